Background: an optimization exercise with open tools, aiming at small area, a short achievable clock period and few clock cycles per item. Do not read the settings as production practice.
The RTL was checked by simulation tests, not by an equivalence proof against the original design.
Runs are listed by start time; runs that overlapped did not see each other's results, and the first one shown may already differ from the original design.
Some runs may be left out. An edit can pass the tests and still lose a function that they never use.
No activity file was given, so power comes from the tool's default toggle rates.

File: design/flow/run.sh
#!/bin/bash
# synth_recipe.tcl (not shown) runs the flow's synth.tcl, then flattens the netlist and writes it again
# the make line also repeats each setting of config.mk as NAME=value (left out here)
make -C /OpenROAD-flow-scripts/flow DESIGN_CONFIG=/design/flow/config.mk WORK_HOME=/design/flow/orfs CLKGATE_MAP_FILE= SYNTH_SCRIPT=/design/flow/synth_recipe.tcl finish
File: design/flow/config.mk
export PLATFORM = sky130hd
export DESIGN_NAME = q31_law
export DESIGN_NICKNAME = q31_law
export VERILOG_FILES = /design/flow/design.v
export SDC_FILE = /design/flow/constraint.sdc
export NUM_CORES = 4
export LEC_CHECK = 0
export CAP_MARGIN = 20
export CORE_MARGIN = 2
export CORE_UTILIZATION = 30
export PLACE_DENSITY = 0.5
export SLEW_MARGIN = 20
File: design/flow/constraint.sdc
create_clock -name core_clock -period 25.0 [get_ports {clk}]
set_input_delay 5.0000 -clock core_clock [delete_from_list [all_inputs] [get_ports {clk}]]
set_output_delay 5.0000 -clock core_clock [all_outputs]
set_load 0.01 [all_outputs]
File: design/flow/design.v
module q31_law (
    input  wire        clk,
    input  wire        rst,           
    input  wire        cfg_we,
    input  wire [4:0]  cfg_addr,
    input  wire [31:0] cfg_value,
    input  wire [4:0]  cfg_shift,
    input  wire        clr,           
    input  wire        start,
    input  wire [31:0] sp,
    input  wire [31:0] fb,
    input  wire [31:0] ff,
    output wire        ready,
    output reg         done,
    output reg  [31:0] u
);
    function [31:0] sat32;
        input [63:0] x;
        begin
            if ($signed(x) > 64'sd2147483647)
                sat32 = 32'h7fff_ffff;
            else if ($signed(x) < -64'sd2147483648)
                sat32 = 32'h8000_0000;
            else
                sat32 = x[31:0];
        end
    endfunction
    function [63:0] sext;
        input [31:0] x;
        begin
            sext = {{32{x[31]}}, x};
        end
    endfunction
    reg [31:0] coef_val   [0:15];
    reg [4:0]  coef_shift [0:15];
    reg [1:0]  law_struct;
    reg [1:0]  law_secs;
    wire [3:0] lim_idx = (law_struct == 2'd1) ? 4'd3 :
                         (law_struct == 2'd3) ? 4'd0 : 4'd2;
    wire [31:0] lim = coef_val[lim_idx];
    function [31:0] clamp;
        input [63:0] x;
        input [31:0] l;
        reg   [63:0] pl;
        begin
            pl = {32'd0, l};
            if ($signed(x) > $signed(pl))
                clamp = sat32(pl);
            else if ($signed(x) < -$signed(pl))
                clamp = sat32(-pl);
            else
                clamp = sat32(x);
        end
    endfunction
    wire [1:0] last_sec = (law_secs == 2'd0) ? 2'd0 : law_secs - 2'd1;
    localparam S_IDLE = 4'd0,
               S_D1   = 4'd1,
               S_D2   = 4'd2,
               S_P    = 4'd3,
               S_F1   = 4'd4,
               S_F2   = 4'd5,
               S_VU   = 4'd6,
               S_I    = 4'd7,
               S_AW   = 4'd8,
               S_BQ   = 4'd9,
               S_OUT  = 4'd10;
    reg [3:0]  state;
    reg [1:0]  sec;         
    reg [2:0]  k;           
    reg [31:0] st_i, st_d, st_ep, st_spp;
    reg [31:0] bq_x1 [0:2];
    reg [31:0] bq_x2 [0:2];
    reg [31:0] bq_y1 [0:2];
    reg [31:0] bq_y2 [0:2];
    reg [31:0] e_r, sp_r, ff_r;
    reg [31:0] t1;          
    reg [31:0] bx;          
    reg [31:0] v_r, u_r;
    reg [63:0] acc;
    assign ready = (state == S_IDLE);
    reg [3:0]  tsel;
    reg [31:0] tx;
    always @* begin
        tsel = 4'd0;
        tx   = 32'd0;
        case (state)
            S_D1: begin tsel = 4'd2; tx = sat32(sext(e_r) - sext(st_ep)); end
            S_D2: begin tsel = 4'd5; tx = t1; end
            S_P:  begin tsel = 4'd0; tx = e_r; end
            S_F1: begin tsel = 4'd4; tx = sp_r; end
            S_F2: begin tsel = 4'd5; tx = sat32(sext(sp_r) - sext(st_spp)); end
            S_I:  begin tsel = 4'd1; tx = e_r; end
            S_AW: begin
                tsel = (law_struct == 2'd1) ? 4'd4 : 4'd3;
                tx   = sat32(sext(u_r) - sext(v_r));
            end
            S_BQ: begin
                tsel = 4'd1 + 4'd5 * {2'd0, sec} + {1'b0, k};
                case (k)
                    3'd0:    tx = bx;
                    3'd1:    tx = bq_x1[sec];
                    3'd2:    tx = bq_x2[sec];
                    3'd3:    tx = bq_y1[sec];
                    default: tx = bq_y2[sec];
                endcase
            end
            default: ;
        endcase
    end
    wire signed [31:0] tc   = coef_val[tsel];
    wire        [4:0]  ts   = coef_shift[tsel];
    wire        [5:0]  tsh  = 6'd31 - {ts[4], ts};
    wire signed [63:0] prod = tc * $signed(tx);
    wire signed [63:0] rnd  = 64'sd1 <<< (tsh - 6'd1);
    wire signed [63:0] term = (prod + rnd) >>> tsh;
    wire [63:0] bq_sum = acc - term;
    wire [31:0] bq_y   = sat32(bq_sum);
    wire [31:0] bq_v   = sat32(sext(bx) + sext(ff_r));
    wire [31:0] pi_v   = sat32(acc + sext(ff_r));
    integer n;
    always @(posedge clk) begin
        if (rst) begin
            state      <= S_IDLE;
            sec        <= 2'd0;
            k          <= 3'd0;
            done       <= 1'b0;
            u          <= 32'd0;
            law_struct <= 2'd0;
            law_secs   <= 2'd0;
            for (n = 0; n < 16; n = n + 1) begin
                coef_val[n]   <= 32'd0;
                coef_shift[n] <= 5'd0;
            end
            st_i   <= 32'd0;
            st_d   <= 32'd0;
            st_ep  <= 32'd0;
            st_spp <= 32'd0;
            for (n = 0; n < 3; n = n + 1) begin
                bq_x1[n] <= 32'd0;
                bq_x2[n] <= 32'd0;
                bq_y1[n] <= 32'd0;
                bq_y2[n] <= 32'd0;
            end
            e_r  <= 32'd0;
            sp_r <= 32'd0;
            ff_r <= 32'd0;
            t1   <= 32'd0;
            bx   <= 32'd0;
            v_r  <= 32'd0;
            u_r  <= 32'd0;
            acc  <= 64'd0;
        end else begin
            done <= 1'b0;
            case (state)
                S_IDLE: begin
                    if (cfg_we) begin
                        if (cfg_addr[4] == 1'b0) begin
                            coef_val[cfg_addr[3:0]]   <= cfg_value;
                            coef_shift[cfg_addr[3:0]] <= cfg_shift;
                        end else if (cfg_addr == 5'd16) begin
                            law_struct <= cfg_value[1:0];
                            law_secs   <= cfg_value[3:2];
                        end
                    end
                    if (clr) begin
                        st_i   <= 32'd0;
                        st_d   <= 32'd0;
                        st_ep  <= 32'd0;
                        st_spp <= 32'd0;
                        for (n = 0; n < 3; n = n + 1) begin
                            bq_x1[n] <= 32'd0;
                            bq_x2[n] <= 32'd0;
                            bq_y1[n] <= 32'd0;
                            bq_y2[n] <= 32'd0;
                        end
                    end
                    if (start) begin
                        e_r  <= sat32(sext(sp) - sext(fb));
                        bx   <= sat32(sext(sp) - sext(fb));
                        sp_r <= sp;
                        ff_r <= ff;
                        sec  <= 2'd0;
                        k    <= 3'd0;
                        case (law_struct)
                            2'd1:    state <= S_D1;
                            2'd3:    state <= S_BQ;
                            default: state <= S_P;
                        endcase
                    end
                end
                S_D1: begin
                    t1    <= sat32(term - sext(st_d));
                    state <= S_D2;
                end
                S_D2: begin
                    st_d  <= sat32(sext(st_d) + term);
                    state <= S_P;
                end
                S_P: begin
                    acc   <= term + sext(st_i) +
                             ((law_struct == 2'd1) ? sext(st_d) : 64'd0);
                    state <= (law_struct == 2'd2) ? S_F1 : S_VU;
                end
                S_F1: begin
                    acc   <= acc + term;
                    state <= S_F2;
                end
                S_F2: begin
                    acc   <= acc + term;
                    state <= S_VU;
                end
                S_VU: begin
                    v_r   <= pi_v;
                    u_r   <= clamp(sext(pi_v), lim);
                    state <= S_I;
                end
                S_I: begin
                    acc   <= sext(st_i) + term;
                    state <= S_AW;
                end
                S_AW: begin
                    st_i   <= clamp(acc + term, lim);
                    st_ep  <= e_r;
                    st_spp <= sp_r;
                    u      <= u_r;
                    done   <= 1'b1;
                    state  <= S_IDLE;
                end
                S_BQ: begin
                    if (k == 3'd0)
                        acc <= term;
                    else if (k < 3'd3)
                        acc <= acc + term;
                    else
                        acc <= acc - term;
                    if (k == 3'd4) begin
                        bq_x1[sec] <= bx;
                        bq_x2[sec] <= bq_x1[sec];
                        bq_y1[sec] <= bq_y;
                        bq_y2[sec] <= bq_y1[sec];
                        bx         <= bq_y;
                        k          <= 3'd0;
                        if (sec == last_sec)
                            state <= S_OUT;
                        else
                            sec <= sec + 2'd1;
                    end else begin
                        k <= k + 3'd1;
                    end
                end
                S_OUT: begin
                    u     <= clamp(sext(bq_v), lim);
                    done  <= 1'b1;
                    state <= S_IDLE;
                end
                default: state <= S_IDLE;
            endcase
        end
    end
endmodule
==> results of run 1 <==
[final timing paths]
check / startpoint / to / slack (ps) / cells past startpoint
setup reg to reg: state[3]$_SDFFE_PP0P_ / acc[63]$_SDFFE_PP0P_ / 1790 / 67
hold / removal: v_r[12]$_SDFFE_PP0P_ / v_r[12]$_SDFFE_PP0P_ / 470 / 2
setup / recovery: state[3]$_SDFFE_PP0P_ / acc[63]$_SDFFE_PP0P_ / 1790 / 67
hold reg to reg: v_r[12]$_SDFFE_PP0P_ / v_r[12]$_SDFFE_PP0P_ / 470 / 2
[per-stage QoR]
stage	area [um2]	worst slack (ps)
finish	174200	1787
global route	174100	464.8
CTS	174100	2279
detailed placement	168100	2385
global placement	168100	2267
floorplan	157300	6529
[routing by layer]
metal / part of all wire, % / vias up
met3: 7.5 / 1087
met2: 44 / 5219
met5: 0.068 / -
met1: 43 / 67539
li1: - / 60874
met4: 5.0 / 48
[worst max-delay path: cells and delay by family (launching register included)]
family                     cells  cell delay [ps]
AOI/OAI and AO/OA             34            11970
xor gates and xnor gates       3              670
adders and majority gates     12             5830
buffers and inverters          7              790
DFF                            1             1020
muxes                          1              220
and+or+nand+nor               10             2510
[registers in the layout (all words and copies together) (netlist names), 64 cells and up, named ones only]
register,count
bq_y1,128
bq_y2,128
coef_val,512
bq_x2,128
bq_x1,128
coef_shift,80
acc,64
[area by class of cell]
| type | count | area, um2 | area share, % |
|---|---|---|---|
| clock buffer | 250 | 5220 | 2.997 |
| clock inverter | 96 | 815.8 | 0.4684 |
| multi-input combinational | 13352 | 104900 | 60.20 |
| sequential | 1568 | 42450 | 24.37 |
| inverter | 1898 | 7127 | 4.092 |
| tap | 6942 | 8686 | 4.987 |
| antenna | 20 | 50.05 | 0.02873 |
| timing repair buffer | 589 | 4967 | 2.852 |
[cell usage in the layout, fill, tap and decap left out, types with 215 or more instances in the layout]
cell | Yosys | final
a21o_1 | 363 | 363
a21oi_1 | 1108 | 1099
and2_1 | 993 | 990
buf_4 | 2 | 405
dfxtp_1 | 464 | 458
edfxtp_1 | 1104 | 1104
fa_1 | 1223 | 1223
ha_1 | 1116 | 1115
inv_1 | 1880 | 1877
nand2_1 | 1891 | 1885
nand2b_1 | 216 | 215
nand3_1 | 579 | 575
nor2_1 | 1319 | 1286
nor2b_1 | 278 | 275
nor3_1 | 247 | 232
o21ai_0 | 761 | 718
xnor2_1 | 420 | 419
[cells by family after synthesis]
kind of cell / share of synthesized area, %
AOI/OAI and AO/OA: 16.07
buffers and inverters: 7.029
other: 0.004778
muxes: 2.930
DFF: 27.00
xor gates and xnor gates: 3.371
and+or+nand+nor: 18.98
adders and majority gates: 24.62
==> metrics.yaml, run 1 <==
start_util_pct: 30.15
synth.most_common_cell: "nand2_1"
io_pins: 177
grt_pass1_vias: 130468
worstPathArrival_ps: 24030
fin_worst_skew_ps: 180.6
final.min_clock_period_ps: 23210
ys_ff_latch: 1568
numPlacedInstances: 24348
cp-end-kind: "flip-flop"
area_growth_pct: 10.82
met2_usage_pct: 38.09
fillers: 54386
setup_tns_ps: 0
required_ps: 25810
grtUsageMet1_pct: 33.30
fin_crit_sh_pct: 92.85
synthDominantCellAreaShare_pct: 21.09
yosysWarnings: 1
cap_violations: 0
relSlewSlack_pct: 12.54
ys.flop_type: "edfxtp_1"
avgSynthCellArea_um2: 8.824
ant_nets: 0
clockBufferDepth: 4
synth_area_leaders: "edfxtp_1 21%, fa_1 16%, ha_1 8.9%"
holdWs_ps: 470.5
postSynthCellCount: 17811
slowest_delay_ps: 1020
rsz0062_at_grt: "no"
fp.dieArea_um2: 529700
postLayoutCoreUtil_pct: 33.42
yosys-top-cells-count: "1891 x nand2_1, 1880 x inv_1, 1319 x nor2_1"
synth.largest_area_cell: "edfxtp_1"
num_rows: 265
cpMaxStageDelayCell: "dfxtp_1"
insertion_delay_ps: 1010
post-cts-setup-buffers: 0
setup_viol: 0
ys_types: 114
clock-sinks: 1568
cts_tree: "done"
grt_max_degree: 140
grt-busiest-layer: "met2"
synthArstFlopShare_pct: 0
remaining_drc_errors: 0
fin_nets: 20083
die_x_um: 727.8
min_path_type: "reg -> reg"
viasPerCell: 5.453
postCtsHoldBufs: 0
synth_edf_count: 1104
clk_pin_slew_ps: 60
path_common_cell: "fa_1"
vias: 134767
antenna_found_initial: 60
hpwlAfterDp_mm: 514.8
synth-seq-area-share_pct: 27.00
instances_no_fill: 24715
fmax_mhz: 43.08
drtIter0Drc: 14312
cts_max_level: 4
drtPass1Iterations: 8
hold_violations: 0
drv_slew: 0
wl_mm: 664.6
numCtsBuffers: 192
syn-cell-area_um2: 157200
tightest_slew_ps: 1298
cts_resized: 0
grt_first_pass_wirelength_mm: 956.2
portBuffers: 176
critPathKind: "reg -> reg"
status: "no timing/DRC/antenna violations"
place.gp.congestion: 1.002
use_met3_pct: 4.332
die_y_um: 727.8
grt_util_all_layers_pct: 24.42
core_area_um2: 521200
overflow: 0
root_buffer: "clkbuf_16"
wl_per_cell_um: 26.89
start_kind: "flip-flop"
drive_above_1_share_pct: 6.348
crit_path_max_fanout: 45
Testbench counts, summed over its fixed seeds: cycles 32,860, steps 4,096.
Power of run 1 is left out: the tool's default activity adds up to more than one toggle a clock period on the data nets, which glitch-free logic cannot reach.
==> run 2: changes to the inputs <==
==> design/flow/design.v (replaced) <==
module q31_law (
    input  wire        clk,
    input  wire        rst,           
    input  wire        cfg_we,
    input  wire [4:0]  cfg_addr,
    input  wire [31:0] cfg_value,
    input  wire [4:0]  cfg_shift,
    input  wire        clr,
    input  wire        start,
    input  wire [31:0] sp,
    input  wire [31:0] fb,
    input  wire [31:0] ff,
    output wire        ready,
    output reg         done,
    output reg  [31:0] u
);
    function [31:0] sat50;
        input [49:0] x;
        begin
            if (x[49:31] == {19{1'b0}} || x[49:31] == {19{1'b1}})
                sat50 = x[31:0];
            else
                sat50 = x[49] ? 32'h8000_0000 : 32'h7fff_ffff;
        end
    endfunction
    function [31:0] sat33;
        input [32:0] x;
        begin
            if (x[32] == x[31])
                sat33 = x[31:0];
            else
                sat33 = x[32] ? 32'h8000_0000 : 32'h7fff_ffff;
        end
    endfunction
    function [49:0] sx32;
        input [31:0] x;
        begin
            sx32 = {{18{x[31]}}, x};
        end
    endfunction
    reg [31:0] coef_val   [0:15];
    reg [4:0]  coef_shift [0:15];
    reg [1:0]  law_struct;
    reg [1:0]  law_secs;
    wire [1:0] last_sec = (law_secs == 2'd0) ? 2'd0 : law_secs - 2'd1;
    wire [31:0] lim = (law_struct == 2'd1) ? coef_val[3] :
                      (law_struct == 2'd3) ? coef_val[0] : coef_val[2];
    wire [49:0] lhi = {18'd0, lim[31] ? 32'h7fff_ffff : lim};
    wire [49:0] llo = -{17'd0, (lim[31] && lim[30:0] != 31'd0) ? 33'h0_8000_0000
                                                               : {1'b0, lim}};
    function [31:0] clampf;
        input [49:0] z;
        input [49:0] hi;
        input [49:0] lo;
        begin
            if ($signed(z) > $signed(hi))
                clampf = hi[31:0];
            else if ($signed(z) < $signed(lo))
                clampf = lo[31:0];
            else
                clampf = z[31:0];
        end
    endfunction
    reg [31:0] S [0:7];
    reg        ex;            
    reg [1:0]  m;             
    reg [2:0]  k;             
    reg        pend;          
    reg        fin;           
    reg [31:0] e_r, sp_r, ff_r;
    reg [49:0] acc, acc2, acc3;
    reg [31:0] cr;            
    reg [4:0]  kr;            
    reg [31:0] xr;            
    wire law0 = (law_struct == 2'd0);
    wire law1 = (law_struct == 2'd1);
    wire law2 = (law_struct == 2'd2);
    wire law3 = (law_struct == 2'd3);
    wire last = law0 ? (k == 3'd2) :
                law1 ? (k == 3'd5) :
                law2 ? (k == 3'd4) :
                       (m == last_sec && k == 3'd4);
    assign ready = !ex || last;
    wire go = start && ready;
    wire signed [63:0] prod = $signed(cr) * $signed(xr);
    wire signed [48:0] qsh  = $signed(prod[63:15]) >>> kr;
    wire [49:0] tq  = {{2{qsh[48]}}, qsh[48:1]};
    wire        trb = qsh[0];
    wire [31:0] i_eff = pend ? clampf(acc3, lhi, llo) : S[0];
    reg        t_neg;         
    reg [49:0] t_add;         
    always @* begin
        t_neg = 1'b0;
        t_add = 50'd0;
        if (law3) begin
            t_neg = (k == 3'd2) || (k == 3'd3);
            t_add = (k == 3'd0) ? 50'd0 : acc;
        end else begin
            case (k)
                3'd0: t_add = sx32(i_eff) + sx32(ff_r);
                3'd1: t_add = law1 ? -sx32(S[1]) : (law2 ? acc : sx32(i_eff));
                3'd2: t_add = law2 ? acc : (law0 ? acc3 : sx32(i_eff));
                3'd3: t_add = law1 ? sx32(S[1]) : sx32(i_eff);
                default: t_add = acc3;
            endcase
        end
    end
    wire [49:0] tsum = t_add + (t_neg ? ~tq : tq) + {49'd0, t_neg ^ trb};
    wire [49:0] vsum  = law1 ? acc + sx32(sat50(acc2)) : acc;
    wire [31:0] pv    = sat50(vsum);
    wire [31:0] pu    = clampf(sx32(pv), lhi, llo);
    wire [31:0] paw   = sat33({pu[31], pu} - {pv[31], pv});
    wire        prep  = ex && ((law0 && k == 3'd1) || (law1 && k == 3'd4) ||
                               (law2 && k == 3'd3));
    wire [31:0] by    = sat50(acc);
    wire [31:0] bv    = sat33({by[31], by} + {acc2[31], acc2[31:0]});
    wire [31:0] bu    = clampf(sx32(bv), lhi, llo);
    reg        nex;
    reg [1:0]  nm;
    reg [2:0]  nk;
    always @* begin
        nex = 1'b0;
        nm  = 2'd0;
        nk  = 3'd0;
        if (go) begin
            nex = 1'b1;
        end else if (ex && !last) begin
            nex = 1'b1;
            if (law3 && k == 3'd4) begin
                nm = m + 2'd1;
                nk = 3'd0;
            end else begin
                nm = m;
                nk = k + 3'd1;
            end
        end
    end
    wire [31:0] e_in = sat33({sp[31], sp} - {fb[31], fb});
    reg [3:0]  lidx;
    reg [31:0] lx;
    reg [2:0]  sidx;
    always @* begin
        lidx = 4'd0;
        lx   = 32'd0;
        sidx = {nm, 1'b0} + ((nk == 3'd4) ? 3'd0 : nk);
        if (law3) begin
            lidx = (nk == 3'd4) ? (4'd1 + 4'd5 * {2'd0, nm})
                                : (4'd2 + 4'd5 * {2'd0, nm} + {1'b0, nk});
            lx   = S[sidx];
        end else if (law0) begin
            case (nk)
                3'd0:    begin lidx = 4'd0; lx = e_in; end
                3'd1:    begin lidx = 4'd1; lx = e_r;  end
                default: begin lidx = 4'd3; lx = paw;  end
            endcase
        end else if (law1) begin
            case (nk)
                3'd0:    begin lidx = 4'd0; lx = e_in; end
                3'd1:    begin lidx = 4'd2; lx = sat33({e_r[31], e_r} - {S[2][31], S[2]}); end
                3'd2:    begin lidx = 4'd1; lx = e_r;  end
                3'd3:    begin lidx = 4'd5; lx = sat50(acc2); end
                default: begin lidx = 4'd4; lx = paw;  end
            endcase
        end else begin
            case (nk)
                3'd0:    begin lidx = 4'd0; lx = e_in; end
                3'd1:    begin lidx = 4'd4; lx = sp_r; end
                3'd2:    begin lidx = 4'd5; lx = sat33({sp_r[31], sp_r} - {S[3][31], S[3]}); end
                3'd3:    begin lidx = 4'd1; lx = e_r;  end
                default: begin lidx = 4'd3; lx = paw;  end
            endcase
        end
    end
    integer n;
    always @(posedge clk) begin
        if (rst) begin
            ex   <= 1'b0;
            m    <= 2'd0;
            k    <= 3'd0;
            pend <= 1'b0;
            fin  <= 1'b0;
            done <= 1'b0;
            law_struct <= 2'd0;
            law_secs   <= 2'd0;
            for (n = 0; n < 16; n = n + 1) begin
                coef_val[n]   <= 32'd0;
                coef_shift[n] <= 5'd0;
            end
            for (n = 0; n < 8; n = n + 1)
                S[n] <= 32'd0;
        end else begin
            done <= 1'b0;
            ex   <= nex;
            m    <= nm;
            k    <= nk;
            cr   <= coef_val[lidx];
            kr   <= 5'd15 - coef_shift[lidx];
            xr   <= lx;
            if (cfg_we) begin
                if (cfg_addr[4] == 1'b0) begin
                    coef_val[cfg_addr[3:0]]   <= cfg_value;
                    coef_shift[cfg_addr[3:0]] <= cfg_shift;
                end else if (cfg_addr == 5'd16) begin
                    law_struct <= cfg_value[1:0];
                    law_secs   <= cfg_value[3:2];
                end
            end
            if (go) begin
                e_r  <= e_in;
                sp_r <= sp;
                ff_r <= ff;
            end
            pend <= 1'b0;
            if (pend)
                S[0] <= i_eff;
            fin <= 1'b0;
            if (fin) begin
                S[{last_sec, 1'b0} + 3'd2] <= by;
                S[{last_sec, 1'b0} + 3'd3] <= S[{last_sec, 1'b0} + 3'd2];
                u    <= bu;
                done <= 1'b1;
            end
            if (prep) begin
                u    <= pu;
                done <= 1'b1;
            end
            if (ex) begin
                if (law3) begin
                    acc <= tsum;
                    if (m == 2'd0 && k == 3'd0)
                        acc2 <= sx32(ff_r);
                    if (k == 3'd0 && m != 2'd0) begin
                        S[{m, 1'b0}]        <= by;
                        S[{m, 1'b0} + 3'd1] <= S[{m, 1'b0}];
                    end
                    if (k == 3'd1 && m == 2'd0) begin
                        S[0] <= e_r;
                        S[1] <= S[0];
                    end
                    if (k == 3'd4 && m == last_sec)
                        fin <= 1'b1;
                end else begin
                    case (k)
                        3'd0: acc <= tsum;
                        3'd1: if (law1) acc2 <= tsum; else if (law2) acc <= tsum; else acc3 <= tsum;
                        3'd2: if (law2) acc <= tsum; else if (law1) acc3 <= tsum; else begin
                                  acc3 <= tsum; pend <= 1'b1;
                              end
                        3'd3: if (law1) acc2 <= tsum; else acc3 <= tsum;
                        3'd4: if (law1) begin
                                  S[1] <= sat50(acc2);
                                  S[2] <= e_r;
                              end else begin
                                  acc3 <= tsum; pend <= 1'b1;
                                  S[3] <= sp_r;
                              end
                        default: begin acc3 <= tsum; pend <= 1'b1; end
                    endcase
                end
            end
            if (clr) begin
                pend <= 1'b0;
                for (n = 0; n < 8; n = n + 1)
                    S[n] <= 32'd0;
            end
        end
    end
endmodule
==> run 2 against run 1 <==
Setup slack improved by 6700 ps; final area fell by 18%; cell count fell by 22%; clock skew fell by 110 ps; register-to-register slack improved by 6700 ps; largest cell class unchanged; routed wire length fell by 17%; synthesized area fell by 18%; synthesized cell count fell by 23%; utilization fell by 0.17 points; sequential share of layout area rose by 1.1 points; critical path depth fell by 10.
==> metrics.yaml, run 2 <==
overflow: 0  # unchanged
fillers: 44158  # -19%
largest_register_ff_count: 512  # unchanged
yosys-top-cells-count: "1678 x nand2_1, 1473 x inv_1, 1195 x edfxtp_1"
drtPass1Iterations: 9  # +1
cts_tree: "done"
final_cell_mix: "1676 x nand2_1, 1469 x inv_1, 1195 x edfxtp_1"
remaining_drc_errors: 0  # unchanged
synth.most_common_cell: "nand2_1"
synthArstFlopShare_pct: 0  # unchanged
clockBufferDepth: 4  # unchanged
status: "no timing/DRC/antenna violations"
avgSynthCellArea_um2: 9.379  # +6.3%
drtIter0Drc: 12760  # -11%
grt_max_degree: 128  # -8.6%
fin_worst_skew_ps: 70.05  # -110.5 ps
tightest_slew_ps: 1338  # +40.26 ps
area_growth_pct: 10.42
die_y_um: 658.7  # -9.5%
ys_ff_latch: 1208  # -23%
core_area_um2: 427000  # -18%
seqCellArea_um2: 36150  # -15%
setup_tns_ps: 0  # unchanged
synth.largest_area_cell: "edfxtp_1"
die_x_um: 658.7  # -9.5%
rsz0062_at_grt: "no"
relSlewSlack_pct: 10.13  # -2.4 points
slowest_delay_ps: 990  # -30 ps
syn-cell-area_um2: 128600  # -18%
yosysWarnings: 1  # unchanged
fmax_mhz: 60.50  # +40%
grt_util_all_layers_pct: 24.80  # +0.38 points
final_common_cell: "nand2_1"
required_ps: 25730  # -80 ps
io_pins: 177  # unchanged
wl_mm: 550.9  # -17%
cts_resized: 0  # unchanged
crit_path_max_fanout: 32  # -29%
fp.dieArea_um2: 433800  # -18%
portBuffers: 176  # unchanged
final.min_clock_period_ps: 16530  # -6683 ps
rrSetupSlack_ps: 8470  # +6680 ps
grt_first_pass_wirelength_mm: 783.8  # -18%
cp-end-kind: "flip-flop"
drive_above_1_share_pct: 7.166  # +0.82 points
clock-sinks: 1208  # -23%
clk_pin_slew_ps: 60  # about the same
num_rows: 240  # -9.4%
hpwlAfterDp_mm: 418.9  # -19%
viasPerCell: 5.556  # +1.9%
synth-seq-area-share_pct: 28.11  # +1.1 points
post-cts-setup-buffers: 0  # unchanged
numCtsBuffers: 154  # -20%
synth_area_leaders: "edfxtp_1 28%, fa_1 17%, ha_1 7.2%"
fin_nets: 15482  # -23%
insertion_delay_ps: 930  # -80 ps
critPathKind: "reg -> reg"
postSynthCellCount: 13709  # -23%
worstPathArrival_ps: 17260  # -6770 ps
ant_nets: 0  # unchanged
place.gp.congestion: 1.043  # +4.1%
drv_slew: 0  # unchanged
fin_crit_sh_pct: 66.12  # -27 points
wl_per_cell_um: 28.51  # +6.0%
cts_max_level: 4  # unchanged
multi_input_area_um2: 84130  # -20%
synth_edf_count: 1195  # +8.2%
path_common_cell: "a21o_1"
antenna_found_initial: 42  # -30%
synthDominantCellAreaShare_pct: 27.91  # +6.8 points
start_kind: "flip-flop"
cap_violations: 0  # unchanged
setup_viol: 0  # unchanged
grt_pass1_vias: 103806  # -20%
vias: 107366  # -20%
hold_violations: 0  # unchanged
postCtsHoldBufs: 0  # unchanged
ys_types: 127  # +11%
cpMaxStageDelayCell: "a21boi_1"
root_buffer: "clkbuf_16"
ys.flop_type: "edfxtp_1"
min_path_type: "reg -> reg"
start_util_pct: 30.11  # -0.044 points
[run 2: changes by cell type in the layout (fill, tap and decap cells not counted), moves of 99 or more]
| cell | delta |
|---|---|
| inv_1 | -408 |
| mux2i_1 | +255 |
| nor2_1 | -576 |
| fa_1 | -133 |
| nand3_1 | -425 |
| dfxtp_1 | -448 |
| nand2_1 | -209 |
| nor3_1 | -132 |
| xnor2_1 | -168 |
| ha_1 | -386 |
| a21oi_1 | -364 |
| nor2b_1 | -203 |
| a221oi_1 | -99 |
[run 2: cell families after synthesis]
group	after synthesis	share of synthesized area, %
XOR/XNOR	388	2.655
AO/OA/AOI/OAI	3080	15.92
buffers and inverters	2330	6.956
adder cells (fa/ha/maj)	1840	24.25
multiplexers	610	6.189
AND/OR/NAND/NOR	4253	15.92
flip-flops	1208	28.11
[run 2: layer usage]
metal	share of wire (%)	global-route usage, %
met5	0.015	0
met2	42	36.28
met3	11	6.863
met1	44	35.08
met4	3.9	8.121
[run 2: per-stage QoR]
| step | instances | instance area [um2] | hold slack, ps | utilization [%] | worst slack, ps |
|---|---|---|---|---|---|
| finish | 19324 | 142000 | 610.6 | 33.25 | 8470 |
| floorplan | 13709 | 128600 | 451.7 | - | 12480 |
| global route | 19308 | 141900 | 655.9 | 33.24 | 7653 |
| global placement | 19038 | 137000 | 591.8 | 32.09 | 8909 |
| detailed placement | 19040 | 137100 | 608.3 | 32.11 | 9007 |
| CTS | 19303 | 141800 | 619.4 | 33.21 | 8933 |
[run 2: area by class of cell]
| class | count | share of cell area (%) |
|---|---|---|
| antenna | 17 | 0.02997 |
| clock buffer | 176 | 2.795 |
| clock inverter | 87 | 0.5244 |
| inverter | 1477 | 3.910 |
| multi-input combinational | 10171 | 59.26 |
| sequential | 1208 | 25.46 |
| tap | 5687 | 5.012 |
| timing repair buffer | 501 | 3.006 |
[run 2: worst max-delay path: cells and delay by family (launching register included)]
family | cells | cell delay, ps
buf+inv | 6 | 1950
fa+ha+maj | 4 | 1400
flops | 1 | 360
compound gates | 31 | 8530
xor+xnor | 1 | 470
simple gates | 13 | 3110
mux | 2 | 460
[run 2: worst paths after layout]
kind	from	to	depth (start not counted)
setup / recovery	acc2[49]$_DFFE_PP_	xr[3]$_DFFE_PN_	57
hold / removal	law_struct[1]$_SDFFE_PP0P_	law_struct[1]$_SDFFE_PP0P_	2
setup reg to reg	acc2[49]$_DFFE_PP_	xr[3]$_DFFE_PN_	57
hold reg to reg	law_struct[1]$_SDFFE_PP0P_	law_struct[1]$_SDFFE_PP0P_	2
Testbench counts for the RTL of run 2, summed over its fixed seeds: cycles 25,448, steps 4,096.
Power of run 2 is left out for the same reason.
## Run 3: large edit since run 2, in outline
design/flow/design.v: 268 -> 1919 lines; modules unchanged: 0
  q31_law: edited, 268 -> 356 lines
  q31_mul_tree: new, 1563 lines, shown in part
==> module q31_law as of run 3 <==
module q31_law (
    input  wire        clk,
    input  wire        rst,           
    input  wire        cfg_we,
    input  wire [4:0]  cfg_addr,
    input  wire [31:0] cfg_value,
    input  wire [4:0]  cfg_shift,
    input  wire        clr,
    input  wire        start,
    input  wire [31:0] sp,
    input  wire [31:0] fb,
    input  wire [31:0] ff,
    output wire        ready,
    output reg         done,
    output reg  [31:0] u
);
    function [31:0] sat50;
        input [49:0] x;
        begin
            if (x[49:31] == {19{1'b0}} || x[49:31] == {19{1'b1}})
                sat50 = x[31:0];
            else
                sat50 = x[49] ? 32'h8000_0000 : 32'h7fff_ffff;
        end
    endfunction
    function [31:0] sat33;
        input [32:0] x;
        begin
            if (x[32] == x[31])
                sat33 = x[31:0];
            else
                sat33 = x[32] ? 32'h8000_0000 : 32'h7fff_ffff;
        end
    endfunction
    function [49:0] sx32;
        input [31:0] x;
        begin
            sx32 = {{18{x[31]}}, x};
        end
    endfunction
    reg [31:0] coef_val   [0:15];
    reg [4:0]  coef_shift [0:15];
    reg [1:0]  law_struct;
    reg [1:0]  law_secs;
    wire [1:0] last_sec = (law_secs == 2'd0) ? 2'd0 : law_secs - 2'd1;
    wire [31:0] lim = (law_struct == 2'd1) ? coef_val[3] :
                      (law_struct == 2'd3) ? coef_val[0] : coef_val[2];
    reg  [31:0] lhi_r, llo_r;
    always @(posedge clk) begin
        lhi_r <= lim[31] ? 32'h7fff_ffff : lim;
        llo_r <= lim[31] ? 32'h8000_0000 : -lim;
    end
    wire [49:0] lhi = sx32(lhi_r);
    wire [49:0] llo = sx32(llo_r);
    function [31:0] clampf;
        input [49:0] z;
        input [49:0] hi;
        input [49:0] lo;
        begin
            if ($signed(z) > $signed(hi))
                clampf = hi[31:0];
            else if ($signed(z) < $signed(lo))
                clampf = lo[31:0];
            else
                clampf = z[31:0];
        end
    endfunction
    wire law0 = (law_struct == 2'd0);
    wire law1 = (law_struct == 2'd1);
    wire law2 = (law_struct == 2'd2);
    wire law3 = (law_struct == 2'd3);
    reg [31:0] S [0:7];           
    reg        nv;                
    reg        busy;              
    reg [3:0]  j;                 
    reg [1:0]  m;                 
    reg [2:0]  k;                 
    reg        pend;              
    reg        fin;               
    reg        e2_v;              
    reg        e2_pend;
    reg        e2_fin;
    reg [31:0] sp_n, fb_n, ff_n;  
    reg [31:0] e_r, sp_r, ff_r;   
    reg [49:0] acc, acc2, acc3;
    reg [31:0] cr;                
    reg [4:0]  kr;                
    reg [31:0] xr;                
    reg [63:0] ra, rb;            
    reg [4:0]  kr2;
    reg [1:0]  e2_dst;            
    reg [2:0]  e2_add;            
    reg        e2_neg;
    assign ready = !nv;
    wire [63:0] prod = ra + rb;
    wire signed [48:0] qsh = $signed(prod[63:15]) >>> kr2;
    wire [49:0] tq  = {{2{qsh[48]}}, qsh[48:1]};
    wire        trb = qsh[0];
    wire [31:0] i_cl  = clampf(acc3, lhi, llo);
    wire [31:0] i_eff = pend ? i_cl : S[0];
    reg [49:0] t_add;
    always @* begin
        case (e2_add)
            3'd0:    t_add = 50'd0;
            3'd1:    t_add = acc;
            3'd2:    t_add = sx32(i_eff) + sx32(ff_r);
            3'd3:    t_add = sx32(i_eff);
            3'd4:    t_add = -sx32(S[1]);
            3'd5:    t_add = sx32(S[1]);
            default: t_add = acc3;
        endcase
    end
    wire [49:0] tsum = t_add + (e2_neg ? ~tq : tq) + {49'd0, e2_neg ^ trb};
    wire [31:0] pv    = sat50(acc);
    wire        p_hi  = $signed(sx32(pv)) > $signed(lhi);
    wire        p_lo  = $signed(sx32(pv)) < $signed(llo);
    wire [31:0] pu    = p_hi ? lhi[31:0] : p_lo ? llo[31:0] : pv;
    wire [31:0] paw   = sat33({pu[31], pu} - {pv[31], pv});
    wire        skip  = !(p_hi || p_lo);           
    wire [31:0] dn    = sat50(acc2);
    wire [31:0] by    = sat50(acc);
    wire [31:0] bv    = sat33({by[31], by} + {acc2[31], acc2[31:0]});
    wire [31:0] bu    = clampf(sx32(bv), lhi, llo);
    wire [3:0] prep_j = law0 ? 4'd2 : law1 ? 4'd7 : 4'd4;
    wire       prep   = busy && !law3 && (j == prep_j);
    wire last = law3 ? (m == last_sec && k == 3'd4)
                     : (j == prep_j + 4'd1 || (prep && skip));
    wire take = nv && (!busy || last);
    reg        nbusy;
    reg [3:0]  nj;
    reg [1:0]  nm;
    reg [2:0]  nk;
    always @* begin
        nbusy = 1'b0;
        nj    = 4'd0;
        nm    = 2'd0;
        nk    = 3'd0;
        if (take) begin
            nbusy = 1'b1;
        end else if (busy && !last) begin
            nbusy = 1'b1;
            nj    = j + 4'd1;
            if (k == 3'd4) begin
                nm = m + 2'd1;
                nk = 3'd0;
            end else begin
                nm = m;
                nk = k + 3'd1;
            end
        end
    end
    wire [31:0] e_n = sat33({sp_n[31], sp_n} - {fb_n[31], fb_n});
    reg        lv;                
    reg [3:0]  lidx;
    reg [31:0] lx;
    always @* begin
        lv   = 1'b0;
        lidx = 4'd0;
        lx   = 32'd0;
        if (nbusy) begin
            if (law3) begin
                lv = 1'b1;
                case (nk)
                    3'd0:    begin lidx = 4'd2 + 4'd5 * {2'd0, nm}; lx = S[{nm, 1'b0}]; end
                    3'd1:    begin lidx = 4'd3 + 4'd5 * {2'd0, nm}; lx = S[{nm, 1'b1}]; end
                    3'd2:    begin lidx = 4'd5 + 4'd5 * {2'd0, nm};
                                   lx = (fin && nm == last_sec) ? S[{nm, 1'b0} + 3'd2]
                                                                : S[{nm, 1'b0} + 3'd3]; end
                    3'd3:    begin lidx = 4'd4 + 4'd5 * {2'd0, nm}; lx = S[{nm, 1'b0} + 3'd2]; end
                    default: begin lidx = 4'd1 + 4'd5 * {2'd0, nm}; lx = S[{nm, 1'b0}]; end
                endcase
            end else if (nj == 4'd0) begin
                lv = 1'b1; lidx = 4'd0; lx = e_n;
            end else if (law0) begin
                case (nj)
                    4'd1:    begin lv = 1'b1; lidx = 4'd1; lx = e_r; end
                    4'd3:    begin lv = 1'b1; lidx = 4'd3; lx = paw; end
                    default: ;
                endcase
            end else if (law1) begin
                case (nj)
                    4'd1:    begin lv = 1'b1; lidx = 4'd2; lx = sat33({e_r[31], e_r} - {S[2][31], S[2]}); end
                    4'd2:    begin lv = 1'b1; lidx = 4'd1; lx = e_r; end
                    4'd4:    begin lv = 1'b1; lidx = 4'd5; lx = dn; end
                    4'd8:    begin lv = 1'b1; lidx = 4'd4; lx = paw; end
                    default: ;
                endcase
            end else begin
                case (nj)
                    4'd1:    begin lv = 1'b1; lidx = 4'd4; lx = sp_r; end
                    4'd2:    begin lv = 1'b1; lidx = 4'd5; lx = sat33({sp_r[31], sp_r} - {S[3][31], S[3]}); end
                    4'd3:    begin lv = 1'b1; lidx = 4'd1; lx = e_r; end
                    4'd5:    begin lv = 1'b1; lidx = 4'd3; lx = paw; end
                    default: ;
                endcase
            end
        end
    end
    reg        iv;
    reg [1:0]  i_dst;
    reg [2:0]  i_add;
    reg        i_neg, i_pend, i_fin;
    always @* begin
        iv = 1'b0; i_dst = 2'd0; i_add = 3'd0; i_neg = 1'b0; i_pend = 1'b0; i_fin = 1'b0;
        if (busy) begin
            if (law3) begin
                iv    = 1'b1;
                i_add = (k == 3'd0) ? 3'd0 : 3'd1;
                i_neg = (k == 3'd2) || (k == 3'd3);
                i_fin = (m == last_sec && k == 3'd4);
            end else if (j == 4'd0) begin
                iv = 1'b1; i_dst = 2'd0; i_add = 3'd2;
            end else if (law0) begin
                case (j)
                    4'd1: begin iv = 1'b1; i_dst = 2'd2; i_add = 3'd3; end
                    4'd3: begin iv = 1'b1; i_dst = 2'd2; i_add = 3'd6; i_pend = 1'b1; end
                    default: ;
                endcase
            end else if (law1) begin
                case (j)
                    4'd1: begin iv = 1'b1; i_dst = 2'd1; i_add = 3'd4; end
                    4'd2: begin iv = 1'b1; i_dst = 2'd2; i_add = 3'd3; end
                    4'd4: begin iv = 1'b1; i_dst = 2'd1; i_add = 3'd5; end
                    4'd8: begin iv = 1'b1; i_dst = 2'd2; i_add = 3'd6; i_pend = 1'b1; end
                    default: ;
                endcase
            end else begin
                case (j)
                    4'd1: begin iv = 1'b1; i_dst = 2'd0; i_add = 3'd1; end
                    4'd2: begin iv = 1'b1; i_dst = 2'd0; i_add = 3'd1; end
                    4'd3: begin iv = 1'b1; i_dst = 2'd2; i_add = 3'd3; end
                    4'd5: begin iv = 1'b1; i_dst = 2'd2; i_add = 3'd6; i_pend = 1'b1; end
                    default: ;
                endcase
            end
        end
    end
    wire [1:0] fs = last_sec;
    integer n;
    always @(posedge clk) begin
        if (rst) begin
            nv      <= 1'b0;
            busy    <= 1'b0;
            j       <= 4'd0;
            m       <= 2'd0;
            k       <= 3'd0;
            pend    <= 1'b0;
            fin     <= 1'b0;
            done    <= 1'b0;
            e2_v    <= 1'b0;
            e2_pend <= 1'b0;
            e2_fin  <= 1'b0;
            law_struct <= 2'd0;
            law_secs   <= 2'd0;
            for (n = 0; n < 16; n = n + 1) begin
                coef_val[n]   <= 32'd0;
                coef_shift[n] <= 5'd0;
            end
            for (n = 0; n < 8; n = n + 1)
                S[n] <= 32'd0;
        end else begin
            if (start && !nv)
                nv <= 1'b1;
            else if (take)
                nv <= 1'b0;
            busy    <= nbusy;
            j       <= nj;
            m       <= nm;
            k       <= nk;
            e2_v    <= iv;
            e2_pend <= iv && i_pend;
            e2_fin  <= iv && i_fin;
            if (cfg_we) begin
                if (cfg_addr[4] == 1'b0) begin
                    coef_val[cfg_addr[3:0]]   <= cfg_value;
                    coef_shift[cfg_addr[3:0]] <= cfg_shift;
                end else if (cfg_addr == 5'd16) begin
                    law_struct <= cfg_value[1:0];
                    law_secs   <= cfg_value[3:2];
                end
            end
            pend <= (e2_v && e2_pend) || (prep && skip);
            done <= (e2_v && e2_pend) || (prep && skip) || fin;
            if (pend)
                S[0] <= i_cl;
            fin <= e2_v && e2_fin;
            if (fin) begin
                S[{fs, 1'b0} + 3'd2] <= by;
                S[{fs, 1'b0} + 3'd3] <= S[{fs, 1'b0} + 3'd2];
            end
            if (busy) begin
                if (law3) begin
                    if (k == 3'd1) begin
                        if (m == 2'd0) begin
                            S[0] <= e_r;
                            S[1] <= S[0];
                        end else begin
                            S[{m, 1'b0}]        <= by;
                            S[{m, 1'b0} + 3'd1] <= S[{m, 1'b0}];
                        end
                    end
                end else begin
                    if (law1 && j == 4'd6) begin
                        S[1] <= dn;
                        S[2] <= e_r;
                    end
                    if (law2 && j == 4'd4)
                        S[3] <= sp_r;
                end
            end
            if (clr) begin
                pend <= 1'b0;
                for (n = 0; n < 8; n = n + 1)
                    S[n] <= 32'd0;
            end
        end
    end
    wire [63:0] t_ra, t_rb;
    q31_mul_tree mt (.a(cr), .b(xr), .ra(t_ra), .rb(t_rb));
    always @(posedge clk) begin
        if (start && !nv) begin
            sp_n <= sp;
            fb_n <= fb;
            ff_n <= ff;
        end
        if (take) begin
            e_r  <= e_n;
            sp_r <= sp_n;
            ff_r <= ff_n;
        end
        cr     <= coef_val[lidx];
        kr     <= 5'd15 - coef_shift[lidx];
        xr     <= lx;
        ra     <= t_ra;
        rb     <= t_rb;
        kr2    <= kr;
        e2_dst <= i_dst;
        e2_add <= i_add;
        e2_neg <= i_neg;
        if (e2_v) begin
            case (e2_dst)
                2'd0:    acc  <= tsum;
                2'd1:    acc2 <= tsum;
                default: acc3 <= tsum;
            endcase
        end
        if (busy && law1 && j == 4'd6)
            acc <= acc + sx32(dn);
        if (busy && law3 && m == 2'd0 && k == 3'd1)
            acc2 <= sx32(ff_r);
        if (prep)
            u <= pu;
        if (fin)
            u <= bu;
    end
endmodule
==> module q31_mul_tree as of run 3, first 34 of 1563 lines <==
module q31_mul_tree (
    input  wire [31:0] a,
    input  wire [31:0] b,
    output wire [63:0] ra,
    output wire [63:0] rb
);
    wire [32:0] bx = {b, 1'b0};
    wire [33:0] ae = {a[31], a, 1'b0};
    wire one0 = bx[1] ^ bx[0];
    wire two0 = (bx[2] & ~bx[1] & ~bx[0]) | (~bx[2] & bx[1] & bx[0]);
    wire neg0 = bx[2];
    wire [32:0] pp0;
    assign pp0[0] = ((one0 & ae[1]) | (two0 & ae[0])) ^ neg0;
    assign pp0[1] = ((one0 & ae[2]) | (two0 & ae[1])) ^ neg0;
    assign pp0[2] = ((one0 & ae[3]) | (two0 & ae[2])) ^ neg0;
    assign pp0[3] = ((one0 & ae[4]) | (two0 & ae[3])) ^ neg0;
    assign pp0[4] = ((one0 & ae[5]) | (two0 & ae[4])) ^ neg0;
    assign pp0[5] = ((one0 & ae[6]) | (two0 & ae[5])) ^ neg0;
    assign pp0[6] = ((one0 & ae[7]) | (two0 & ae[6])) ^ neg0;
    assign pp0[7] = ((one0 & ae[8]) | (two0 & ae[7])) ^ neg0;
    assign pp0[8] = ((one0 & ae[9]) | (two0 & ae[8])) ^ neg0;
    assign pp0[9] = ((one0 & ae[10]) | (two0 & ae[9])) ^ neg0;
    assign pp0[10] = ((one0 & ae[11]) | (two0 & ae[10])) ^ neg0;
    assign pp0[11] = ((one0 & ae[12]) | (two0 & ae[11])) ^ neg0;
    assign pp0[12] = ((one0 & ae[13]) | (two0 & ae[12])) ^ neg0;
    assign pp0[13] = ((one0 & ae[14]) | (two0 & ae[13])) ^ neg0;
    assign pp0[14] = ((one0 & ae[15]) | (two0 & ae[14])) ^ neg0;
    assign pp0[15] = ((one0 & ae[16]) | (two0 & ae[15])) ^ neg0;
    assign pp0[16] = ((one0 & ae[17]) | (two0 & ae[16])) ^ neg0;
    assign pp0[17] = ((one0 & ae[18]) | (two0 & ae[17])) ^ neg0;
    assign pp0[18] = ((one0 & ae[19]) | (two0 & ae[18])) ^ neg0;
    assign pp0[19] = ((one0 & ae[20]) | (two0 & ae[19])) ^ neg0;
    assign pp0[20] = ((one0 & ae[21]) | (two0 & ae[20])) ^ neg0;
    assign pp0[21] = ((one0 & ae[22]) | (two0 & ae[21])) ^ neg0;
==> run 3 against run 2 <==
Maximum frequency grew 32%; clock-buffer cell count grew 58; critical endpoint is now xr[26]$_SDFF_PP0_; sequential cell count grew 303; die area grew 2.6%; clock skew grew 48 ps; via count grew 16%; synthesized cell count grew 13%; worst hold slack lost 280 ps; utilization is essentially flat; synthesized area grew 2.6%; critical path depth shrank 25; routed wire length grew 18%.
==> metrics.yaml, run 3 <==
cts_max_level: 4  # unchanged
num_rows: 243  # +1.3%
wl_per_cell_um: 31.36  # +10%
path_common_cell: "a21oi_1"
relSlewSlack_pct: 11.79  # +1.7 points
final.min_clock_period_ps: 12530  # -4004 ps
area_growth_pct: 10.46  # about the same
worstPathArrival_ps: 13250  # -4010 ps
rsz0062_at_grt: "no"
synth-seq-area-share_pct: 32.20  # +4.1 points
remaining_drc_errors: 0  # unchanged
wl_mm: 652.6  # +18%
syn-cell-area_um2: 131900  # +2.6%
final_common_cell: "nand2_1"
numCtsBuffers: 190  # +23%
fin_crit_sh_pct: 50.10  # -16 points
grt_pass1_vias: 114867  # +11%
post-cts-setup-buffers: 0  # unchanged
cp-end-kind: "flip-flop"
grt_first_pass_wirelength_mm: 906.4  # +16%
synthArstFlopShare_pct: 0  # unchanged
synth.most_common_cell: "nand2_1"
setup_tns_ps: 0  # unchanged
postCtsHoldBufs: 0  # unchanged
final_cell_mix: "1656 x nand2_1, 1324 x a21oi_1, 1276 x nor2_1"
cpMaxStageDelayCell: "nor4_1"
vias: 124339  # +16%
drtPass1Iterations: 12  # +3
grt_max_degree: 186  # +45%
rrSetupSlack_ps: 12470  # +4000 ps
tightest_slew_ps: 1311  # -27.34 ps
clock-sinks: 1511  # +25%
avgSynthCellArea_um2: 8.514  # -9.2%
hpwlAfterDp_mm: 474.1  # +13%
viasPerCell: 5.976  # +7.6%
ys_ff_latch: 1511  # +25%
drv_slew: 0  # unchanged
yosysWarnings: 1  # unchanged
required_ps: 25730  # about the same
fin_nets: 16083  # +3.9%
drive_above_1_share_pct: 7.820  # +0.65 points
synthDominantCellAreaShare_pct: 27.81  # -0.097 points
synth_edf_count: 1222  # +2.3%
die_x_um: 667.2  # +1.3%
clk_pin_slew_ps: 60  # about the same
cts_tree: "done"
synth_area_leaders: "edfxtp_1 28%, fa_1 6.4%, ha_1 6.0%"
fmax_mhz: 79.83  # +32%
cap_violations: 0  # unchanged
insertion_delay_ps: 980  # +50 ps
synth.largest_area_cell: "edfxtp_1"
ys_types: 118  # -7.1%
core_area_um2: 437800  # +2.5%
io_pins: 177  # unchanged
setup_viol: 0  # unchanged
place.gp.congestion: 0.9982  # -4.3%
portBuffers: 176  # unchanged
crit_path_max_fanout: 64  # +100%
fp.dieArea_um2: 445100  # +2.6%
clockBufferDepth: 4  # unchanged
largest_register_ff_count: 512  # unchanged
grt_util_all_layers_pct: 28.21  # +3.4 points
critPathKind: "reg -> reg"
fin_worst_skew_ps: 118.3  # +48.29 ps
ant_nets: 0  # unchanged
antenna_found_initial: 34  # -19%
status: "no timing/DRC/antenna violations"
slowest_delay_ps: 1010  # +20 ps
root_buffer: "clkbuf_16"
cts_resized: 0  # unchanged
postSynthCellCount: 15496  # +13%
die_y_um: 667.2  # +1.3%
yosys-top-cells-count: "1661 x nand2_1, 1336 x a21oi_1, 1308 x nor2_1"
ys.flop_type: "edfxtp_1"
start_util_pct: 30.13  # about the same
overflow: 0  # unchanged
start_kind: "flip-flop"
drtIter0Drc: 16451  # +29%
min_path_type: "reg -> reg"
hold_violations: 0  # unchanged
## run 3: cell types whose count changed in the layout (fill, tap and decap cells not counted), moves of 290 or more
cell | previous run | this run
a21oi_1 | 735 | 1324
nor2_1 | 710 | 1276
o21ai_0 | 647 | 1105
fa_1 | 1090 | 425
inv_1 | 1469 | 880
and2_1 | 954 | 664
## run 3: cell type report
class	instances	area, um2
Clock buffer	234	5210
Sequential cell	1511	42600
Timing Repair Buffer	550	4652
Clock inverter	119	1176
Multi-Input combinational cell	11719	81460
Inverter	906	3405
Fill cell	45594	292100
Antenna cell	11	27.53
Tap cell	5757	7203
## run 3: kinds of logic (layout without fill, tap and decap cells)
kind of cell,after synthesis,after routing,synth area share (%)
flops,1511,1511,32.20
xor+xnor,429,429,2.848
other cells,0,11,0
mux,338,338,3.989
buf+inv,2266,1809,6.560
simple gates,4786,4786,16.71
fa+ha+maj,1166,1166,13.28
compound gates,5000,5000,24.42
## run 3: critical path, delay by kind of cell, from the launching register on
family	cells	cell delay, ps
compound gates	15	5440
fa+ha+maj	2	850
buf+inv	3	1320
flops	1	700
mux	1	230
simple gates	11	3700
## run 3: final timing paths
path / startpoint / end / cells after the start
setup / recovery: acc[49]$_DFFE_PP_ / xr[26]$_SDFF_PP0_ / 32
hold / removal: kr[3]$_DFF_P_ / kr2[3]$_DFF_P_ / 0
setup reg to reg: acc[49]$_DFFE_PP_ / xr[26]$_SDFF_PP0_ / 32
hold reg to reg: kr[3]$_DFF_P_ / kr2[3]$_DFF_P_ / 0
## run 3: per-layer routing
layer / vias to the layer above / GRT usage, % / wire (um)
li1: 55086 / - / -
met1: 61343 / 36.47 / 259500
met2: 6462 / 44.07 / 290000
met3: 1430 / 4.410 / 53860
met4: 18 / 17.60 / 49040
met5: - / 0 / 111
## run 3: stage by stage
stage	hold WS, ps	util, %	instances	area, um2	worst slack (ps)
3_3_place_gp	314.2	31.80	20440	139200	12990
4_1_cts	334.9	33.27	20795	145700	13130
6_report	332.0	33.29	20807	145700	12470
5_1_grt	342.7	33.28	20798	145700	12510
3_5_place_dp	323.2	31.81	20442	139300	13110
2_1_floorplan	309.6	-	15496	131900	15260
Testbench counts for the RTL of run 3, summed over its fixed seeds: cycles 27,327, steps 4,096.
Power of run 3 is not shown: the default activity estimate is doubtful for this run.
==> run 4: changes to the inputs <==
--- a/design/flow/design.v
+++ b/design/flow/design.v
@@ -48,5 +48,8 @@
     reg  [31:0] lhi_r, llo_r;
+    reg         lhi_lt, llo_gt;       
     always @(posedge clk) begin
-        lhi_r <= lim[31] ? 32'h7fff_ffff : lim;
-        llo_r <= lim[31] ? 32'h8000_0000 : -lim;
+        lhi_r  <= lim[31] ? 32'h7fff_ffff : lim;
+        llo_r  <= lim[31] ? 32'h8000_0000 : -lim;
+        lhi_lt <= (lim < 32'h7fff_ffff);
+        llo_gt <= (lim < 32'h8000_0000);
     end
@@ -79,2 +82,3 @@
     reg        fin;               
+    reg        fin2;              
     reg        e2_v;              
@@ -87,4 +91,6 @@
     reg [4:0]  kr;                
-    reg [31:0] xr;                
-    reg [63:0] ra, rb;            
+    reg [15:0] b_one, b_two, b_neg;   
+    reg [31:0] ph_a, ph_b;        
+    reg [16:0] pl;                
+    reg        pc;                
     reg [4:0]  kr2;
@@ -94,4 +100,4 @@
     assign ready = !nv;
-    wire [63:0] prod = ra + rb;
-    wire signed [48:0] qsh = $signed(prod[63:15]) >>> kr2;
+    wire [31:0] prod_hi = ph_a + ph_b + {31'd0, pc};
+    wire signed [48:0] qsh = $signed({prod_hi, pl}) >>> kr2;
     wire [49:0] tq  = {{2{qsh[48]}}, qsh[48:1]};
@@ -105,3 +111,3 @@
             3'd1:    t_add = acc;
-            3'd2:    t_add = sx32(i_eff) + sx32(ff_r);
+            3'd2:    t_add = sx32(i_eff);
             3'd3:    t_add = sx32(i_eff);
@@ -112,8 +118,14 @@
     end
-    wire [49:0] tsum = t_add + (e2_neg ? ~tq : tq) + {49'd0, e2_neg ^ trb};
+    wire [49:0] t_ff = (e2_add == 3'd2) ? sx32(ff_r) : 50'd0;
+    wire [49:0] t_tq = e2_neg ? ~tq : tq;
+    wire [49:0] cs_s = t_add ^ t_ff ^ t_tq;
+    wire [49:0] cs_c = (t_add & t_ff) | (t_add & t_tq) | (t_ff & t_tq);
+    wire [49:0] tsum = cs_s + {cs_c[48:0], e2_neg ^ trb};
     wire [31:0] pv    = sat50(acc);
-    wire        p_hi  = $signed(sx32(pv)) > $signed(lhi);
-    wire        p_lo  = $signed(sx32(pv)) < $signed(llo);
-    wire [31:0] pu    = p_hi ? lhi[31:0] : p_lo ? llo[31:0] : pv;
-    wire [31:0] paw   = sat33({pu[31], pu} - {pv[31], pv});
+    wire [32:0] p_dh  = {lhi_r[31], lhi_r} - {pv[31], pv};    
+    wire [32:0] p_dl  = {llo_r[31], llo_r} - {pv[31], pv};    
+    wire        p_hi  = ($signed(acc) > $signed(lhi)) && lhi_lt;
+    wire        p_lo  = ($signed(acc) < $signed(llo)) && llo_gt;
+    wire [31:0] pu    = p_hi ? lhi_r : p_lo ? llo_r : pv;
+    wire [31:0] paw   = p_hi ? sat33(p_dh) : p_lo ? sat33(p_dl) : 32'd0;
     wire        skip  = !(p_hi || p_lo);           
@@ -121,4 +133,4 @@
     wire [31:0] by    = sat50(acc);
-    wire [31:0] bv    = sat33({by[31], by} + {acc2[31], acc2[31:0]});
-    wire [31:0] bu    = clampf(sx32(bv), lhi, llo);
+    wire [31:0] bv    = sat33({by[31], by} + {acc2[31], acc2[31:0]});    
+    wire [31:0] bu    = clampf(acc2, lhi, llo);                         
     wire [3:0] prep_j = law0 ? 4'd2 : law1 ? 4'd7 : 4'd4;
@@ -128,27 +140,7 @@
     wire take = nv && (!busy || last);
-    reg        nbusy;
-    reg [3:0]  nj;
-    reg [1:0]  nm;
-    reg [2:0]  nk;
-    always @* begin
-        nbusy = 1'b0;
-        nj    = 4'd0;
-        nm    = 2'd0;
-        nk    = 3'd0;
-        if (take) begin
-            nbusy = 1'b1;
-        end else if (busy && !last) begin
-            nbusy = 1'b1;
-            nj    = j + 4'd1;
-            if (k == 3'd4) begin
-                nm = m + 2'd1;
-                nk = 3'd0;
-            end else begin
-                nm = m;
-                nk = k + 3'd1;
-            end
-        end
-    end
+    wire [3:0] nj = j + 4'd1;
+    wire [1:0] nm = (k == 3'd4) ? m + 2'd1 : m;
+    wire [2:0] nk = (k == 3'd4) ? 3'd0 : k + 3'd1;
+    wire       nbusy = take || (busy && !last);
     wire [31:0] e_n = sat33({sp_n[31], sp_n} - {fb_n[31], fb_n});
-    reg        lv;                
     reg [3:0]  lidx;
@@ -156,8 +148,6 @@
     always @* begin
-        lv   = 1'b0;
         lidx = 4'd0;
         lx   = 32'd0;
-        if (nbusy) begin
+        begin
             if (law3) begin
-                lv = 1'b1;
                 case (nk)
@@ -171,8 +161,6 @@
                 endcase
-            end else if (nj == 4'd0) begin
-                lv = 1'b1; lidx = 4'd0; lx = e_n;
             end else if (law0) begin
                 case (nj)
-                    4'd1:    begin lv = 1'b1; lidx = 4'd1; lx = e_r; end
-                    4'd3:    begin lv = 1'b1; lidx = 4'd3; lx = paw; end
+                    4'd1:    begin lidx = 4'd1; lx = e_r; end
+                    4'd3:    begin lidx = 4'd3; lx = paw; end
                     default: ;
@@ -181,6 +169,6 @@
                 case (nj)
-                    4'd1:    begin lv = 1'b1; lidx = 4'd2; lx = sat33({e_r[31], e_r} - {S[2][31], S[2]}); end
-                    4'd2:    begin lv = 1'b1; lidx = 4'd1; lx = e_r; end
-                    4'd4:    begin lv = 1'b1; lidx = 4'd5; lx = dn; end
-                    4'd8:    begin lv = 1'b1; lidx = 4'd4; lx = paw; end
+                    4'd1:    begin lidx = 4'd2; lx = sat33({e_r[31], e_r} - {S[2][31], S[2]}); end
+                    4'd2:    begin lidx = 4'd1; lx = e_r; end
+                    4'd4:    begin lidx = 4'd5; lx = dn; end
+                    4'd8:    begin lidx = 4'd4; lx = paw; end
                     default: ;
@@ -189,6 +177,6 @@
                 case (nj)
-                    4'd1:    begin lv = 1'b1; lidx = 4'd4; lx = sp_r; end
-                    4'd2:    begin lv = 1'b1; lidx = 4'd5; lx = sat33({sp_r[31], sp_r} - {S[3][31], S[3]}); end
-                    4'd3:    begin lv = 1'b1; lidx = 4'd1; lx = e_r; end
-                    4'd5:    begin lv = 1'b1; lidx = 4'd3; lx = paw; end
+                    4'd1:    begin lidx = 4'd4; lx = sp_r; end
+                    4'd2:    begin lidx = 4'd5; lx = sat33({sp_r[31], sp_r} - {S[3][31], S[3]}); end
+                    4'd3:    begin lidx = 4'd1; lx = e_r; end
+                    4'd5:    begin lidx = 4'd3; lx = paw; end
                     default: ;
@@ -198,2 +186,6 @@
     end
+    wire [31:0] cr_n = take ? (law3 ? coef_val[2]  : coef_val[0])  : coef_val[lidx];
+    wire [4:0]  ks_n = take ? (law3 ? coef_shift[2] : coef_shift[0]) : coef_shift[lidx];
+    wire [31:0] x_n  = take ? (law3 ? S[0] : e_n) : lx;
+    wire [32:0] x_b  = {x_n, 1'b0};
     reg        iv;
@@ -248,2 +240,3 @@
             fin     <= 1'b0;
+            fin2    <= 1'b0;
             done    <= 1'b0;
@@ -266,5 +259,5 @@
             busy    <= nbusy;
-            j       <= nj;
-            m       <= nm;
-            k       <= nk;
+            j       <= take ? 4'd0 : nj;
+            m       <= take ? 2'd0 : nm;
+            k       <= take ? 3'd0 : nk;
             e2_v    <= iv;
@@ -282,6 +275,7 @@
             pend <= (e2_v && e2_pend) || (prep && skip);
-            done <= (e2_v && e2_pend) || (prep && skip) || fin;
+            done <= (e2_v && e2_pend) || (prep && skip) || fin2;
             if (pend)
                 S[0] <= i_cl;
-            fin <= e2_v && e2_fin;
+            fin  <= e2_v && e2_fin;
+            fin2 <= fin;
             if (fin) begin
@@ -317,6 +311,8 @@
     end
+    integer q;
     wire [63:0] t_ra, t_rb;
-    q31_mul_tree mt (.a(cr), .b(xr), .ra(t_ra), .rb(t_rb));
+    q31_mul_tree mt (.a(cr), .one(b_one), .two(b_two), .neg(b_neg), .ra(t_ra), .rb(t_rb));
+    wire [32:0] t_lo = {1'b0, t_ra[31:0]} + {1'b0, t_rb[31:0]};
     always @(posedge clk) begin
-        if (start && !nv) begin
+        if (!nv) begin
             sp_n <= sp;
@@ -330,7 +326,14 @@
         end
-        cr     <= coef_val[lidx];
-        kr     <= 5'd15 - coef_shift[lidx];
-        xr     <= lx;
-        ra     <= t_ra;
-        rb     <= t_rb;
+        cr     <= cr_n;
+        kr     <= 5'd15 - ks_n;
+        for (q = 0; q < 16; q = q + 1) begin
+            b_one[q] <= x_b[2*q+1] ^ x_b[2*q];
+            b_two[q] <= (x_b[2*q+2] & ~x_b[2*q+1] & ~x_b[2*q]) |
+                        (~x_b[2*q+2] & x_b[2*q+1] & x_b[2*q]);
+            b_neg[q] <= x_b[2*q+2];
+        end
+        ph_a   <= t_ra[63:32];
+        ph_b   <= t_rb[63:32];
+        pl     <= t_lo[31:15];
+        pc     <= t_lo[32];
         kr2    <= kr;
@@ -348,7 +351,9 @@
             acc <= acc + sx32(dn);
-        if (busy && law3 && m == 2'd0 && k == 3'd1)
+        if (busy && law3 && m == 2'd0 && k == 3'd2)
             acc2 <= sx32(ff_r);
+        if (fin)
+            acc2 <= sx32(bv);
         if (prep)
             u <= pu;
-        if (fin)
+        if (fin2)
             u <= bu;
@@ -358,3 +363,5 @@
     input  wire [31:0] a,
-    input  wire [31:0] b,
+    input  wire [15:0] one,    
+    input  wire [15:0] two,    
+    input  wire [15:0] neg,    
     output wire [63:0] ra,
@@ -362,7 +369,6 @@
 );
-    wire [32:0] bx = {b, 1'b0};
     wire [33:0] ae = {a[31], a, 1'b0};
-    wire one0 = bx[1] ^ bx[0];
-    wire two0 = (bx[2] & ~bx[1] & ~bx[0]) | (~bx[2] & bx[1] & bx[0]);
-    wire neg0 = bx[2];
+    wire one0 = one[0];
+    wire two0 = two[0];
+    wire neg0 = neg[0];
     wire [32:0] pp0;
@@ -401,5 +407,5 @@
     assign pp0[32] = ((one0 & ae[33]) | (two0 & ae[32])) ^ neg0;
-    wire one1 = bx[3] ^ bx[2];
-    wire two1 = (bx[4] & ~bx[3] & ~bx[2]) | (~bx[4] & bx[3] & bx[2]);
-    wire neg1 = bx[4];
+    wire one1 = one[1];
+    wire two1 = two[1];
+    wire neg1 = neg[1];
     wire [32:0] pp1;
@@ -438,5 +444,5 @@
     assign pp1[32] = ((one1 & ae[33]) | (two1 & ae[32])) ^ neg1;
-    wire one2 = bx[5] ^ bx[4];
-    wire two2 = (bx[6] & ~bx[5] & ~bx[4]) | (~bx[6] & bx[5] & bx[4]);
-    wire neg2 = bx[6];
+    wire one2 = one[2];
+    wire two2 = two[2];
+    wire neg2 = neg[2];
     wire [32:0] pp2;
@@ -475,5 +481,5 @@
     assign pp2[32] = ((one2 & ae[33]) | (two2 & ae[32])) ^ neg2;
-    wire one3 = bx[7] ^ bx[6];
-    wire two3 = (bx[8] & ~bx[7] & ~bx[6]) | (~bx[8] & bx[7] & bx[6]);
-    wire neg3 = bx[8];
+    wire one3 = one[3];
+    wire two3 = two[3];
+    wire neg3 = neg[3];
     wire [32:0] pp3;
@@ -512,5 +518,5 @@
     assign pp3[32] = ((one3 & ae[33]) | (two3 & ae[32])) ^ neg3;
-    wire one4 = bx[9] ^ bx[8];
-    wire two4 = (bx[10] & ~bx[9] & ~bx[8]) | (~bx[10] & bx[9] & bx[8]);
-    wire neg4 = bx[10];
+    wire one4 = one[4];
+    wire two4 = two[4];
+    wire neg4 = neg[4];
     wire [32:0] pp4;
@@ -549,5 +555,5 @@
     assign pp4[32] = ((one4 & ae[33]) | (two4 & ae[32])) ^ neg4;
-    wire one5 = bx[11] ^ bx[10];
-    wire two5 = (bx[12] & ~bx[11] & ~bx[10]) | (~bx[12] & bx[11] & bx[10]);
-    wire neg5 = bx[12];
+    wire one5 = one[5];
+    wire two5 = two[5];
+    wire neg5 = neg[5];
     wire [32:0] pp5;
@@ -586,5 +592,5 @@
     assign pp5[32] = ((one5 & ae[33]) | (two5 & ae[32])) ^ neg5;
-    wire one6 = bx[13] ^ bx[12];
-    wire two6 = (bx[14] & ~bx[13] & ~bx[12]) | (~bx[14] & bx[13] & bx[12]);
-    wire neg6 = bx[14];
+    wire one6 = one[6];
+    wire two6 = two[6];
+    wire neg6 = neg[6];
     wire [32:0] pp6;
@@ -623,5 +629,5 @@
     assign pp6[32] = ((one6 & ae[33]) | (two6 & ae[32])) ^ neg6;
-    wire one7 = bx[15] ^ bx[14];
-    wire two7 = (bx[16] & ~bx[15] & ~bx[14]) | (~bx[16] & bx[15] & bx[14]);
-    wire neg7 = bx[16];
+    wire one7 = one[7];
+    wire two7 = two[7];
+    wire neg7 = neg[7];
     wire [32:0] pp7;
@@ -660,5 +666,5 @@
     assign pp7[32] = ((one7 & ae[33]) | (two7 & ae[32])) ^ neg7;
-    wire one8 = bx[17] ^ bx[16];
-    wire two8 = (bx[18] & ~bx[17] & ~bx[16]) | (~bx[18] & bx[17] & bx[16]);
-    wire neg8 = bx[18];
+    wire one8 = one[8];
+    wire two8 = two[8];
+    wire neg8 = neg[8];
     wire [32:0] pp8;
@@ -697,5 +703,5 @@
     assign pp8[32] = ((one8 & ae[33]) | (two8 & ae[32])) ^ neg8;
-    wire one9 = bx[19] ^ bx[18];
-    wire two9 = (bx[20] & ~bx[19] & ~bx[18]) | (~bx[20] & bx[19] & bx[18]);
-    wire neg9 = bx[20];
+    wire one9 = one[9];
+    wire two9 = two[9];
+    wire neg9 = neg[9];
     wire [32:0] pp9;
@@ -734,5 +740,5 @@
     assign pp9[32] = ((one9 & ae[33]) | (two9 & ae[32])) ^ neg9;
-    wire one10 = bx[21] ^ bx[20];
-    wire two10 = (bx[22] & ~bx[21] & ~bx[20]) | (~bx[22] & bx[21] & bx[20]);
-    wire neg10 = bx[22];
+    wire one10 = one[10];
+    wire two10 = two[10];
+    wire neg10 = neg[10];
     wire [32:0] pp10;
@@ -771,5 +777,5 @@
     assign pp10[32] = ((one10 & ae[33]) | (two10 & ae[32])) ^ neg10;
-    wire one11 = bx[23] ^ bx[22];
-    wire two11 = (bx[24] & ~bx[23] & ~bx[22]) | (~bx[24] & bx[23] & bx[22]);
-    wire neg11 = bx[24];
+    wire one11 = one[11];
+    wire two11 = two[11];
+    wire neg11 = neg[11];
     wire [32:0] pp11;
@@ -808,5 +814,5 @@
     assign pp11[32] = ((one11 & ae[33]) | (two11 & ae[32])) ^ neg11;
-    wire one12 = bx[25] ^ bx[24];
-    wire two12 = (bx[26] & ~bx[25] & ~bx[24]) | (~bx[26] & bx[25] & bx[24]);
-    wire neg12 = bx[26];
+    wire one12 = one[12];
+    wire two12 = two[12];
+    wire neg12 = neg[12];
     wire [32:0] pp12;
@@ -845,5 +851,5 @@
     assign pp12[32] = ((one12 & ae[33]) | (two12 & ae[32])) ^ neg12;
-    wire one13 = bx[27] ^ bx[26];
-    wire two13 = (bx[28] & ~bx[27] & ~bx[26]) | (~bx[28] & bx[27] & bx[26]);
-    wire neg13 = bx[28];
+    wire one13 = one[13];
+    wire two13 = two[13];
+    wire neg13 = neg[13];
     wire [32:0] pp13;
@@ -882,5 +888,5 @@
     assign pp13[32] = ((one13 & ae[33]) | (two13 & ae[32])) ^ neg13;
-    wire one14 = bx[29] ^ bx[28];
-    wire two14 = (bx[30] & ~bx[29] & ~bx[28]) | (~bx[30] & bx[29] & bx[28]);
-    wire neg14 = bx[30];
+    wire one14 = one[14];
+    wire two14 = two[14];
+    wire neg14 = neg[14];
     wire [32:0] pp14;
@@ -919,5 +925,5 @@
     assign pp14[32] = ((one14 & ae[33]) | (two14 & ae[32])) ^ neg14;
-    wire one15 = bx[31] ^ bx[30];
-    wire two15 = (bx[32] & ~bx[31] & ~bx[30]) | (~bx[32] & bx[31] & bx[30]);
-    wire neg15 = bx[32];
+    wire one15 = one[15];
+    wire two15 = two[15];
+    wire neg15 = neg[15];
     wire [32:0] pp15;
==> run 4 against run 3 <==
Clock skew is 3.4 ps lower; synthesized cell count is 17% lower; via count is 14% lower; final area is 4.7% lower; worst hold slack worse by 5.5 ps; highest routed layer unchanged; global-route usage hardly changed; register-to-register slack better by 3100 ps; sequential cell count is 26 lower; die area is 5.7% lower; non-clock buffer count is 14 higher; sequential share of layout area is 1.0 points higher.
==> metrics.yaml, run 4 <==
slowest_delay_ps: 990  # -20 ps
root_buffer: "clkbuf_16"
cts_resized: 0  # unchanged
final.min_clock_period_ps: 9396  # -3130 ps
die_x_um: 647.9  # -2.9%
ys.flop_type: "edfxtp_1"
fin_crit_sh_pct: 37.59  # -13 points
final_cell_mix: "1222 x edfxtp_1, 934 x nand2_1, 879 x inv_1"
min_path_type: "reg -> reg"
postCtsHoldBufs: 0  # unchanged
cp-end-kind: "flip-flop"
grt_pass1_vias: 102379  # -11%
final_common_cell: "edfxtp_1"
start_util_pct: 30.11  # about the same
crit_path_max_fanout: 59  # -7.8%
largest_register_ff_count: 512  # unchanged
clk_pin_slew_ps: 60  # about the same
syn-cell-area_um2: 124400  # -5.7%
fmax_mhz: 106.4  # +33%
remaining_drc_errors: 0  # unchanged
drive_above_1_share_pct: 9.208  # +1.4 points
cap_violations: 0  # unchanged
overflow: 0  # unchanged
grt_max_degree: 161  # -13%
die_y_um: 647.9  # -2.9%
setup_tns_ps: 0  # unchanged
synth_area_leaders: "edfxtp_1 30%, fa_1 7.6%, ha_1 6.8%"
start_kind: "flip-flop"
core_area_um2: 413100  # -5.6%
synth_edf_count: 1222  # unchanged
yosysWarnings: 1  # unchanged
ys_ff_latch: 1485  # -1.7%
clock-sinks: 1485  # -1.7%
rsz0062_at_grt: "no"
fin_worst_skew_ps: 114.9  # -3.407 ps
postSynthCellCount: 12819  # -17%
synth-seq-area-share_pct: 33.74  # +1.5 points
setup_viol: 0  # unchanged
post-cts-setup-buffers: 0  # unchanged
grt_first_pass_wirelength_mm: 838.1  # -7.5%
worstPathArrival_ps: 9970  # -3280 ps
synth.most_common_cell: "edfxtp_1"
fillers: 42129  # -7.6%
clockBufferDepth: 4  # unchanged
drtIter0Drc: 13064  # -21%
drv_slew: 0  # unchanged
cts_tree: "done"
relSlewSlack_pct: 11.04  # -0.75 points
fp.dieArea_um2: 419700  # -5.7%
critPathKind: "reg -> reg"
synthArstFlopShare_pct: 0  # unchanged
multi_input_area_um2: 75860  # -6.9%
area_growth_pct: 11.72
insertion_delay_ps: 960  # -20 ps
num_rows: 236  # -2.9%
status: "no timing/DRC/antenna violations"
io_pins: 177  # unchanged
seqCellArea_um2: 42010  # -1.4%
portBuffers: 176  # unchanged
grt_util_all_layers_pct: 28.17  # -0.047 points
wl_mm: 608.8  # -6.7%
wl_per_cell_um: 33.27  # +6.1%
fin_nets: 13927  # -13%
cpMaxStageDelayCell: "o21ai_0"
synthDominantCellAreaShare_pct: 29.51  # +1.7 points
cts_max_level: 4  # unchanged
yosys-top-cells-count: "1222 x edfxtp_1, 939 x nand2_1, 884 x inv_1"
rrSetupSlack_ps: 15600  # +3130 ps
antenna_found_initial: 54  # +59%
ys_types: 133  # +13%
synth.largest_area_cell: "edfxtp_1"
required_ps: 25570  # -160 ps
avgSynthCellArea_um2: 9.702  # +14%
drtPass1Iterations: 6  # -6
numCtsBuffers: 188  # -1.1%
hold_violations: 0  # unchanged
tightest_slew_ps: 1334  # +23.29 ps
place.gp.congestion: 1.044  # +4.6%
ant_nets: 0  # unchanged
viasPerCell: 5.850  # -2.1%
hpwlAfterDp_mm: 441.8  # -6.8%
vias: 107039  # -14%
==> run 4: final cells by class <==
type / count / share of cell area (%)
multi-input combinational: 9498 / 54.60
sequential: 1485 / 30.24
tap: 5474 / 4.930
clock buffer: 244 / 3.687
timing repair buffer: 564 / 3.420
inverter: 897 / 2.432
clock inverter: 95 / 0.6232
antenna: 40 / 0.07204
==> run 4: metrics by stage <==
| stage | worst slack [ps] | instance area, um2 | util [%] | hold WS (ps) | std cells |
|---|---|---|---|---|---|
| finish | 15600 | 138900 | 33.63 | 326.5 | 18297 |
| global route | 14900 | 138900 | 33.62 | 331.0 | 18272 |
| CTS | 15750 | 138800 | 33.60 | 327.8 | 18255 |
| detailed placement | 15840 | 132800 | 32.15 | 314.2 | 17916 |
| global placement | 15870 | 132800 | 32.14 | 314.5 | 17913 |
| floorplan | 16060 | 124400 | - | 309.6 | 12819 |
==> run 4: worst max-delay path, delay by kind of cell (launching register included) <==
kind,cells,cell delay [ps]
AOI/OAI and AO/OA,15,4280
and+or+nand+nor,7,1520
buffers and inverters,3,1190
adders and majority gates,3,1140
DFF,1,340
muxes,2,270
xor gates and xnor gates,1,250
==> run 4: worst paths after layout <==
| kind | cells past startpoint | startpoint | to |
|---|---|---|---|
| setup / recovery | 31 | llo_r[31]$_SDFF_PP1_ | acc2[49]$_DFFE_PP_ |
| hold / removal | 0 | kr[0]$_DFF_P_ | kr2[0]$_DFF_P_ |
| setup reg to reg | 31 | llo_r[31]$_SDFF_PP1_ | acc2[49]$_DFFE_PP_ |
| hold reg to reg | 0 | kr[0]$_DFF_P_ | kr2[0]$_DFF_P_ |
==> run 4: per-layer routing <==
| layer | part of all wire, % | wire length, um | GRT usage, % |
|---|---|---|---|
| met5 | 0.044 | 265 | 0 |
| met4 | 7.8 | 47580 | 18.60 |
| met3 | 8.7 | 52770 | 6.349 |
| met2 | 44 | 267300 | 43.32 |
| met1 | 40 | 240800 | 35.38 |
==> run 4: cells by family (layout without fill, tap and decap cells) <==
kind of cell,after synthesis,count (layout),share of synthesized area (%)
flip-flops,1485,1485,33.74
multiplexers,585,585,6.914
AND/OR/NAND/NOR,3241,3241,13.08
other,0,40,0
AO/OA/AOI/OAI,3632,3632,19.82
buffers and inverters,1836,1800,5.737
adder cells (fa/ha/maj),1155,1155,14.48
XOR/XNOR,885,885,6.239
Testbench counts for the RTL of run 4, summed over its fixed seeds: cycles 27,365, steps 4,096.
Power of run 4 is left out: the tool's default activity adds up to more than one toggle a clock period on the data nets, which glitch-free logic cannot reach.
==> run 5: changes to the inputs <==
--- a/design/flow/design.v
+++ b/design/flow/design.v
@@ -40,3 +40,4 @@
     endfunction
-    reg [31:0] coef_val   [0:15];
+    reg [31:0] coef_val   [0:15];    
+    reg [15:0] coef_ok;
     reg [4:0]  coef_shift [0:15];
@@ -45,4 +46,4 @@
     wire [1:0] last_sec = (law_secs == 2'd0) ? 2'd0 : law_secs - 2'd1;
-    wire [31:0] lim = (law_struct == 2'd1) ? coef_val[3] :
-                      (law_struct == 2'd3) ? coef_val[0] : coef_val[2];
+    wire [3:0]  lim_idx = (law_struct == 2'd1) ? 4'd3 : (law_struct == 2'd3) ? 4'd0 : 4'd2;
+    wire [31:0] lim = coef_ok[lim_idx] ? coef_val[lim_idx] : 32'd0;
     reg  [31:0] lhi_r, llo_r;
@@ -92,4 +93,4 @@
     reg [15:0] b_one, b_two, b_neg;   
-    reg [31:0] ph_a, ph_b;        
-    reg [16:0] pl;                
+    reg [15:0] ph_a, ph_b;        
+    reg [32:0] pl;                
     reg        pc;                
@@ -100,3 +101,3 @@
     assign ready = !nv;
-    wire [31:0] prod_hi = ph_a + ph_b + {31'd0, pc};
+    wire [15:0] prod_hi = ph_a + ph_b + {15'd0, pc};
     wire signed [48:0] qsh = $signed({prod_hi, pl}) >>> kr2;
@@ -105,3 +106,4 @@
     wire [31:0] i_cl  = clampf(acc3, lhi, llo);
-    wire [31:0] i_eff = pend ? i_cl : S[0];
+    wire [31:0] i_now = pend ? i_cl : S[0];
+    reg  [49:0] ipf;
     reg [49:0] t_add;
@@ -111,4 +113,4 @@
             3'd1:    t_add = acc;
-            3'd2:    t_add = sx32(i_eff);
-            3'd3:    t_add = sx32(i_eff);
+            3'd2:    t_add = ipf;
+            3'd3:    t_add = sx32(S[0]);
             3'd4:    t_add = -sx32(S[1]);
@@ -118,10 +120,6 @@
     end
-    wire [49:0] t_ff = (e2_add == 3'd2) ? sx32(ff_r) : 50'd0;
     wire [49:0] t_tq = e2_neg ? ~tq : tq;
-    wire [49:0] cs_s = t_add ^ t_ff ^ t_tq;
-    wire [49:0] cs_c = (t_add & t_ff) | (t_add & t_tq) | (t_ff & t_tq);
-    wire [49:0] tsum = cs_s + {cs_c[48:0], e2_neg ^ trb};
+    wire [50:0] t_s2 = {t_add, 1'b1} + {t_tq, e2_neg ^ trb};
+    wire [49:0] tsum = t_s2[50:1];
     wire [31:0] pv    = sat50(acc);
-    wire [32:0] p_dh  = {lhi_r[31], lhi_r} - {pv[31], pv};    
-    wire [32:0] p_dl  = {llo_r[31], llo_r} - {pv[31], pv};    
     wire        p_hi  = ($signed(acc) > $signed(lhi)) && lhi_lt;
@@ -129,3 +127,7 @@
     wire [31:0] pu    = p_hi ? lhi_r : p_lo ? llo_r : pv;
-    wire [31:0] paw   = p_hi ? sat33(p_dh) : p_lo ? sat33(p_dl) : 32'd0;
+    reg  [31:0] pv_r;
+    reg         phi_r, plo_r;
+    wire [32:0] r_dh  = {lhi_r[31], lhi_r} - {pv_r[31], pv_r};
+    wire [32:0] r_dl  = {llo_r[31], llo_r} - {pv_r[31], pv_r};
+    wire [31:0] paw   = phi_r ? sat33(r_dh) : plo_r ? sat33(r_dl) : 32'd0;
     wire        skip  = !(p_hi || p_lo);           
@@ -138,3 +140,3 @@
     wire last = law3 ? (m == last_sec && k == 3'd4)
-                     : (j == prep_j + 4'd1 || (prep && skip));
+                     : (j == prep_j + 4'd3 || (prep && skip));
     wire take = nv && (!busy || last);
@@ -164,3 +166,3 @@
                     4'd1:    begin lidx = 4'd1; lx = e_r; end
-                    4'd3:    begin lidx = 4'd3; lx = paw; end
+                    4'd4:    begin lidx = 4'd3; lx = paw; end
                     default: ;
@@ -172,3 +174,3 @@
                     4'd4:    begin lidx = 4'd5; lx = dn; end
-                    4'd8:    begin lidx = 4'd4; lx = paw; end
+                    4'd9:    begin lidx = 4'd4; lx = paw; end
                     default: ;
@@ -180,3 +182,3 @@
                     4'd3:    begin lidx = 4'd1; lx = e_r; end
-                    4'd5:    begin lidx = 4'd3; lx = paw; end
+                    4'd6:    begin lidx = 4'd3; lx = paw; end
                     default: ;
@@ -186,3 +188,5 @@
     end
-    wire [31:0] cr_n = take ? (law3 ? coef_val[2]  : coef_val[0])  : coef_val[lidx];
+    wire [3:0]  ci_n = take ? (law3 ? 4'd2 : 4'd0) : lidx;
+    wire [31:0] cr_n = (take ? (law3 ? coef_val[2]  : coef_val[0])  : coef_val[lidx]) &
+                       {32{coef_ok[ci_n]}};
     wire [4:0]  ks_n = take ? (law3 ? coef_shift[2] : coef_shift[0]) : coef_shift[lidx];
@@ -207,3 +211,3 @@
                     4'd1: begin iv = 1'b1; i_dst = 2'd2; i_add = 3'd3; end
-                    4'd3: begin iv = 1'b1; i_dst = 2'd2; i_add = 3'd6; i_pend = 1'b1; end
+                    4'd4: begin iv = 1'b1; i_dst = 2'd2; i_add = 3'd6; i_pend = 1'b1; end
                     default: ;
@@ -215,3 +219,3 @@
                     4'd4: begin iv = 1'b1; i_dst = 2'd1; i_add = 3'd5; end
-                    4'd8: begin iv = 1'b1; i_dst = 2'd2; i_add = 3'd6; i_pend = 1'b1; end
+                    4'd9: begin iv = 1'b1; i_dst = 2'd2; i_add = 3'd6; i_pend = 1'b1; end
                     default: ;
@@ -223,3 +227,3 @@
                     4'd3: begin iv = 1'b1; i_dst = 2'd2; i_add = 3'd3; end
-                    4'd5: begin iv = 1'b1; i_dst = 2'd2; i_add = 3'd6; i_pend = 1'b1; end
+                    4'd6: begin iv = 1'b1; i_dst = 2'd2; i_add = 3'd6; i_pend = 1'b1; end
                     default: ;
@@ -247,6 +251,5 @@
             law_secs   <= 2'd0;
-            for (n = 0; n < 16; n = n + 1) begin
-                coef_val[n]   <= 32'd0;
+            coef_ok <= 16'd0;
+            for (n = 0; n < 16; n = n + 1)
                 coef_shift[n] <= 5'd0;
-            end
             for (n = 0; n < 8; n = n + 1)
@@ -267,3 +270,3 @@
                 if (cfg_addr[4] == 1'b0) begin
-                    coef_val[cfg_addr[3:0]]   <= cfg_value;
+                    coef_ok[cfg_addr[3:0]]    <= 1'b1;
                     coef_shift[cfg_addr[3:0]] <= cfg_shift;
@@ -314,4 +317,6 @@
     q31_mul_tree mt (.a(cr), .one(b_one), .two(b_two), .neg(b_neg), .ra(t_ra), .rb(t_rb));
-    wire [32:0] t_lo = {1'b0, t_ra[31:0]} + {1'b0, t_rb[31:0]};
+    wire [48:0] t_lo = {1'b0, t_ra[47:0]} + {1'b0, t_rb[47:0]};
     always @(posedge clk) begin
+        if (cfg_we && cfg_addr[4] == 1'b0)
+            coef_val[cfg_addr[3:0]] <= cfg_value;
         if (!nv) begin
@@ -334,6 +339,6 @@
         end
-        ph_a   <= t_ra[63:32];
-        ph_b   <= t_rb[63:32];
-        pl     <= t_lo[31:15];
-        pc     <= t_lo[32];
+        ph_a   <= t_ra[63:48];
+        ph_b   <= t_rb[63:48];
+        pl     <= t_lo[47:15];
+        pc     <= t_lo[48];
         kr2    <= kr;
@@ -355,4 +360,10 @@
             acc2 <= sx32(bv);
-        if (prep)
-            u <= pu;
+        if (prep) begin
+            u     <= pu;
+            pv_r  <= pv;
+            phi_r <= p_hi;
+            plo_r <= p_lo;
+        end
+        if (busy && !law3 && j == 4'd0)
+            ipf <= sx32(i_now) + sx32(ff_r);
         if (fin2)
==> run 5 against run 4 <==
Critical path depth is 6 lower; utilization rose by 0.14 points; maximum frequency shrank 0.99%; sequential cell count rose by 67; via count is 1.8% lower; final area fell by 0.59%; clock skew fell by 7.5 ps; cell count is 2.1% lower; synthesized area fell by 1.1%; critical path type unchanged; largest cell class unchanged.
==> metrics.yaml, run 5 <==
wl_per_cell_um: 34.18  # +2.7%
hold_violations: 0  # unchanged
final_cell_mix: "1289 x edfxtp_1, 986 x nand2_1, 895 x inv_1"
final_common_cell: "edfxtp_1"
worstPathArrival_ps: 10230  # +260 ps
crit_path_max_fanout: 24  # -59%
cts_max_level: 4  # unchanged
insertion_delay_ps: 950  # about the same
slowest_delay_ps: 760  # -230 ps
cap_violations: 0  # unchanged
grt_first_pass_wirelength_mm: 835.1  # -0.35%
largest_register_ff_count: 512  # unchanged
fmax_mhz: 105.4  # -0.99%
yosysWarnings: 1  # unchanged
min_path_type: "reg -> reg"
grt_util_all_layers_pct: 28.53  # +0.36 points
ant_nets: 0  # unchanged
clock-sinks: 1552  # +4.5%
layout_setup_ws_ps: 15510  # -93.70 ps
die_y_um: 644.3  # -0.54%
drive_above_1_share_pct: 10.15  # +0.94 points
synth.most_common_cell: "edfxtp_1"
setup_tns_ps: 0  # unchanged
tightest_slew_ps: 1355  # +20.20 ps
postSynthCellCount: 12385  # -3.4%
area_growth_pct: 12.28
ys_types: 109  # -18%
yosys-top-cells-count: "1289 x edfxtp_1, 990 x nand2_1, 899 x inv_1"
setup_viol: 0  # unchanged
place.gp.congestion: 1.029  # -1.5%
cp-end-kind: "flip-flop"
io_pins: 177  # unchanged
root_buffer: "clkbuf_16"
fin_nets: 13547  # -2.7%
numCtsBuffers: 187  # -0.53%
core_area_um2: 409000  # -0.99%
vias: 105161  # -1.8%
drv_slew: 0  # unchanged
drtPass1Iterations: 8  # +2
portBuffers: 176  # unchanged
synth.largest_area_cell: "edfxtp_1"
cp.buffers_inverters: 2  # -1
num_rows: 235  # -0.42%
crit_family: "compound AO/OA/AOI/OAI gates"
ys.flop_type: "edfxtp_1"
required_ps: 25740  # +170 ps
drtIter0Drc: 13897  # +6.4%
antenna_found_initial: 64  # +19%
syn-cell-area_um2: 123000  # -1.1%
relSlewSlack_pct: 9.695  # -1.3 points
avgSynthCellArea_um2: 9.932  # +2.4%
synthDominantCellAreaShare_pct: 31.47  # +2.0 points
fin_worst_skew_ps: 107.4  # -7.527 ps
synth-seq-area-share_pct: 35.75  # +2.0 points
clockBufferDepth: 4  # unchanged
viasPerCell: 5.872  # +0.38%
critPathKind: "reg -> reg"
ys_ff_latch: 1552  # +4.5%
start_kind: "flip-flop"
synth_area_leaders: "edfxtp_1 31%, ha_1 7.3%, fa_1 6.9%"
remaining_drc_errors: 0  # unchanged
start_util_pct: 30.07  # -0.031 points
postCtsHoldBufs: 0  # unchanged
clk_pin_slew_ps: 60  # about the same
grt_pass1_vias: 98320  # -4.0%
grt_max_degree: 122  # -24%
place_ws_ps: 15730  # -108.9 ps
rsz0062_at_grt: "no"
cts_tree: "done"
cts_resized: 0  # unchanged
die_x_um: 644.3  # -0.54%
status: "no timing/DRC/antenna violations"
cpMaxStageDelayCell: "a31oi_4"
fp.dieArea_um2: 415200  # -1.1%
wl_mm: 612.1  # +0.55%
overflow: 0  # unchanged
fin_crit_sh_pct: 37.96  # +0.37 points
hpwlAfterDp_mm: 455.6  # +3.1%
synthArstFlopShare_pct: 0  # unchanged
synth_edf_count: 1289  # +5.5%
final.min_clock_period_ps: 9490  # +93.70 ps
post-cts-setup-buffers: 0  # unchanged
## run 5: changes by cell type after synthesis, moves of 68 or more
cell | before | now
a21oi_1 | 789 | 883
a21o_1 | 257 | 360
nor2_1 | 643 | 730
and3_1 | 99 | 167
and2_1 | 748 | 142
mux2i_1 | 337 | 248
nand3_1 | 133 | 205
o21ai_0 | 553 | 484
## run 5: logic make-up after synthesis
logic type	synth area share, %
adders and majority gates	14.23
DFF	35.75
xor gates and xnor gates	6.762
and+or+nand+nor	10.58
AOI/OAI and AO/OA	19.52
muxes	7.648
buffers and inverters	5.506
## run 5: metal layers
layer / part of all wire (%) / vias up / wire length, um / track usage [%]
met1: 40 / 53008 / 247200 / 37.23
met3: 7.8 / 1296 / 47600 / 4.483
met2: 44 / 5523 / 269700 / 44.03
met5: 0.024 / - / 144 / 0
li1: - / 45314 / - / -
met4: 7.8 / 20 / 47490 / 18.18
## run 5: final cells by class
type                    instances  area, um2
clock inverters               104       1141
flip-flops and latches       1552      44030
multi-input cells            9062      72790
clock buffers                 236       5144
inverters                     907       3420
well taps                    5451       6820
repair buffers                554       4657
fillers                     41528     270900
diodes                         42      105.1
## run 5: final timing paths
kind / start / to / slack [ps] / depth (start not counted)
max: acc[31]$_DFFE_PP_ / acc2[5]$_DFFE_PP_ / 15510 / 25
min: kr[0]$_DFF_P_ / kr2[0]$_DFF_P_ / 330 / 0
max reg2reg: acc[31]$_DFFE_PP_ / acc2[5]$_DFFE_PP_ / 15510 / 25
min reg2reg: kr[0]$_DFF_P_ / kr2[0]$_DFF_P_ / 330 / 0
## run 5: through the flow
stage	instance area (um2)	hold slack (ps)	utilization, %	instances
2_1_floorplan	123000	309.6	-	12385
3_3_place_gp	131600	311.6	32.18	17522
3_5_place_dp	131600	312.7	32.18	17523
4_1_cts	137900	327.0	33.72	17863
5_1_grt	138000	331.7	33.75	17880
6_report	138100	326.0	33.77	17908
Testbench counts for the RTL of run 5, summed over its fixed seeds: cycles 27,777, steps 4,096.
Power of run 5 is not shown: the default activity estimate is doubtful for this run.
==> run 6: changes to the inputs <==
--- a/design/flow/config.mk
+++ b/design/flow/config.mk
@@ -9,4 +9,4 @@
 export CORE_MARGIN = 2
-export CORE_UTILIZATION = 30
-export PLACE_DENSITY = 0.5
+export CORE_UTILIZATION = 55
+export PLACE_DENSITY = 0.68
 export SLEW_MARGIN = 20
==> run 6 against run 5 <==
Utilization rose by 27 points; final area shrank 2.8%; clock skew decreased by 8.6 ps; die area is 45% lower; synthesized area is the same; first-iteration DRC count increased by 31%; sequential cell count unchanged; routed wire length down 12%; synthesized cell count unchanged; setup slack worse by 350 ps; global-route usage up 18 points; register-to-register slack worse by 350 ps; largest cell class unchanged.
==> metrics.yaml, run 6 <==
status: "no timing/DRC/antenna violations"
min_path_type: "reg -> reg"
grt_max_degree: 139  # +14%
cpMaxStageDelayCell: "a221oi_1"
fin_crit_sh_pct: 39.37  # +1.4 points
grt_first_pass_wirelength_mm: 753.0  # -9.8%
top_layer_used: "met5"
wl_mm: 540.1  # -12%
drv_slew: 0  # unchanged
clk_pin_slew_ps: 60  # about the same
synth.most_common_cell: "edfxtp_1"
grt_util_all_layers_pct: 46.04  # +18 points
ys.flop_type: "edfxtp_1"
start_util_pct: 55.33  # +25 points
syn-cell-area_um2: 123000  # unchanged
wl_met1_mm: 195.7  # -21%
ys_ff_latch: 1552  # unchanged
fillers: 18604  # -55%
synth.largest_area_cell: "edfxtp_1"
hold_violations: 0  # unchanged
final_area_um2: 134200  # -2.8%
num_rows: 173  # -26%
postSynthCellCount: 12385  # unchanged
multi_input_area_um2: 72770  # about the same
root_buffer: "clkbuf_16"
fin_nets: 13482  # -0.48%
fmax_mhz: 101.6  # -3.6%
worstPathArrival_ps: 10440  # +210 ps
cts_tree: "done"
drive_above_1_share_pct: 9.480  # -0.67 points
place.gp.congestion: 1.124  # +9.2%
setup_tns_ps: 0  # unchanged
yosysWarnings: 1  # unchanged
fp.dieArea_um2: 227400  # -45%
largest_register_ff_count: 512  # unchanged
synthDominantCellAreaShare_pct: 31.47  # unchanged
slowest_delay_ps: 980  # +220 ps
area_growth_pct: 9.105
crit_path_max_fanout: 63  # +160%
hpwlAfterDp_mm: 395.9  # -13%
place_ws_ps: 15800  # +66.60 ps
met2WireLength_mm: 222.8  # -17%
synth_edf_count: 1289  # unchanged
numCtsBuffers: 174  # -7.0%
final.min_clock_period_ps: 9842  # +352.2 ps
synth-seq-area-share_pct: 35.75  # unchanged
wl_per_cell_um: 35.16  # +2.9%
dr_wl_met3_mm: 78.66  # +65%
layout_setup_ws_ps: 15160  # -352.2 ps
die_x_um: 476.9  # -26%
viasPerCell: 7.103  # +21%
postCtsHoldBufs: 0  # unchanged
start_kind: "flip-flop"
synthArstFlopShare_pct: 0  # unchanged
cts_max_level: 4  # unchanged
required_ps: 25600  # -140 ps
drtIter0Drc: 18141  # +31%
antenna_found_initial: 51  # -20%
tightest_slew_ps: 1361  # +6.633 ps
seqCellArea_um2: 44010  # about the same
clock-sinks: 1552  # unchanged
critPathKind: "reg -> reg"
cp-end-kind: "flip-flop"
vias: 109106  # +3.8%
die_y_um: 476.9  # -26%
path_common_cell: "a21o_1"
remaining_drc_errors: 0  # unchanged
drtPass1Iterations: 11  # +3
core_area_um2: 222300  # -46%
ys_types: 109  # unchanged
setup_viol: 0  # unchanged
rsz0062_at_grt: "no"
cts_resized: 0  # unchanged
grt_pass1_vias: 102266  # +4.0%
final_common_cell: "edfxtp_1"
avgSynthCellArea_um2: 9.932  # unchanged
yosys-top-cells-count: "1289 x edfxtp_1, 990 x nand2_1, 899 x inv_1"
clockBufferDepth: 3  # -1
post-cts-setup-buffers: 0  # unchanged
cap_violations: 0  # unchanged
ant_nets: 0  # unchanged
insertion_delay_ps: 910  # -40 ps
portBuffers: 176  # unchanged
fin_worst_skew_ps: 98.79  # -8.614 ps
overflow: 0  # unchanged
final_cell_mix: "1289 x edfxtp_1, 986 x nand2_1, 895 x inv_1"
relSlewSlack_pct: 8.644  # -1.1 points
placed_area_um2: 128100  # -2.7%
io_pins: 177  # unchanged
synth_area_leaders: "edfxtp_1 31%, ha_1 7.3%, fa_1 6.9%"
==> run 6: metrics by stage <==
stage / hold slack, ps / cells / util (%)
6_report: 327.0 / 15361 / 60.37
3_5_place_dp: 312.7 / 14997 / 57.62
3_3_place_gp: 315.5 / 14997 / 57.61
2_1_floorplan: 309.6 / 12385 / -
5_1_grt: 328.6 / 15320 / 60.32
4_1_cts: 326.9 / 15316 / 60.28
==> run 6: cells by family (layout without fill, tap and decap cells) <==
logic type / Yosys count / count (layout) / share of synthesized area (%)
buf+inv: 1771 / 1728 / 5.506
flops: 1552 / 1552 / 35.75
other cells: 0 / 44 / 0
simple gates: 2803 / 2803 / 10.58
xor+xnor: 945 / 945 / 6.762
mux: 600 / 600 / 7.648
compound gates: 3570 / 3570 / 19.52
fa+ha+maj: 1144 / 1144 / 14.23
==> run 6: layer usage <==
metal  vias up  GRT usage, %
li1      45170             -
met1     53542         58.81
met2      8403         65.64
met3      1947         17.98
met4        44         27.80
met5         -        0.6723
==> run 6: final timing paths <==
check | startpoint | end | slack [ps] | cells after the start
setup / recovery | lhi[3]$_SDFF_PP1_ | ipf[30]$_DFFE_PP_ | 15160 | 31
hold / removal | kr[0]$_DFF_P_ | kr2[0]$_DFF_P_ | 330 | 0
setup reg to reg | lhi[3]$_SDFF_PP1_ | ipf[30]$_DFFE_PP_ | 15160 | 31
hold reg to reg | kr[0]$_DFF_P_ | kr2[0]$_DFF_P_ | 330 | 0
==> run 6: cell type report <==
class | count | area share, %
Sequential cell | 1552 | 32.79
Antenna cell | 44 | 0.08204
Multi-Input combinational cell | 9062 | 54.23
Timing Repair Buffer | 502 | 3.163
Inverter | 907 | 2.546
Clock inverter | 88 | 0.8354
Tap cell | 2975 | 2.774
Clock buffer | 231 | 3.578
==> run 6: worst max-delay path, delay by kind of cell, from the launching register on <==
family | cells | cell delay (ps)
AO/OA/AOI/OAI | 23 | 6700
XOR/XNOR | 1 | 80
flip-flops | 1 | 460
adder cells (fa/ha/maj) | 3 | 980
multiplexers | 1 | 330
buffers and inverters | 3 | 950
Power of run 6 is not shown: the default activity estimate is doubtful for this run.
==> run 7: changes to the inputs <==
--- a/design/flow/design.v
+++ b/design/flow/design.v
@@ -77,2 +77,3 @@
     reg        nv;                
+    reg        nv_old;            
     reg        busy;              
@@ -84,2 +85,3 @@
     reg        fin2;              
+    reg        fin3;              
     reg        e2_v;              
@@ -108,2 +110,12 @@
     reg  [49:0] ipf;
+    reg  [32:0] negd;             
+    always @(posedge clk)
+        negd <= -{S[1][31], S[1]};
+    wire        i_hi   = $signed(acc3) > $signed(lhi);
+    wire        i_lo   = $signed(acc3) < $signed(llo);
+    wire [32:0] ipf_s0 = {S[0][31], S[0]} + {ff_r[31], ff_r};
+    wire [32:0] ipf_ac = {acc3[31], acc3[31:0]} + {ff_r[31], ff_r};
+    wire [32:0] ipf_hi = {lhi_r[31], lhi_r} + {ff_r[31], ff_r};
+    wire [32:0] ipf_lo = {llo_r[31], llo_r} + {ff_r[31], ff_r};
+    wire [32:0] ipf_n  = !pend ? ipf_s0 : i_hi ? ipf_hi : i_lo ? ipf_lo : ipf_ac;
     reg [49:0] t_add;
@@ -115,3 +127,3 @@
             3'd3:    t_add = sx32(S[0]);
-            3'd4:    t_add = -sx32(S[1]);
+            3'd4:    t_add = {{17{negd[32]}}, negd};
             3'd5:    t_add = sx32(S[1]);
@@ -135,5 +147,6 @@
     wire [31:0] by    = sat50(acc);
-    wire [31:0] bv    = sat33({by[31], by} + {acc2[31], acc2[31:0]});    
+    wire [31:0] by_s  = S[{last_sec, 1'b0} + 3'd2];                     
+    wire [31:0] bv    = sat33({by_s[31], by_s} + {acc2[31], acc2[31:0]});   
     wire [31:0] bu    = clampf(acc2, lhi, llo);                         
-    wire [3:0] prep_j = law0 ? 4'd2 : law1 ? 4'd7 : 4'd4;
+    wire [3:0] prep_j = law0 ? 4'd2 : law1 ? 4'd6 : 4'd4;
     wire       prep   = busy && !law3 && (j == prep_j);
@@ -141,3 +154,3 @@
                      : (j == prep_j + 4'd3 || (prep && skip));
-    wire take = nv && (!busy || last);
+    wire take = nv && nv_old && (!busy || last);
     wire [3:0] nj = j + 4'd1;
@@ -147,2 +160,3 @@
     wire [31:0] e_n = sat33({sp_n[31], sp_n} - {fb_n[31], fb_n});
+    reg  [31:0] e_pre, de_pre;    
     reg [3:0]  lidx;
@@ -171,6 +185,6 @@
                 case (nj)
-                    4'd1:    begin lidx = 4'd2; lx = sat33({e_r[31], e_r} - {S[2][31], S[2]}); end
+                    4'd1:    begin lidx = 4'd0; lx = e_r; end
                     4'd2:    begin lidx = 4'd1; lx = e_r; end
-                    4'd4:    begin lidx = 4'd5; lx = dn; end
-                    4'd9:    begin lidx = 4'd4; lx = paw; end
+                    4'd3:    begin lidx = 4'd5; lx = dn; end
+                    4'd8:    begin lidx = 4'd4; lx = paw; end
                     default: ;
@@ -188,7 +202,8 @@
     end
-    wire [3:0]  ci_n = take ? (law3 ? 4'd2 : 4'd0) : lidx;
-    wire [31:0] cr_n = (take ? (law3 ? coef_val[2]  : coef_val[0])  : coef_val[lidx]) &
+    wire [3:0]  ci_n = take ? ((law3 || law1) ? 4'd2 : 4'd0) : lidx;
+    wire [31:0] cr_n = (take ? ((law3 || law1) ? coef_val[2]  : coef_val[0])  : coef_val[lidx]) &
                        {32{coef_ok[ci_n]}};
-    wire [4:0]  ks_n = take ? (law3 ? coef_shift[2] : coef_shift[0]) : coef_shift[lidx];
-    wire [31:0] x_n  = take ? (law3 ? S[0] : e_n) : lx;
+    wire [4:0]  ks_n = take ? ((law3 || law1) ? coef_shift[2] : coef_shift[0]) : coef_shift[lidx];
+    wire [31:0] de_n = sat33({e_n[31], e_n} - {S[2][31], S[2]});
+    wire [31:0] x_n  = take ? (law3 ? S[0] : law1 ? de_pre : e_pre) : lx;
     wire [32:0] x_b  = {x_n, 1'b0};
@@ -206,2 +221,11 @@
                 i_fin = (m == last_sec && k == 3'd4);
+            end else if (law1) begin
+                case (j)
+                    4'd0: begin iv = 1'b1; i_dst = 2'd1; i_add = 3'd4; end
+                    4'd1: begin iv = 1'b1; i_dst = 2'd0; i_add = 3'd2; end
+                    4'd2: begin iv = 1'b1; i_dst = 2'd2; i_add = 3'd3; end
+                    4'd3: begin iv = 1'b1; i_dst = 2'd1; i_add = 3'd5; end
+                    4'd8: begin iv = 1'b1; i_dst = 2'd2; i_add = 3'd6; i_pend = 1'b1; end
+                    default: ;
+                endcase
             end else if (j == 4'd0) begin
@@ -214,10 +238,2 @@
                 endcase
-            end else if (law1) begin
-                case (j)
-                    4'd1: begin iv = 1'b1; i_dst = 2'd1; i_add = 3'd4; end
-                    4'd2: begin iv = 1'b1; i_dst = 2'd2; i_add = 3'd3; end
-                    4'd4: begin iv = 1'b1; i_dst = 2'd1; i_add = 3'd5; end
-                    4'd9: begin iv = 1'b1; i_dst = 2'd2; i_add = 3'd6; i_pend = 1'b1; end
-                    default: ;
-                endcase
             end else begin
@@ -238,2 +254,3 @@
             nv      <= 1'b0;
+            nv_old  <= 1'b0;
             busy    <= 1'b0;
@@ -245,2 +262,3 @@
             fin2    <= 1'b0;
+            fin3    <= 1'b0;
             done    <= 1'b0;
@@ -261,2 +279,3 @@
                 nv <= 1'b0;
+            nv_old <= nv && !take;
             busy    <= nbusy;
@@ -278,3 +297,3 @@
             pend <= (e2_v && e2_pend) || (prep && skip);
-            done <= (e2_v && e2_pend) || (prep && skip) || fin2;
+            done <= (e2_v && e2_pend) || (prep && skip) || fin3;
             if (pend)
@@ -283,2 +302,3 @@
             fin2 <= fin;
+            fin3 <= fin2;
             if (fin) begin
@@ -299,6 +319,6 @@
                 end else begin
-                    if (law1 && j == 4'd6) begin
+                    if (law1 && j == 4'd5)
                         S[1] <= dn;
+                    if (law1 && j == 4'd0)
                         S[2] <= e_r;
-                    end
                     if (law2 && j == 4'd4)
@@ -326,4 +346,6 @@
         end
+        e_pre  <= e_n;
+        de_pre <= de_n;
         if (take) begin
-            e_r  <= e_n;
+            e_r  <= e_pre;
             sp_r <= sp_n;
@@ -354,7 +376,7 @@
         end
-        if (busy && law1 && j == 4'd6)
+        if (busy && law1 && j == 4'd5)
             acc <= acc + sx32(dn);
-        if (busy && law3 && m == 2'd0 && k == 3'd2)
+        if (busy && law3 && m == 2'd0 && k == 3'd3)
             acc2 <= sx32(ff_r);
-        if (fin)
+        if (fin2)
             acc2 <= sx32(bv);
@@ -367,4 +389,4 @@
         if (busy && !law3 && j == 4'd0)
-            ipf <= sx32(i_now) + sx32(ff_r);
-        if (fin2)
+            ipf <= {{17{ipf_n[32]}}, ipf_n};
+        if (fin3)
             u <= bu;
--- a/design/flow/config.mk
+++ b/design/flow/config.mk
@@ -9,4 +9,4 @@
 export CORE_MARGIN = 2
-export CORE_UTILIZATION = 55
-export PLACE_DENSITY = 0.68
+export CORE_UTILIZATION = 30
+export PLACE_DENSITY = 0.5
 export SLEW_MARGIN = 20
==> run 7 against run 6 <==
Non-clock buffer count is 14 higher; via count is 7.1% lower; sequential share of layout area is 0.45 points higher; final area is 3.1% higher; register-to-register slack better by 40 ps; global-route usage is 21 points lower; worst hold slack hardly changed; clock skew is 4.7 ps higher; first-iteration DRC count is 35% lower; critical path depth is 5 higher; synthesized cell count is 0.86% lower; maximum frequency is 0.38% higher; critical endpoint is now ipf[32]$_DFFE_PP_; largest cell class unchanged.
==> metrics.yaml, run 7 <==
postCtsHoldBufs: 0  # unchanged
avgSynthCellArea_um2: 10.05  # +1.2%
reg2reg_depth: 36  # +16%
hold-path-endpoint: "kr2[3]$_DFF_P_"
setup_tns_ps: 0  # unchanged
hold_violations: 0  # unchanged
ys_ff_latch: 1651  # +6.4%
relSlewSlack_pct: 14.38  # +5.7 points
synth-seq-area-share_pct: 37.25  # +1.5 points
insertion_delay_ps: 970  # +60 ps
synthDominantCellAreaShare_pct: 31.38  # -0.091 points
hold_depth: 0  # unchanged
drtPass1Iterations: 9  # -2
rsz0062_at_grt: "no"
placed_area_um2: 131900  # +3.0%
crit_path_max_fanout: 19  # -70%
largest_register_ff_count: 512  # unchanged
remaining_drc_errors: 0  # unchanged
cpMaxStageDelayCell: "dfxtp_1"
worstPathArrival_ps: 10570  # +130 ps
path_common_cell: "a21o_1"
seqCellArea_um2: 46020  # +4.6%
area_growth_pct: 12.20
drtIter0Drc: 11731  # -35%
viasPerCell: 5.698  # -20%
setup_viol: 0  # unchanged
final_area_um2: 138400  # +3.1%
slowest_delay_ps: 580  # -400 ps
cts_tree: "done"
ant_nets: 0  # unchanged
critPathKind: "reg -> reg"
synthArstFlopShare_pct: 0  # unchanged
synth.largest_area_cell: "edfxtp_1"
vias: 101325  # -7.1%
fin_nets: 13423  # -0.44%
final_cell_mix: "1289 x edfxtp_1, 926 x nand2_1, 888 x inv_1"
ys_types: 102  # -6.4%
postLayoutCoreUtil_pct: 33.79  # -27 points
multi_input_area_um2: 71360  # -1.9%
cts_max_level: 4  # unchanged
synth_edf_count: 1289  # unchanged
start_kind: "flip-flop"
root_buffer: "clkbuf_16"
layout_setup_ws_ps: 15200  # +37.40 ps
cp-end-kind: "flip-flop"
yosysWarnings: 1  # unchanged
place_ws_ps: 15370  # -431.6 ps
fp.dieArea_um2: 416400  # +83%
clockBufferDepth: 4  # +1
post-cts-setup-buffers: 0  # unchanged
die_x_um: 645.3  # +35%
fin_worst_skew_ps: 103.5  # +4.696 ps
drive_above_1_share_pct: 9.489  # about the same
overflow: 0  # unchanged
hpwlAfterDp_mm: 392.9  # -0.77%
portBuffers: 176  # unchanged
synth.most_common_cell: "edfxtp_1"
wl_mm: 543.5  # +0.62%
required_ps: 25760  # +160 ps
die_y_um: 645.3  # +35%
grt_first_pass_wirelength_mm: 758.4  # +0.71%
grt_pass1_vias: 97732  # -4.4%
wl_per_cell_um: 30.56  # -13%
status: "no timing/DRC/antenna violations"
fillers: 41523  # +120%
timing.rr.start: "llo_r[1]$_SDFF_PP0_"
ys.flop_type: "edfxtp_1"
syn-cell-area_um2: 123400  # +0.29%
antenna_found_initial: 35  # -31%
rrSetupSlack_ps: 15200  # +40 ps
fmax_mhz: 102.0  # +0.38%
postSynthCellCount: 12278  # -0.86%
drv_slew: 0  # unchanged
numCtsBuffers: 195  # +12%
clock-sinks: 1651  # +6.4%
tightest_slew_ps: 1284  # -76.88 ps
cap_violations: 0  # unchanged
num_rows: 235  # +36%
start_util_pct: 30.12  # -25 points
synth_area_leaders: "edfxtp_1 31%, ha_1 7.2%, fa_1 6.9%"
r2r_end: "ipf[32]$_DFFE_PP_"
fin_crit_sh_pct: 39.22  # -0.15 points
grt_max_degree: 207  # +49%
place.gp.congestion: 0.9977  # -11%
clk_pin_slew_ps: 60  # about the same
yosys-top-cells-count: "1289 x edfxtp_1, 927 x nand2_1, 893 x inv_1"
final.min_clock_period_ps: 9805  # -37.40 ps
core_area_um2: 409600  # +84%
hp-start: "kr[3]$_DFF_P_"
final_common_cell: "edfxtp_1"
cts_resized: 0  # unchanged
min_path_type: "reg -> reg"
grt_util_all_layers_pct: 25.26  # -21 points
io_pins: 177  # unchanged
run 7: changes by cell type after synthesis, sizes merged, moves of 50 or more:
cell	change
dfxtp	+99
nand3	-96
a21oi	-65
o21ai	+86
nand2	-64
and3	-126
a22oi	+50
and2	+144
run 7: routing by layer:
layer | track usage (%) | vias up | part of all wire (%)
met4 | 18.16 | 20 | 8.8
met2 | 39.88 | 4907 | 45
met1 | 31.04 | 50360 | 39
li1 | - | 44741 | -
met5 | 0.05782 | - | 0.024
met3 | 4.615 | 1297 | 7.8
run 7: worst max-delay path, delay by kind of cell, from the launching register on:
kind | cells | cell delay (ps)
AOI/OAI and AO/OA | 28 | 6800
adders and majority gates | 3 | 980
buffers and inverters | 4 | 950
DFF | 1 | 580
muxes | 1 | 290
run 7: worst max path at each step:
stage                                           from                 end  cells after the start
after floorplan           law_struct[1]$_SDFFE_PP0P_    e_r[0]$_DFFE_PP_                     13
after detailed placement         llo_r[1]$_SDFF_PP0_   ipf[32]$_DFFE_PP_                     36
after global routing               sp_n[1]$_DFFE_PN_  de_pre[24]$_DFF_P_                     34
after CTS                        llo_r[1]$_SDFF_PP0_   ipf[32]$_DFFE_PP_                     36
final                            llo_r[1]$_SDFF_PP0_   ipf[32]$_DFFE_PP_                     36
after global placement           llo_r[1]$_SDFF_PP0_   ipf[32]$_DFFE_PP_                     36
run 7: layout make-up:
type                            count  share of cell area [%]
Multi-Input combinational cell   8884                   51.55
Sequential cell                  1651                   33.25
Tap cell                         5451                   4.928
Clock buffer                      243                   3.863
Timing Repair Buffer              516                   3.173
Inverter                          900                   2.453
Clock inverter                    115                  0.7422
Antenna cell                       22                 0.03978
run 7: through the flow:
| stage | std cells | hold slack [ps] |
|---|---|---|
| 2_1_floorplan | 12278 | 309.6 |
| 3_3_place_gp | 17397 | 318.3 |
| 3_5_place_dp | 17401 | 312.1 |
| 4_1_cts | 17759 | 326.2 |
| 5_1_grt | 17772 | 329.0 |
| 6_report | 17782 | 326.6 |
run 7: logic make-up (layout without fill, tap and decap cells):
logic type               after synthesis  after routing  share of synthesized area [%]
AO/OA/AOI/OAI                       3622           3622                          19.72
AND/OR/NAND/NOR                     2628           2628                          9.916
buffers and inverters               1743           1774                          5.352
flip-flops                          1651           1651                          37.25
adder cells (fa/ha/maj)             1140           1140                          14.14
XOR/XNOR                             951            951                          6.779
multiplexers                         543            543                          6.832
other                                  0             22                              0
Testbench counts for the RTL of run 7, summed over its fixed seeds: cycles 27,239, steps 4,096.
Power of run 7 is not shown: the default activity estimate is doubtful for this run.
==> run 8: changes to the inputs <==
--- a/design/flow/design.v
+++ b/design/flow/design.v
@@ -78,2 +78,7 @@
     reg        nv_old;            
+    reg        rst_d, clr_d;      
+    always @(posedge clk) begin
+        rst_d <= rst;
+        clr_d <= clr && !rst;
+    end
     reg        busy;              
@@ -202,6 +207,39 @@
     end
-    wire [3:0]  ci_n = take ? ((law3 || law1) ? 4'd2 : 4'd0) : lidx;
-    wire [31:0] cr_n = (take ? ((law3 || law1) ? coef_val[2]  : coef_val[0])  : coef_val[lidx]) &
+    wire [3:0]  ci_n = take ? ((law3 || law1) ? 4'd2 : 4'd0) : cidx;
+    wire [31:0] cr_n = (take ? ((law3 || law1) ? coef_val[2]  : coef_val[0])  : coef_val[cidx]) &
                        {32{coef_ok[ci_n]}};
-    wire [4:0]  ks_n = take ? ((law3 || law1) ? coef_shift[2] : coef_shift[0]) : coef_shift[lidx];
+    wire [4:0]  ks_n = take ? ((law3 || law1) ? coef_shift[2] : coef_shift[0]) : coef_shift[cidx];
+    function [3:0] idx_of;        
+        input [1:0] law;
+        input [3:0] jj;
+        input [1:0] mm;
+        input [2:0] kk;
+        begin
+            idx_of = 4'd0;
+            case (law)
+                2'd0: idx_of = (jj == 4'd1) ? 4'd1 : 4'd3;
+                2'd1: idx_of = (jj == 4'd1) ? 4'd0 : (jj == 4'd2) ? 4'd1 :
+                               (jj == 4'd3) ? 4'd5 : 4'd4;
+                2'd2: idx_of = (jj == 4'd1) ? 4'd4 : (jj == 4'd2) ? 4'd5 :
+                               (jj == 4'd3) ? 4'd1 : 4'd3;
+                default:
+                    case (kk)
+                        3'd0:    idx_of = 4'd2 + 4'd5 * {2'd0, mm};
+                        3'd1:    idx_of = 4'd3 + 4'd5 * {2'd0, mm};
+                        3'd2:    idx_of = 4'd5 + 4'd5 * {2'd0, mm};
+                        3'd3:    idx_of = 4'd4 + 4'd5 * {2'd0, mm};
+                        default: idx_of = 4'd1 + 4'd5 * {2'd0, mm};
+                    endcase
+            endcase
+        end
+    endfunction
+    wire [3:0] np_j = take ? 4'd0 : nj;
+    wire [1:0] np_m = take ? 2'd0 : nm;
+    wire [2:0] np_k = take ? 3'd0 : nk;
+    wire [3:0] a_j  = np_j + 4'd1;
+    wire [1:0] a_m  = (np_k == 3'd4) ? np_m + 2'd1 : np_m;
+    wire [2:0] a_k  = (np_k == 3'd4) ? 3'd0 : np_k + 3'd1;
+    reg  [3:0] cidx;
+    always @(posedge clk)
+        cidx <= idx_of(law_struct, a_j, a_m, a_k);
     wire [31:0] de_n = sat33({e_n[31], e_n} - {S[2][31], S[2]});
@@ -272,4 +310,2 @@
                 coef_shift[n] <= 5'd0;
-            for (n = 0; n < 8; n = n + 1)
-                S[n] <= 32'd0;
         end else begin
@@ -298,4 +334,2 @@
             done <= (e2_v && e2_pend) || (prep && skip) || fin3;
-            if (pend)
-                S[0] <= i_cl;
             fin  <= e2_v && e2_fin;
@@ -303,2 +337,9 @@
             fin3 <= fin2;
+            if (clr)
+                pend <= 1'b0;
+        end
+    end
+    always @(posedge clk) begin
+            if (pend)
+                S[0] <= i_cl;
             if (fin) begin
@@ -327,7 +368,5 @@
             end
-            if (clr) begin
-                pend <= 1'b0;
-                for (n = 0; n < 8; n = n + 1)
-                    S[n] <= 32'd0;
-            end
+        if (rst_d || clr_d) begin
+            for (n = 0; n < 8; n = n + 1)
+                S[n] <= 32'd0;
         end
==> run 8 against run 7 <==
Synthesized cell count decreased by 0.98%; sequential cell count increased by 6; utilization hardly changed; routed wire length grew 1.8%; non-clock buffer count grew 4; highest routed layer unchanged; global-route usage increased by 0.19 points; worst hold slack lost 25 ps; final area up 1.0%; via count grew 0.43%; sequential share of layout area fell by 0.94 points; critical path type unchanged; critical path depth is 4 lower; clock skew fell by 2.4 ps.
==> metrics.yaml, run 8 <==
p_per_area_nw_per_um2: 147.7
hpwlAfterDp_mm: 401.6  # +2.2%
synth_area_leaders: "edfxtp_1 29%, dfxtp_1 7.4%, ha_1 7.1%"
portBuffers: 176  # unchanged
numCtsBuffers: 196  # +0.51%
insertion_delay_ps: 920  # -50 ps
setup_viol: 0  # unchanged
grt_max_degree: 115  # -44%
die_y_um: 648.7  # +0.53%
layout_setup_ws_ps: 15590  # +391.0 ps
fillers: 41927  # +0.97%
wl_mm: 553.2  # +1.8%
drtIter0Drc: 11578  # -1.3%
drv_slew: 0  # unchanged
instances_no_fill: 17726  # -0.31%
fp.dieArea_um2: 420800  # +1.1%
rsz0062_at_grt: "no"
io_pins: 177  # unchanged
synth.largest_area_cell: "edfxtp_1"
fin_nets: 13340  # -0.62%
avgSynthCellArea_um2: 10.26  # +2.1%
cpMaxStageDelayCell: "nand2_1"
fin_crit_sh_pct: 37.66  # -1.6 points
postLayoutCoreUtil_pct: 33.83  # +0.034 points
ys_types: 107  # +4.9%
postSynthCellCount: 12158  # -0.98%
antenna_found_initial: 43  # +23%
place_ws_ps: 15800  # +437.2 ps
die_x_um: 648.7  # +0.53%
numPlacedInstances: 17334  # -0.39%
required_ps: 25830  # +70 ps
start_util_pct: 30.16  # +0.044 points
crit_path_max_fanout: 27  # +8
post-cts-setup-buffers: 0  # unchanged
ys_ff_latch: 1657  # +0.36%
root_buffer: "clkbuf_16"
final_common_cell: "edfxtp_1"
postCtsHoldBufs: 0  # unchanged
relSlewSlack_pct: 8.248  # -6.1 points
synthArstFlopShare_pct: 0  # unchanged
final_cell_mix: "1193 x edfxtp_1, 885 x a21oi_1, 885 x inv_1"
ir_worst_vdd_mv: 0.6047
cts_tree: "done"
viasPerCell: 5.741  # +0.75%
fin_worst_skew_ps: 101.0  # -2.445 ps
worstPathArrival_ps: 10250  # -320 ps
fmax_mhz: 106.2  # +4.2%
min_path_type: "reg -> reg"
cap_violations: 0  # unchanged
critPathKind: "reg -> reg"
placed_area_um2: 133300  # +1.0%
tightest_slew_ps: 1362  # +77.56 ps
overflow: 0  # unchanged
grt_pass1_vias: 98493  # +0.78%
wl_per_cell_um: 31.21  # +2.1%
num_rows: 236  # +0.43%
yosys-top-cells-count: "1193 x edfxtp_1, 890 x a21oi_1, 889 x inv_1"
synth_edf_count: 1193  # -7.4%
yosysWarnings: 1  # unchanged
area_growth_pct: 12.15  # about the same
path_common_cell: "a21oi_1"
synth.most_common_cell: "edfxtp_1"
clk_pin_slew_ps: 60  # about the same
place.gp.congestion: 1.017  # +1.9%
drive_above_1_share_pct: 11.25  # +1.8 points
p_leak_nw: 53.25
largest_register_ff_count: 512  # unchanged
cts_resized: 0  # unchanged
core_area_um2: 413400  # +0.93%
synthDominantCellAreaShare_pct: 28.73  # -2.6 points
start_kind: "flip-flop"
ant_nets: 0  # unchanged
final_area_um2: 139800  # +1.0%
clockBufferDepth: 4  # unchanged
setup_tns_ps: 0  # unchanged
ys.flop_type: "edfxtp_1"
slowest_delay_ps: 790  # +210 ps
grt_first_pass_wirelength_mm: 773.5  # +2.0%
grt_util_all_layers_pct: 25.45  # +0.19 points
syn-cell-area_um2: 124700  # +1.1%
synth-seq-area-share_pct: 36.18  # -1.1 points
vias: 101763  # +0.43%
remaining_drc_errors: 0  # unchanged
hold_violations: 0  # unchanged
cp-end-kind: "flip-flop"
drtPass1Iterations: 9  # unchanged
cts_max_level: 4  # unchanged
status: "no timing/DRC/antenna violations"
clock-sinks: 1657  # +0.36%
final.min_clock_period_ps: 9414  # -391.0 ps
==> run 8: logic make-up after synthesis <==
| group | synth area share (%) |
|---|---|
| and+or+nand+nor | 9.491 |
| xor gates and xnor gates | 6.728 |
| adders and majority gates | 14.10 |
| AOI/OAI and AO/OA | 17.44 |
| muxes | 10.85 |
| buffers and inverters | 5.212 |
| DFF | 36.18 |
==> run 8: final cells by class <==
| cell class | count | area [um2] | share of cell area [%] |
|---|---|---|---|
| Multi-Input combinational cell | 8787 | 73510 | 52.57 |
| Sequential cell | 1657 | 45180 | 32.31 |
| Timing Repair Buffer | 520 | 4422 | 3.162 |
| Inverter | 898 | 3374 | 2.413 |
| Antenna cell | 34 | 85.08 | 0.06084 |
| Clock buffer | 248 | 5399 | 3.861 |
| Tap cell | 5474 | 6849 | 4.898 |
| Clock inverter | 108 | 1011 | 0.7230 |
==> run 8: report_power, final <==
part	internal (mW)	switching, mW
registers	3.48	0.255
logic	5.51	8.45
clock network	1.69	1.26
total	10.7	9.97
==> run 8: final timing paths <==
check	startpoint	end	slack (ps)	depth (start not counted)
max	sp_n[0]$_DFFE_PN_	de_pre[0]$_DFF_P_	15590	32
min	kr[1]$_DFF_P_	kr2[1]$_DFF_P_	300	0
max reg2reg	sp_n[0]$_DFFE_PN_	de_pre[0]$_DFF_P_	15590	32
min reg2reg	kr[1]$_DFF_P_	kr2[1]$_DFF_P_	300	0
==> run 8: worst max-delay path, delay by kind of cell (launching register included) <==
kind | cells | cell delay [ps]
AO/OA/AOI/OAI | 21 | 5830
adder cells (fa/ha/maj) | 4 | 1090
buffers and inverters | 2 | 130
flip-flops | 1 | 350
AND/OR/NAND/NOR | 5 | 1890
==> run 8: layer usage <==
layer  global-route usage, %  up-vias  share of wire (%)
met5                       0        -              0.032
met4                   17.85       28                8.1
met3                   5.141     1359                8.4
met2                   39.81     5186                 45
met1                   31.45    50802                 39
li1                        -    44388                  -
==> run 8: through the flow <==
stage / hold WS (ps) / total power [mW]
finish: 301.5 / 20.66
global route: 319.2 / 22.32
CTS: 311.6 / 20.47
detailed placement: 317.5 / 17.44
global placement: 313.3 / 17.40
floorplan: 309.6 / 13.36
Testbench counts for the RTL of run 8, summed over its fixed seeds: cycles 27,239, steps 4,096.

## static timing again, ports no longer ideal
The flow's constraints put no driver on any port. The routed layouts listed below were extracted and timed again, unchanged, in two steps. Step 1 assumes that a clkbuf_16 drives the clock port and a buf_2 every other input. Step 2 also shifts input and output timing later by t, the mid clock arrival at the registers, as if the neighbouring blocks saw the same clock. a / b / c = ideal / step 1 / step 2; a / b = the first two.
run | shift t [ns] | setup WS [ns] | latest minus earliest clock arrival (ns) | slew at the worst register clock pin (ns)
run 1 | 1.035 | 1.787 / 1.787 / 1.787 | 0.180 / 0.180 | 0.09 / 0.09
run 2 | 0.978 | 8.470 / 8.470 / 8.470 | 0.103 / 0.104 | 0.08 / 0.08
run 3 | 1.020 | 12.474 / 12.474 / 12.474 | 0.125 / 0.125 | 0.08 / 0.08
run 4 | 1.023 | 15.604 / 15.604 / 15.604 | 0.115 / 0.115 | 0.08 / 0.08
run 5 | 1.010 | 15.510 / 15.510 / 15.510 | 0.107 / 0.107 | 0.07 / 0.07
run 6 | 0.966 | 15.158 / 15.158 / 15.158 | 0.099 / 0.099 | 0.07 / 0.07
run 7 | 1.000 | 15.195 / 15.195 / 15.195 | 0.104 / 0.104 | 0.08 / 0.08
run 8 | 0.984 | 15.586 / 15.586 / 15.586 | 0.109 / 0.110 | 0.08 / 0.08
After both steps setup and hold are still met in every run listed.
